What follows belongs to an exercise in optimizing a design on an open flow for small area, a short achievable clock period and few clock cycles per item; a production flow would make more cautious choices.
In this exercise RTL edits were held to simulation tests only and were not proved equivalent to the original.
The runs stand in the order in which they began. Some may have run side by side, so a run need not build on the results above it, and the first need not be the original design.
Not every run is shown, and edits may drop behaviour that the tests do not exercise.
No activity file was given, so power comes from the tool's default toggle rates.

## design/flow/design.v

```verilog
module hmac_tag_check (
    input  wire         clk,
    input  wire         rst,         
    input  wire         start,
    output wire         ready,
    input  wire [255:0] key,         
    input  wire [255:0] tag,         
    input  wire [1:0]   tag_len,     
    input  wire [15:0]  msg_len,     
    input  wire         in_valid,
    output wire         in_ready,
    input  wire [31:0]  in_data,     
    output wire         done,
    output wire         pass,
    output wire [255:0] mac
);
    localparam [2:0] S_IDLE  = 3'd0,
                     S_LOAD  = 3'd1,
                     S_ROUND = 3'd2,
                     S_FINAL = 3'd3,
                     S_DONE  = 3'd4;
    localparam [1:0] P_IKEY = 2'd0,    
                     P_MSG  = 2'd1,    
                     P_OKEY = 2'd2,    
                     P_OMSG = 2'd3;    
    reg [2:0]   state;
    reg [1:0]   phase;
    reg [255:0] key_r;
    reg [255:0] tag_r;
    reg [1:0]   tag_len_r;
    reg [15:0]  len_r;
    reg [31:0]  h0, h1, h2, h3, h4, h5, h6, h7;
    reg [31:0]  a, b, c, d, e, f, g, h;
    reg [31:0]  w [0:15];
    reg [255:0] inner;
    reg [3:0]   widx;        
    reg [11:0]  blk;         
    reg [5:0]   rnd;
    reg [31:0] k_t;
    always @(*) begin
        case (rnd)
            6'd0:  k_t = 32'h428a2f98; 6'd1:  k_t = 32'h71374491;
            6'd2:  k_t = 32'hb5c0fbcf; 6'd3:  k_t = 32'he9b5dba5;
            6'd4:  k_t = 32'h3956c25b; 6'd5:  k_t = 32'h59f111f1;
            6'd6:  k_t = 32'h923f82a4; 6'd7:  k_t = 32'hab1c5ed5;
            6'd8:  k_t = 32'hd807aa98; 6'd9:  k_t = 32'h12835b01;
            6'd10: k_t = 32'h243185be; 6'd11: k_t = 32'h550c7dc3;
            6'd12: k_t = 32'h72be5d74; 6'd13: k_t = 32'h80deb1fe;
            6'd14: k_t = 32'h9bdc06a7; 6'd15: k_t = 32'hc19bf174;
            6'd16: k_t = 32'he49b69c1; 6'd17: k_t = 32'hefbe4786;
            6'd18: k_t = 32'h0fc19dc6; 6'd19: k_t = 32'h240ca1cc;
            6'd20: k_t = 32'h2de92c6f; 6'd21: k_t = 32'h4a7484aa;
            6'd22: k_t = 32'h5cb0a9dc; 6'd23: k_t = 32'h76f988da;
            6'd24: k_t = 32'h983e5152; 6'd25: k_t = 32'ha831c66d;
            6'd26: k_t = 32'hb00327c8; 6'd27: k_t = 32'hbf597fc7;
            6'd28: k_t = 32'hc6e00bf3; 6'd29: k_t = 32'hd5a79147;
            6'd30: k_t = 32'h06ca6351; 6'd31: k_t = 32'h14292967;
            6'd32: k_t = 32'h27b70a85; 6'd33: k_t = 32'h2e1b2138;
            6'd34: k_t = 32'h4d2c6dfc; 6'd35: k_t = 32'h53380d13;
            6'd36: k_t = 32'h650a7354; 6'd37: k_t = 32'h766a0abb;
            6'd38: k_t = 32'h81c2c92e; 6'd39: k_t = 32'h92722c85;
            6'd40: k_t = 32'ha2bfe8a1; 6'd41: k_t = 32'ha81a664b;
            6'd42: k_t = 32'hc24b8b70; 6'd43: k_t = 32'hc76c51a3;
            6'd44: k_t = 32'hd192e819; 6'd45: k_t = 32'hd6990624;
            6'd46: k_t = 32'hf40e3585; 6'd47: k_t = 32'h106aa070;
            6'd48: k_t = 32'h19a4c116; 6'd49: k_t = 32'h1e376c08;
            6'd50: k_t = 32'h2748774c; 6'd51: k_t = 32'h34b0bcb5;
            6'd52: k_t = 32'h391c0cb3; 6'd53: k_t = 32'h4ed8aa4a;
            6'd54: k_t = 32'h5b9cca4f; 6'd55: k_t = 32'h682e6ff3;
            6'd56: k_t = 32'h748f82ee; 6'd57: k_t = 32'h78a5636f;
            6'd58: k_t = 32'h84c87814; 6'd59: k_t = 32'h8cc70208;
            6'd60: k_t = 32'h90befffa; 6'd61: k_t = 32'ha4506ceb;
            6'd62: k_t = 32'hbef9a3f7; default: k_t = 32'hc67178f2;
        endcase
    end
    localparam [31:0] IV0 = 32'h6a09e667, IV1 = 32'hbb67ae85,
                      IV2 = 32'h3c6ef372, IV3 = 32'ha54ff53a,
                      IV4 = 32'h510e527f, IV5 = 32'h9b05688c,
                      IV6 = 32'h1f83d9ab, IV7 = 32'h5be0cd19;
    wire [15:0] nwords  = (len_r + 16'd3) >> 2;                 
    wire [11:0] nblocks = ({2'b00, len_r[15:6]} + ((len_r[5:0] >= 6'd56) ? 12'd2 : 12'd1));
    wire        last_blk = (blk == nblocks - 12'd1);
    wire [15:0] word_no  = {blk[11:0], widx};                   
    wire [1:0]  tail     = len_r[1:0];                          
    wire [31:0] key_word = key_r[255 - 32*widx -: 32];
    reg  [31:0] msg_word;
    always @(*) begin
        if (word_no < nwords) begin
            if (word_no == nwords - 16'd1 && tail != 2'd0) begin
                case (tail)
                    2'd1:    msg_word = {in_data[31:24], 8'h80, 16'h0};
                    2'd2:    msg_word = {in_data[31:16], 8'h80, 8'h0};
                    default: msg_word = {in_data[31:8], 8'h80};
                endcase
            end else
                msg_word = in_data;
        end else if (word_no == nwords && tail == 2'd0)
            msg_word = 32'h80000000;
        else if (last_blk && widx == 4'd15)
            msg_word = {13'h0, len_r, 3'b000} + 32'd512;                  
        else
            msg_word = 32'h0;
    end
    wire need_input = (phase == P_MSG) && (word_no < nwords);
    reg [31:0] load_word;
    always @(*) begin
        case (phase)
            P_IKEY: load_word = (widx < 4'd8) ? (key_word ^ 32'h36363636) : 32'h36363636;
            P_MSG:  load_word = msg_word;
            P_OKEY: load_word = (widx < 4'd8) ? (key_word ^ 32'h5c5c5c5c) : 32'h5c5c5c5c;
            default: begin
                if (widx < 4'd8)       load_word = inner[255 - 32*widx -: 32];
                else if (widx == 4'd8) load_word = 32'h80000000;
                else if (widx == 4'd15) load_word = 32'd768;        
                else                   load_word = 32'h0;
            end
        endcase
    end
    wire load_go = (state == S_LOAD) && (!need_input || in_valid);
    assign in_ready = (state == S_LOAD) && need_input;
    assign ready    = (state == S_IDLE);
    wire [31:0] s0 = {a[1:0], a[31:2]} ^ {a[12:0], a[31:13]} ^ {a[21:0], a[31:22]};
    wire [31:0] s1 = {e[5:0], e[31:6]} ^ {e[10:0], e[31:11]} ^ {e[24:0], e[31:25]};
    wire [31:0] ch  = (e & f) ^ (~e & g);
    wire [31:0] maj = (a & b) ^ (a & c) ^ (b & c);
    wire [31:0] t1  = h + s1 + ch + k_t + w[0];
    wire [31:0] t2  = s0 + maj;
    wire [31:0] ws0 = {w[1][6:0], w[1][31:7]} ^ {w[1][17:0], w[1][31:18]} ^ (w[1] >> 3);
    wire [31:0] ws1 = {w[14][16:0], w[14][31:17]} ^ {w[14][18:0], w[14][31:19]} ^ (w[14] >> 10);
    wire [31:0] wnew = ws1 + w[9] + ws0 + w[0];
    wire [31:0] n0 = h0 + a, n1 = h1 + b, n2 = h2 + c, n3 = h3 + d;
    wire [31:0] n4 = h4 + e, n5 = h5 + f, n6 = h6 + g, n7 = h7 + h;
    integer i;
    always @(posedge clk) begin
        if (rst) begin
            state <= S_IDLE;
            phase <= P_IKEY;
            widx  <= 4'd0;
            blk   <= 12'd0;
            rnd   <= 6'd0;
        end else begin
            case (state)
                S_IDLE: begin
                    if (start) begin
                        key_r     <= key;
                        tag_r     <= tag;
                        tag_len_r <= tag_len;
                        len_r     <= msg_len;
                        h0 <= IV0; h1 <= IV1; h2 <= IV2; h3 <= IV3;
                        h4 <= IV4; h5 <= IV5; h6 <= IV6; h7 <= IV7;
                        phase <= P_IKEY;
                        widx  <= 4'd0;
                        blk   <= 12'd0;
                        state <= S_LOAD;
                    end
                end
                S_LOAD: begin
                    if (load_go) begin
                        w[widx] <= load_word;
                        widx    <= widx + 4'd1;
                        if (widx == 4'd15) begin
                            a <= h0; b <= h1; c <= h2; d <= h3;
                            e <= h4; f <= h5; g <= h6; h <= h7;
                            rnd   <= 6'd0;
                            state <= S_ROUND;
                        end
                    end
                end
                S_ROUND: begin
                    h <= g; g <= f; f <= e; e <= d + t1;
                    d <= c; c <= b; b <= a; a <= t1 + t2;
                    for (i = 0; i < 15; i = i + 1)
                        w[i] <= w[i + 1];
                    w[15] <= wnew;
                    rnd <= rnd + 6'd1;
                    if (rnd == 6'd63)
                        state <= S_FINAL;
                end
                S_FINAL: begin
                    widx  <= 4'd0;
                    state <= S_LOAD;
                    case (phase)
                        P_IKEY: begin
                            h0 <= n0; h1 <= n1; h2 <= n2; h3 <= n3;
                            h4 <= n4; h5 <= n5; h6 <= n6; h7 <= n7;
                            phase <= P_MSG;
                            blk   <= 12'd0;
                        end
                        P_MSG: begin
                            if (last_blk) begin
                                inner <= {n0, n1, n2, n3, n4, n5, n6, n7};
                                h0 <= IV0; h1 <= IV1; h2 <= IV2; h3 <= IV3;
                                h4 <= IV4; h5 <= IV5; h6 <= IV6; h7 <= IV7;
                                phase <= P_OKEY;
                            end else begin
                                h0 <= n0; h1 <= n1; h2 <= n2; h3 <= n3;
                                h4 <= n4; h5 <= n5; h6 <= n6; h7 <= n7;
                                blk <= blk + 12'd1;
                            end
                        end
                        P_OKEY: begin
                            h0 <= n0; h1 <= n1; h2 <= n2; h3 <= n3;
                            h4 <= n4; h5 <= n5; h6 <= n6; h7 <= n7;
                            phase <= P_OMSG;
                        end
                        default: begin
                            h0 <= n0; h1 <= n1; h2 <= n2; h3 <= n3;
                            h4 <= n4; h5 <= n5; h6 <= n6; h7 <= n7;
                            state <= S_DONE;
                        end
                    endcase
                end
                default: begin   
                    state <= S_IDLE;
                end
            endcase
        end
    end
    assign mac  = {h0, h1, h2, h3, h4, h5, h6, h7};
    assign done = (state == S_DONE);
    wire [255:0] tag_mask = (tag_len_r == 2'd0) ? {{80{1'b1}},  176'h0} :
                            (tag_len_r == 2'd1) ? {{128{1'b1}}, 128'h0} :
                                                  {256{1'b1}};
    assign pass = (((mac ^ tag_r) & tag_mask) == 256'h0);
endmodule
```

## design/flow/run.sh

```bash
#!/bin/bash
# synth_recipe.tcl (not shown) runs the flow's synth.tcl, then flattens the netlist and writes it again
# the make line also repeats each setting of config.mk as NAME=value (left out here)
make -C /OpenROAD-flow-scripts/flow DESIGN_CONFIG=/design/flow/config.mk WORK_HOME=/design/flow/orfs CLKGATE_MAP_FILE= SYNTH_SCRIPT=/design/flow/synth_recipe.tcl finish
```

## design/flow/config.mk

```make
export PLATFORM = sky130hd
export DESIGN_NAME = hmac_tag_check
export DESIGN_NICKNAME = hmac_tag_check
export VERILOG_FILES = /design/flow/design.v
export SDC_FILE = /design/flow/constraint.sdc
export NUM_CORES = 4
export LEC_CHECK = 0
export CAP_MARGIN = 20
export CORE_MARGIN = 2
export CORE_UTILIZATION = 40
export PLACE_DENSITY = 0.6
export SLEW_MARGIN = 20
```

## design/flow/constraint.sdc

```tcl
create_clock -name core_clock -period 10.0 [get_ports {clk}]
set_input_delay 2.0000 -clock core_clock [delete_from_list [all_inputs] [get_ports {clk}]]
set_output_delay 2.0000 -clock core_clock [all_outputs]
set_load 0.01 [all_outputs]
```

==> flow_results.org, run 1 <==
** Logic synthesis
- Fraction of registers with async set or reset after synthesis :: 0%
- Number of synthesis warnings :: 1
- Number of flops mapped to enable cells by yosys :: 1,810
- Library cells used by synthesis :: 92
- A synthesized cell averages 11.20 µm².
- Most used flip-flop cell after synthesis :: sky130_fd_sc_hd__edfxtp_1
- Sequential area share after synthesis :: 53.80%
- Register bit total from synthesis :: 1,869
- The synthesized netlist occupies a cell area of 0.1032 mm².
- Counting every instance in the synthesized netlist gives 9,220.
- Post-synth net total :: 10,420

** Critical path
- The critical path in this run is classified as register to register.
- The critical path crosses 29 cells after its start point.
- Sum of buffers and inverters on the critical path :: 2
- Critical R2R Launch :: e[26]$_DFFE_PP_
- In this design, the critical path's most frequently occurring cell is sky130_fd_sc_hd__fa_1.
- Slowest cell on the critical path :: sky130_fd_sc_hd__edfxtp_1
- In this run the register-to-register setup slack is 1.49 ns.
- STA classifies the critical path startpoint as a register.
- The largest single stage delay on the critical path is 0.59 ns.
- For the worst setup path, the data required time is 10.61 ns.
- Among cell families on the critical path, the largest total delay comes from adder cells.
- Arrival time of data at the critical path endpoint :: 9.11 ns
- Cell count of the worst reg-to-reg path :: 29
- The worst setup path is captured at a register.
- Critical Path Fanout Max :: 6
- Worst reg2reg path endpoint :: a[30]$_DFFE_PP_

** CTS
- Post-CTS Hold Fix Bufs :: 0
- In this run, CTS created clock tree buffers numbering 210.
- Clock tree synthesis found a total of 1,869 sinks.
- Total setup buffers inserted after CTS :: 0
- After clock tree synthesis, the clock-pin slew on the worst setup and hold paths is 0.06 ns.
- Number of resized instances in the post-cts repair step :: 0
- The clock reaches the later pin of the worst-skew pair after 0.90 ns.
- CTS built an H-tree with a depth of 4.
- The longest clock path from root to sink contains 3 buffers.
- TritonCTS built the clock tree.
- The tree is rooted in a sky130_fd_sc_hd__clkbuf_16.

** Timing
- Share of the clock period used by the worst path :: 85.06%
- Hold is met by 0.4952 ns.
- Pins Over Slew Limit :: 0
- Setup repair after global routing left no endpoint under its margin.
- In the post-route analysis, the smallest setup slack over all paths is 1.494 ns.
- The clock arrives with 0.08549 ns of skew.
- Headroom to the max-slew limit came out at 11.70%.
- For this run, the top clock speed supported by timing is 117.6 MHz.
- Total of endpoints with negative setup slack in the final report :: 0
- Hold Vio Cnt, Final :: 0
- The worst path needs 8.506 ns of the cycle, external delays included.
- Transition at the pin with the smallest max-transition slack :: 1.324 ns

** Flow run
- Max-cap violations in this run came to 0.

** Route
- Remaining number of nets flagged by the antenna check after routing :: 0
- Via density :: 5.905
- Before antenna repair, the detailed router went through 7 iterations.
- The routed design has 451.6 mm of wire.
- For this block, the initial DRC count from the detailed router was 10,150.
- Post-route DRC violation count :: 0
- After detailed routing, the average wire length per cell comes to 33.18 µm.
- Vias :: 80,360

** Die
- The core region is 0.2567 mm².
- Row Count :: 186
- The die is 512.0 µm wide.
- Initial Utilization :: 40.21%
- Die outline height :: 512.0 µm
- The die covers 0.2621 mm².
- Pin placement for this block handled 826 I/O pins.

** Pwr
- VDD sags by at most 0.2006 mV.
- In this run the static leakage power is 0.04499 µW.
- Total power per unit cell area :: 156.4 mW/mm²

** Final layout
- For this run, the post-layout net count is 11,220.
- Summing all flip-flop and latch instances after layout gives 0.05554 mm².
- Area of the multi-input gates :: 0.04465 mm²
- The area growth from synthesis to layout is 19.34%.
- Number of inserted filler cells in the final layout :: 23,330
- Share of final-layout standard cells stronger than drive strength 1 :: 6.483%

** Placed design
- DP Worst Slack :: 1.649 ns
- Placer Congestion :: 0.9894
- HPWL reported at the end of detailed placement :: 347.7 mm
- Buffers placed on the I/O ports in this run total 825.

** GRT
- Entering global routing, the biggest net connects 141 pins.
- The total overflow left after global routing is 0.
- Antenna violations before repair :: 39
- Met3 usage :: 6.783%
- Global routing used 44.18% of the available met1 tracks.
- Global routing consumed, on the met2 layer, 52.51% of the routing resources.
- Global routing used 33.57% of the available tracks.
- The layer flagged by global routing as most heavily used is met2.
- First-pass GRT wire length :: 618.1 mm
- Vias in the first global route :: 77,270

** Outcome
- The run finished with no timing, DRC or antenna violations.

** Min path
- In this run the worst hold path is classified as register to register.
- Hold worst-path end :: w[11][25]$_DFFE_PP_
- Hold Path Cell Cnt :: 2
- Worst Min Path Start :: w[12][25]$_DFFE_PP_
## per-stage QoR
stage	total power (µW)	util [%]	std cells	instance area (µm²)	TNS [ns]
3_5_place_dp	11310	45.21	13200	116000	0
5_1_grt	19780	47.97	13590	123100	0
4_1_cts	19310	47.95	13580	123100	0
6_report	19270	47.99	13610	123200	0
3_3_place_gp	11290	45.20	13190	116000	0
2_1_floorplan	10300	-	9220	103300	-7526.10
## kinds of logic after synthesis
group,Yosys count,synth area share (%)
AOI/OAI and AO/OA,1808,11.59
xor gates and xnor gates,900,7.676
adders and majority gates,656,9.321
buffers and inverters,886,3.255
DFF,1869,53.80
muxes,156,1.561
and+or+nand+nor,2945,12.80
## Yosys cell counts (all sizes together) (196+ instances only)
library cell  number  share of area [%]
a21o             197                1.4
a21oi            421                2.1
clkbuf           383                1.4
edfxtp          1810                 53
fa               196                3.8
ha               437                5.3
inv              436                1.6
nand2           1251                4.6
nor2             763                2.8
o21ai            364                1.8
xnor2            494                4.2
xor2             403                3.4
## layout by cell type (no fill, tap or decap), types with 144 or more instances in the layout
cell type,n
sky130_fd_sc_hd__a21o_1,197
sky130_fd_sc_hd__a21oi_1,417
sky130_fd_sc_hd__a221oi_1,162
sky130_fd_sc_hd__and2_1,144
sky130_fd_sc_hd__buf_4,202
sky130_fd_sc_hd__clkbuf_16,212
sky130_fd_sc_hd__clkdlybuf4s50_1,824
sky130_fd_sc_hd__edfxtp_1,1810
sky130_fd_sc_hd__fa_1,196
sky130_fd_sc_hd__ha_1,436
sky130_fd_sc_hd__inv_1,434
sky130_fd_sc_hd__nand2_1,1236
sky130_fd_sc_hd__nor2_1,759
sky130_fd_sc_hd__nor3_1,159
sky130_fd_sc_hd__o21ai_0,353
sky130_fd_sc_hd__xnor2_1,493
sky130_fd_sc_hd__xor2_1,401
## power breakdown
part,switching [µW],total [µW],internal [µW]
clock,3480,8080,4600
sequential,105,8890,8780
combinational,1420,2310,883
total,5010,19300,14300
## tightest hold or removal path, delay by kind of cell (launching register included)
kind | cells | cell delay (ns)
flops | 1 | 0.32
simple gates | 2 | 0.11
## state kept, by name, summed over array words and instances, names as in the netlist, 16 cells and up
name / flops
a: 32
h6: 32
h5: 32
h1: 32
h: 32
h4: 32
k_t: 32
h3: 32
tag_r: 256
g: 32
key_r: 256
h0: 32
h7: 32
h2: 32
f: 32
d: 32
len_r: 16
inner: 256
e: 32
c: 32
b: 32
w: 512
## worst max-delay path by stage
| stage | startpoint | to |
|---|---|---|
| 2_1_floorplan | rst | key_r[0]$_DFFE_PP_ |
| 3_3_place_gp | e[27]$_DFFE_PP_ | a[31]$_DFFE_PP_ |
| 3_5_place_dp | e[27]$_DFFE_PP_ | a[31]$_DFFE_PP_ |
| 4_1_cts | e[27]$_DFFE_PP_ | a[31]$_DFFE_PP_ |
| 5_1_grt | e[27]$_DFFE_PP_ | a[31]$_DFFE_PP_ |
| 6_report | e[26]$_DFFE_PP_ | a[30]$_DFFE_PP_ |
## layout make-up
| type | instances | area share (%) |
|---|---|---|
| Antenna cell | 30 | 0.06094 |
| Multi-Input combinational cell | 6465 | 36.25 |
| Clock buffer | 253 | 4.456 |
| Clock inverter | 131 | 1.262 |
| Sequential cell | 1869 | 45.08 |
| Inverter | 439 | 1.339 |
| Tap cell | 3384 | 3.437 |
| Timing Repair Buffer | 1039 | 8.113 |
## metal layers
layer / vias to the layer above / wire length, µm
met2: 4072 / 204800
met1: 40760 / 182900
met5: - / 168
li1: 34750 / -
met4: 22 / 27000
met3: 761 / 36730
Testbench counts, summed over its fixed seeds: cycles 150,733, items 320.
==> inputs of run 2 (changes only) <==
==> design/flow/design.v (replaced) <==
module hmac_tag_check (
    input  wire         clk,
    input  wire         rst,         
    input  wire         start,
    output wire         ready,
    input  wire [255:0] key,         
    input  wire [255:0] tag,         
    input  wire [1:0]   tag_len,     
    input  wire [15:0]  msg_len,     
    input  wire         in_valid,
    output wire         in_ready,
    input  wire [31:0]  in_data,     
    output wire         done,
    output wire         pass,
    output wire [255:0] mac
);
    localparam [2:0] P_IDLE  = 3'd0,
                     P_PRE   = 3'd1,    
                     P_IKEY  = 3'd2,    
                     P_MSG   = 3'd3,    
                     P_OKEY  = 3'd4,    
                     P_OUTER = 3'd5,    
                     P_DONE  = 3'd6;    
    reg [2:0]   phase;
    reg [6:0]   bc;
    reg [255:0] tag_r;
    reg [1:0]   tag_len_r;
    reg [15:0]  len_r;
    reg [15:0]  rem;         
    reg         padded;      
    reg         lastblk;     
    reg [31:0]  a, b, c, d, e, f, g;
    reg [31:0]  p;           
    reg [31:0]  w [0:15];    
    reg [31:0]  ha [0:3];    
    reg [31:0]  he [0:3];    
    reg [31:0]  ks [0:7];    
    function [31:0] kconst(input [5:0] i);
        case (i)
            6'd0:  kconst = 32'h428a2f98; 6'd1:  kconst = 32'h71374491;
            6'd2:  kconst = 32'hb5c0fbcf; 6'd3:  kconst = 32'he9b5dba5;
            6'd4:  kconst = 32'h3956c25b; 6'd5:  kconst = 32'h59f111f1;
            6'd6:  kconst = 32'h923f82a4; 6'd7:  kconst = 32'hab1c5ed5;
            6'd8:  kconst = 32'hd807aa98; 6'd9:  kconst = 32'h12835b01;
            6'd10: kconst = 32'h243185be; 6'd11: kconst = 32'h550c7dc3;
            6'd12: kconst = 32'h72be5d74; 6'd13: kconst = 32'h80deb1fe;
            6'd14: kconst = 32'h9bdc06a7; 6'd15: kconst = 32'hc19bf174;
            6'd16: kconst = 32'he49b69c1; 6'd17: kconst = 32'hefbe4786;
            6'd18: kconst = 32'h0fc19dc6; 6'd19: kconst = 32'h240ca1cc;
            6'd20: kconst = 32'h2de92c6f; 6'd21: kconst = 32'h4a7484aa;
            6'd22: kconst = 32'h5cb0a9dc; 6'd23: kconst = 32'h76f988da;
            6'd24: kconst = 32'h983e5152; 6'd25: kconst = 32'ha831c66d;
            6'd26: kconst = 32'hb00327c8; 6'd27: kconst = 32'hbf597fc7;
            6'd28: kconst = 32'hc6e00bf3; 6'd29: kconst = 32'hd5a79147;
            6'd30: kconst = 32'h06ca6351; 6'd31: kconst = 32'h14292967;
            6'd32: kconst = 32'h27b70a85; 6'd33: kconst = 32'h2e1b2138;
            6'd34: kconst = 32'h4d2c6dfc; 6'd35: kconst = 32'h53380d13;
            6'd36: kconst = 32'h650a7354; 6'd37: kconst = 32'h766a0abb;
            6'd38: kconst = 32'h81c2c92e; 6'd39: kconst = 32'h92722c85;
            6'd40: kconst = 32'ha2bfe8a1; 6'd41: kconst = 32'ha81a664b;
            6'd42: kconst = 32'hc24b8b70; 6'd43: kconst = 32'hc76c51a3;
            6'd44: kconst = 32'hd192e819; 6'd45: kconst = 32'hd6990624;
            6'd46: kconst = 32'hf40e3585; 6'd47: kconst = 32'h106aa070;
            6'd48: kconst = 32'h19a4c116; 6'd49: kconst = 32'h1e376c08;
            6'd50: kconst = 32'h2748774c; 6'd51: kconst = 32'h34b0bcb5;
            6'd52: kconst = 32'h391c0cb3; 6'd53: kconst = 32'h4ed8aa4a;
            6'd54: kconst = 32'h5b9cca4f; 6'd55: kconst = 32'h682e6ff3;
            6'd56: kconst = 32'h748f82ee; 6'd57: kconst = 32'h78a5636f;
            6'd58: kconst = 32'h84c87814; 6'd59: kconst = 32'h8cc70208;
            6'd60: kconst = 32'h90befffa; 6'd61: kconst = 32'ha4506ceb;
            6'd62: kconst = 32'hbef9a3f7; default: kconst = 32'hc67178f2;
        endcase
    endfunction
    localparam [31:0] IV0 = 32'h6a09e667, IV1 = 32'hbb67ae85,
                      IV2 = 32'h3c6ef372, IV3 = 32'ha54ff53a,
                      IV4 = 32'h510e527f, IV5 = 32'h9b05688c,
                      IV6 = 32'h1f83d9ab, IV7 = 32'h5be0cd19;
    wire bc_last  = (bc == 7'd65);
    wire bc_w0    = (bc == 7'd64);           
    wire in_block = (phase == P_IKEY) || (phase == P_MSG) ||
                    (phase == P_OKEY) || (phase == P_OUTER);
    wire key_blk  = (phase == P_IKEY) || (phase == P_OKEY);
    reg [2:0] nphase;                         
    always @(*) begin
        case (phase)
            P_PRE:   nphase = P_IKEY;
            P_IKEY:  nphase = P_MSG;
            P_MSG:   nphase = lastblk ? P_OKEY : P_MSG;
            P_OKEY:  nphase = P_OUTER;
            default: nphase = P_DONE;
        endcase
    end
    wire [2:0] fphase = bc_w0 ? nphase : phase;
    wire [3:0] fslot  = bc_w0 ? 4'd0 : bc_last ? 4'd1 : bc[3:0] + 4'd2;
    wire       feed   = bc_w0 || bc_last || (bc < 7'd14);    
    wire msg_feed  = feed && (fphase == P_MSG);
    wire need_word = msg_feed && (rem != 16'd0) && !(lastblk && fslot[3:1] == 3'b111 && !bc_w0);
    wire stall     = need_word && !in_valid;
    reg [31:0] msg_word;
    always @(*) begin
        if (fslot == 4'd15 && lastblk)
            msg_word = {13'h0, len_r, 3'b000} + 32'd512;       
        else if (fslot == 4'd14 && lastblk)
            msg_word = 32'h0;
        else if (rem[15:2] != 14'd0)
            msg_word = in_data;
        else begin
            case (rem[1:0])
                2'd1:    msg_word = {in_data[31:24], 8'h80, 16'h0};
                2'd2:    msg_word = {in_data[31:16], 8'h80, 8'h0};
                2'd3:    msg_word = {in_data[31:8], 8'h80};
                default: msg_word = padded ? 32'h0 : 32'h80000000;
            endcase
        end
    end
    wire [31:0] kpad = (fphase == P_IKEY) ? 32'h36363636 : 32'h5c5c5c5c;
    reg  [31:0] blk_word;
    always @(*) begin
        case (fphase)
            P_MSG: blk_word = msg_word;
            P_OUTER: begin
                if (fslot[3] == 1'b0)  blk_word = ks[7];
                else if (fslot == 4'd8)  blk_word = 32'h80000000;
                else if (fslot == 4'd15) blk_word = 32'd768;     
                else                     blk_word = 32'h0;
            end
            default: blk_word = (fslot[3] == 1'b0) ? (ks[7] ^ kpad) : kpad;
        endcase
    end
    wire ks_shift = feed && fslot[3] == 1'b0 &&
                    (fphase == P_IKEY || fphase == P_OKEY || fphase == P_OUTER);
    wire [31:0] ws0 = {w[1][6:0], w[1][31:7]} ^ {w[1][17:0], w[1][31:18]} ^ (w[1] >> 3);
    wire [31:0] ws1 = {w[14][16:0], w[14][31:17]} ^ {w[14][18:0], w[14][31:19]} ^ (w[14] >> 10);
    wire [31:0] wnew = ws1 + w[9] + ws0 + w[0];
    wire [31:0] wtail = feed ? blk_word : wnew;
    wire [31:0] s0  = {a[1:0], a[31:2]} ^ {a[12:0], a[31:13]} ^ {a[21:0], a[31:22]};
    wire [31:0] s1  = {e[5:0], e[31:6]} ^ {e[10:0], e[31:11]} ^ {e[24:0], e[31:25]};
    wire [31:0] ch  = (e & f) ^ (~e & g);
    wire [31:0] maj = (a & b) ^ (a & c) ^ (b & c);
    wire [31:0] x1s = p ^ s1 ^ ch;
    wire [31:0] x1c = {((p & s1) | (p & ch) | (s1 & ch)), 1'b0} ;
    wire [31:0] xes = x1s ^ x1c ^ d;
    wire [31:0] xec = {((x1s & x1c) | (x1s & d) | (x1c & d)), 1'b0};
    wire [31:0] e_new = xes + xec;
    wire [31:0] x2s = x1s ^ x1c ^ s0;
    wire [31:0] x2c = {((x1s & x1c) | (x1s & s0) | (x1c & s0)), 1'b0};
    wire [31:0] x3s = x2s ^ x2c ^ maj;
    wire [31:0] x3c = {((x2s & x2c) | (x2s & maj) | (x2c & maj)), 1'b0};
    wire [31:0] a_new = x3s + x3c;
    wire [31:0] hnext = bc_last ? (key_blk ? IV7 : he[3]) : g;
    wire [5:0]  kidx  = bc_last ? 6'd0 : (bc[5:0] + 6'd1);
    wire [31:0] p_new = hnext + kconst(kidx) + w[15];
    wire        chain = in_block && (bc >= 7'd61) && (bc <= 7'd64);
    reg  [31:0] iva, ive;
    always @(*) begin
        case (bc[1:0])
            2'd1:    begin iva = IV3; ive = IV7; end    
            2'd2:    begin iva = IV2; ive = IV6; end    
            2'd3:    begin iva = IV1; ive = IV5; end    
            default: begin iva = IV0; ive = IV4; end    
        endcase
    end
    wire [31:0] suma = (key_blk ? iva : ha[3]) + a;
    wire [31:0] sume = (key_blk ? ive : he[3]) + e;
    assign ready    = (phase == P_IDLE) || (phase == P_DONE);
    assign in_ready = need_word;
    reg done_r;
    integer i;
    always @(posedge clk) begin
        if (rst) begin
            phase  <= P_IDLE;
            done_r <= 1'b0;
        end else if (!stall) begin
            done_r <= 1'b0;
            if (ready) begin
                if (start) begin
                    tag_r     <= tag;
                    tag_len_r <= tag_len;
                    len_r     <= msg_len;
                    rem       <= msg_len;
                    padded    <= 1'b0;
                    for (i = 0; i < 8; i = i + 1)
                        ks[i] <= key[32*i +: 32];
                    phase <= P_PRE;
                    bc    <= 7'd64;
                end else
                    phase <= P_IDLE;
            end else begin
                bc <= bc_last ? 7'd0 : bc + 7'd1;
                if (bc_w0) begin
                    phase <= nphase;
                    if (nphase == P_DONE) done_r <= 1'b1;
                end
                if (ks_shift) begin
                    for (i = 1; i < 8; i = i + 1)
                        ks[i] <= ks[i - 1];
                    ks[0] <= ks[7];
                end else if (phase == P_OKEY && bc == 7'd10) begin
                    ks[7] <= ha[0]; ks[6] <= ha[1]; ks[5] <= ha[2]; ks[4] <= ha[3];
                    ks[3] <= he[0]; ks[2] <= he[1]; ks[1] <= he[2]; ks[0] <= he[3];
                end
            end
            if (msg_feed) begin
                if (fslot == 4'd0)
                    lastblk <= padded || (rem <= 16'd55);
                if (need_word) begin
                    if (rem[15:2] != 14'd0) begin
                        rem <= rem - 16'd4;
                    end else begin
                        rem    <= 16'd0;
                        padded <= 1'b1;
                    end
                end else if (!(lastblk && fslot[3:1] == 3'b111 && !bc_w0))
                    padded <= 1'b1;
            end
            for (i = 0; i < 15; i = i + 1)
                w[i] <= w[i + 1];
            w[15] <= wtail;
            if (bc_last) begin
                if (key_blk) begin
                    a <= IV0; b <= IV1; c <= IV2; d <= IV3;
                    e <= IV4; f <= IV5; g <= IV6;
                end else begin
                    a <= ha[0]; b <= ha[1]; c <= ha[2]; d <= ha[3];
                    e <= he[0]; f <= he[1]; g <= he[2];
                end
            end else begin
                a <= a_new; b <= a; c <= b; d <= c;
                e <= e_new; f <= e; g <= f;
            end
            p <= p_new;
            if (chain) begin
                ha[0] <= suma; ha[1] <= ha[0]; ha[2] <= ha[1]; ha[3] <= ha[2];
                he[0] <= sume; he[1] <= he[0]; he[2] <= he[1]; he[3] <= he[2];
            end
        end
    end
    assign mac  = {ha[0], ha[1], ha[2], ha[3], he[0], he[1], he[2], he[3]};
    assign done = done_r;
    wire [255:0] tag_mask = (tag_len_r == 2'd0) ? {{80{1'b1}},  176'h0} :
                            (tag_len_r == 2'd1) ? {{128{1'b1}}, 128'h0} :
                                                  {256{1'b1}};
    assign pass = (((mac ^ tag_r) & tag_mask) == 256'h0);
endmodule
==> run 2 against run 1 <==
  * Sequential share of layout area up 2.9 points
  * Via count shrank 27%
  * Still clean on timing, DRC and antenna
  * Critical path type unchanged
  * Worst hold slack got worse by 0.11 ns
  * Non-clock buffer count fell by 86
==> flow_results.org, run 2 <==
** Timing
- The pin slew with the least headroom to its limit was 1.360 ns (+0.03580 ns).
- Crit path time final :: 7.528 ns (-0.9777 ns)
- Hold Vio Cnt, Final :: 0 (unchanged)
- Clk_skew :: 0.04167 ns (-0.04382 ns)
- Total of endpoints with negative setup slack in the final report :: 0 (unchanged)
- The maximum operating frequency came to 132.8 MHz (+13%).
- The max-slew violation count was 0 (unchanged).
- Setup repair after global routing left no endpoint under its margin.
- The fraction of the cycle the final worst path needs is 75.28% (-9.8 points).
- The headroom to the max-slew limit is 9.318% (-2.4 points).

** Route
- The length of routed met2 wiring was 163.1 mm (-20%).
- The remaining number of nets flagged by the antenna check after routing came to 0 (unchanged).
- The violation count after the first detailed-route iteration is 7,231 (-29%).
- Amount of wire on met3 after detailed routing :: 26.46 mm (-28%)
- In this run the top signal layer used is met5.
- Vias :: 58,400 (-27%)
- Routed wire length per instance :: 33.76 µm (+1.7%)
- Overall routed net length :: 340.2 mm (-25%)
- The length of the first detailed-routing pass in iterations is 6 (-1).
- Via density :: 5.795 (-1.9%)
- Post-route DRC violation count :: 0 (unchanged)
- The routed length on met1 is 130.0 mm (-29%).

** CTS
- TritonCTS built the clock tree.
- The latest clock arrival within the worst-skew pair came to 0.86 ns (-0.04 ns).
- The post-cts repair resize count was 0 (unchanged).
- The number of levels the H-tree was split into is 4 (unchanged).
- In this run the clock root is driven by a sky130_fd_sc_hd__clkbuf_16.
- Clock sink total :: 1,583 (-15%)
- The setup fix buffers added after clock tree synthesis came to 0 (unchanged).
- The total clock buffers created by CTS came to 175 (-17%).
- The count of hold-fix buffers inserted at cts is 0 (unchanged).
- Clock slew seen by the registers of the worst setup and hold paths :: 0.06 ns (about the same)
- Max Buffers Root-to-Sink :: 3 (unchanged)

** Logic synthesis
- Top post-synthesis cells by area :: sky130_fd_sc_hd__edfxtp_1 58%, sky130_fd_sc_hd__fa_1 5.4%, sky130_fd_sc_hd__xnor2_1 4.1%
- The number of instances in the synthesized netlist came to 6,442 (-30%).
- Netlist Area Pre-Place :: 0.08157 mm² (-21%)
- Number of flops mapped to enable cells by yosys :: 1,579 (-13%)
- Share of the synthesized area in the top cell type :: 58.13% (+5.5 points)
- Most used flip-flop cell after synthesis :: sky130_fd_sc_hd__edfxtp_1
- The per-instance average area after synthesis was 12.66 µm² (+13%).
- Summed over all instances, the cell type with the most area after synthesis is sky130_fd_sc_hd__edfxtp_1.
- The share of synthesized registers carrying an async set or reset is 0% (unchanged).
- Number of synthesis warnings :: 5 (+4)
- The distinct cell type count of the synthesized netlist was 98 (+6.5%).
- The total of flip-flops plus latches after synthesis was 1,583 (-15%).
- Leading post-synthesis cells by instance count :: 1,579 x sky130_fd_sc_hd__edfxtp_1, 558 x sky130_fd_sc_hd__nand2_1, 486 x sky130_fd_sc_hd__o21ai_0
- The portion of the post-synthesis area used by sequential elements was 58.23% (+4.4 points).
- Count leader, synth :: sky130_fd_sc_hd__edfxtp_1
- The synthesized net count was 7,440 (-29%).

** Final layout
- Register with the highest flop count :: w
- Max reg flops :: 512 (unchanged)
- Leaving out fill and tap cells, the most frequent cell in the layout is sky130_fd_sc_hd__edfxtp_1.
- The share of cells above drive strength 1 was 6.527% (+0.044 points).
- The multi-input combinational cell area was 0.03133 mm² (-30%).
- Relative to the synthesized area, the layout overhead comes to 21.34%.
- Number of nets in the layout :: 8,237 (-27%)
- Number of inserted filler cells in the final layout :: 17,980 (-23%)
- Final Instance Count excl. Fillers :: 10,080 (-26%)
- Register cell area after layout :: 0.04750 mm² (-14%)
- Regs by FF count :: w x512, ks x256, tag_r x256
- Leaving out fill and tap cells, the most frequent cells in the layout are 1,579 x sky130_fd_sc_hd__edfxtp_1, 825 x sky130_fd_sc_hd__clkdlybuf4s50_1, 555 x sky130_fd_sc_hd__nand2_1, 485 x sky130_fd_sc_hd__o21ai_0, 416 x sky130_fd_sc_hd__inv_1.

** Critical path
- Minimum setup slack among reg-to-reg paths :: 2.47 ns (+0.98 ns)
- Worst reg2reg path endpoint :: p[31]$_DFFE_PP_
- The largest driver fanout on the critical path is 35 (+29).
- The critical path starts at bc[0]$_SDFFCE_PP0P_.
- The worst setup path is launched from a register.
- In this run the worst setup path terminates at p[31]$_DFFE_PP_.
- In this run the critical register-to-register path is launched from bc[0]$_SDFFCE_PP0P_.
- The required time of the worst setup path is 10.58 ns (-0.03 ns).
- The data arrival time of the critical path was 8.11 ns (-1.00 ns).
- The cell depth of the worst flop-to-flop path is 24 (-17%).
- Critical path type :: register to register
- Sort of element at the end of the critical path :: register

** Die
- The horizontal die dimension is 455.6 µm (-11%).
- Die area :: 0.2076 mm² (-21%)
- Initial Utilization :: 40.28% (+0.064 points)
- Row Count :: 165 (-11%)
- Number of top-level pins :: 826 (unchanged)
- Die outline height :: 455.6 µm (-11%)
- The core area was 0.2025 mm² (-21%).

** GRT
- The number of antenna violations at the first check in global routing came to 38 (-2.6%).
- Final global-route overflow total :: 0 (unchanged)
- Vias in the first global route :: 57,520 (-26%)
- The total track usage came to 31.99% (-1.6 points).
- The largest net degree at the start of global routing was 199 (+41%).
- First-pass GRT wire length :: 460.8 mm (-25%)

** Outcome
- Status :: finished clean

** Min path
- The path class of the tightest hold or removal check is register to register.

** Placed design
- The detailed placement HPWL is 261.6 mm (-25%).
- Placed Instances :: 9,732 (-26%)
- Count of buffers inserted at the top-level ports :: 825 (unchanged)
- Placer Congestion :: 0.9833 (-0.62%)

** Flow run
- Max-capacitance violation count :: 0 (unchanged)
==> run 2: cell count changes in the layout (fill, tap and decap cells not counted), sizes merged, moves of 120 or more <==
cell	previous run	this run
edfxtp	1810	1579
and2	147	17
o21ai	364	492
nor2	763	256
mux2i	125	275
a221oi	163	23
ha	437	213
a21o	197	77
nand2	1251	559
==> run 2: worst min path at each step <==
stage | start | end | slack (ns) | depth (start not counted)
4_1_cts | w[12][1]$_DFFE_PP_ | w[11][1]$_DFFE_PP_ | 0.38 | 0
2_1_floorplan | w[11][0]$_DFFE_PP_ | w[10][0]$_DFFE_PP_ | 0.40 | 0
5_1_grt | w[12][1]$_DFFE_PP_ | w[11][1]$_DFFE_PP_ | 0.39 | 0
3_5_place_dp | w[11][15]$_DFFE_PP_ | w[10][15]$_DFFE_PP_ | 0.40 | 0
6_report | w[4][12]$_DFFE_PP_ | w[3][12]$_DFFE_PP_ | 0.39 | 0
3_3_place_gp | w[13][19]$_DFFE_PP_ | w[12][19]$_DFFE_PP_ | 0.40 | 0
==> run 2: critical path: stages, from the launching register on <==
cell	delay, ns
sky130_fd_sc_hd__edfxtp_1	0.35
sky130_fd_sc_hd__buf_4	0.40
sky130_fd_sc_hd__ha_1	0.33
sky130_fd_sc_hd__nor2b_1	0.29
sky130_fd_sc_hd__nand2_4	0.07
sky130_fd_sc_hd__and2_1	0.35
sky130_fd_sc_hd__ha_1	1.01
sky130_fd_sc_hd__or3_1	0.25
sky130_fd_sc_hd__a31oi_1	0.09
sky130_fd_sc_hd__o211ai_1	0.19
sky130_fd_sc_hd__o21ai_0	0.15
sky130_fd_sc_hd__fa_1	0.54
sky130_fd_sc_hd__inv_1	0.04
sky130_fd_sc_hd__ha_1	0.21
sky130_fd_sc_hd__fa_1	0.47
sky130_fd_sc_hd__a21oi_1	0.16
sky130_fd_sc_hd__buf_4	0.14
sky130_fd_sc_hd__o2111ai_1	0.22
sky130_fd_sc_hd__a41oi_1	0.53
sky130_fd_sc_hd__o21ai_0	0.23
sky130_fd_sc_hd__a21o_1	0.27
sky130_fd_sc_hd__a311oi_1	0.50
sky130_fd_sc_hd__o31ai_1	0.16
sky130_fd_sc_hd__a21oi_1	0.19
sky130_fd_sc_hd__xnor2_1	0.08
==> run 2: cell families (layout without fill, tap and decap cells) <==
| group | count (synthesis) | after routing | synth area share [%] |
|---|---|---|---|
| muxes | 313 | 313 | 3.913 |
| AOI/OAI and AO/OA | 1442 | 1442 | 11.26 |
| buffers and inverters | 756 | 1699 | 3.589 |
| other | 0 | 19 | 0 |
| DFF | 1583 | 1583 | 58.23 |
| adders and majority gates | 463 | 463 | 9.022 |
| and+or+nand+nor | 1207 | 1207 | 6.705 |
| xor gates and xnor gates | 678 | 678 | 7.280 |
==> run 2: metrics by stage <==
step                      utilization [%]  TNS (ns)  instance area [µm²]  setup WS (ns)  hold slack [ns]
after floorplan                         -  -4364.63                81610         -4.613           0.4003
after global placement              45.98         0                93120          2.615           0.4003
after CTS                           48.84         0                98920          2.540           0.3842
after global routing                48.86         0                98950          2.009           0.3890
final                               48.87         0                98980          2.472           0.3859
after detailed placement            45.98         0                93120          2.563           0.4045
==> run 2: final cells by class <==
type	instances	share of cell area, %
Clock buffer	215	4.641
Inverter	423	1.621
Timing Repair Buffer	953	9.462
Sequential cell	1583	47.99
Clock inverter	108	1.214
Multi-Input combinational cell	4103	31.65
Antenna cell	19	0.04804
Tap cell	2672	3.378
==> run 2: routing by layer <==
metal | up-vias | track usage (%)
met3 | 621 | 6.235
met2 | 2921 | 52.57
met1 | 29710 | 39.85
li1 | 25130 | -
met4 | 12 | 17.23
met5 | - | 0
Testbench counts for the RTL of run 2, summed over its fixed seeds: cycles 122,946, items 320.
Power of run 2 is left out: the tool's default activity adds up to more than one toggle a clock period on the data nets, which glitch-free logic cannot reach.
==> inputs of run 3 (changes only) <==
==> design/flow/design.v (replaced) <==
module hmac_tag_check (
    input  wire         clk,
    input  wire         rst,         
    input  wire         start,
    output wire         ready,
    input  wire [255:0] key,         
    input  wire [255:0] tag,         
    input  wire [1:0]   tag_len,     
    input  wire [15:0]  msg_len,     
    input  wire         in_valid,
    output wire         in_ready,
    input  wire [31:0]  in_data,     
    output wire         done,
    output wire         pass,
    output wire [255:0] mac
);
    localparam [2:0] P_IDLE  = 3'd0,
                     P_PRE   = 3'd1,    
                     P_IKEY  = 3'd2,    
                     P_MSG   = 3'd3,    
                     P_OKEY  = 3'd4,    
                     P_OUTER = 3'd5,    
                     P_DONE  = 3'd6;    
    reg [2:0]   phase;
    reg [6:0]   bc;
    reg [5:0]   kc;          
    reg         civ;         
    reg [255:0] tag_r;
    reg [1:0]   tag_len_r;
    reg [15:0]  len_r;
    reg [15:0]  rem;         
    reg         rem_nz;      
    reg         padded;      
    reg         lastblk;     
    reg         lb_new;      
    reg [31:0]  a, b, c, d, e, f, g;
    reg [31:0]  p;           
    reg [31:0]  w [0:15];    
    reg [31:0]  ha [0:3];    
    reg [31:0]  he [0:3];    
    reg [31:0]  ks [0:7];    
    reg [31:0] k_t;
    always @(*) begin
        case (kc)
            6'd0:  k_t = 32'h428a2f98; 6'd1:  k_t = 32'h71374491;
            6'd2:  k_t = 32'hb5c0fbcf; 6'd3:  k_t = 32'he9b5dba5;
            6'd4:  k_t = 32'h3956c25b; 6'd5:  k_t = 32'h59f111f1;
            6'd6:  k_t = 32'h923f82a4; 6'd7:  k_t = 32'hab1c5ed5;
            6'd8:  k_t = 32'hd807aa98; 6'd9:  k_t = 32'h12835b01;
            6'd10: k_t = 32'h243185be; 6'd11: k_t = 32'h550c7dc3;
            6'd12: k_t = 32'h72be5d74; 6'd13: k_t = 32'h80deb1fe;
            6'd14: k_t = 32'h9bdc06a7; 6'd15: k_t = 32'hc19bf174;
            6'd16: k_t = 32'he49b69c1; 6'd17: k_t = 32'hefbe4786;
            6'd18: k_t = 32'h0fc19dc6; 6'd19: k_t = 32'h240ca1cc;
            6'd20: k_t = 32'h2de92c6f; 6'd21: k_t = 32'h4a7484aa;
            6'd22: k_t = 32'h5cb0a9dc; 6'd23: k_t = 32'h76f988da;
            6'd24: k_t = 32'h983e5152; 6'd25: k_t = 32'ha831c66d;
            6'd26: k_t = 32'hb00327c8; 6'd27: k_t = 32'hbf597fc7;
            6'd28: k_t = 32'hc6e00bf3; 6'd29: k_t = 32'hd5a79147;
            6'd30: k_t = 32'h06ca6351; 6'd31: k_t = 32'h14292967;
            6'd32: k_t = 32'h27b70a85; 6'd33: k_t = 32'h2e1b2138;
            6'd34: k_t = 32'h4d2c6dfc; 6'd35: k_t = 32'h53380d13;
            6'd36: k_t = 32'h650a7354; 6'd37: k_t = 32'h766a0abb;
            6'd38: k_t = 32'h81c2c92e; 6'd39: k_t = 32'h92722c85;
            6'd40: k_t = 32'ha2bfe8a1; 6'd41: k_t = 32'ha81a664b;
            6'd42: k_t = 32'hc24b8b70; 6'd43: k_t = 32'hc76c51a3;
            6'd44: k_t = 32'hd192e819; 6'd45: k_t = 32'hd6990624;
            6'd46: k_t = 32'hf40e3585; 6'd47: k_t = 32'h106aa070;
            6'd48: k_t = 32'h19a4c116; 6'd49: k_t = 32'h1e376c08;
            6'd50: k_t = 32'h2748774c; 6'd51: k_t = 32'h34b0bcb5;
            6'd52: k_t = 32'h391c0cb3; 6'd53: k_t = 32'h4ed8aa4a;
            6'd54: k_t = 32'h5b9cca4f; 6'd55: k_t = 32'h682e6ff3;
            6'd56: k_t = 32'h748f82ee; 6'd57: k_t = 32'h78a5636f;
            6'd58: k_t = 32'h84c87814; 6'd59: k_t = 32'h8cc70208;
            6'd60: k_t = 32'h90befffa; 6'd61: k_t = 32'ha4506ceb;
            6'd62: k_t = 32'hbef9a3f7; default: k_t = 32'hc67178f2;
        endcase
    end
    localparam [31:0] IV0 = 32'h6a09e667, IV1 = 32'hbb67ae85,
                      IV2 = 32'h3c6ef372, IV3 = 32'ha54ff53a,
                      IV4 = 32'h510e527f, IV5 = 32'h9b05688c,
                      IV6 = 32'h1f83d9ab, IV7 = 32'h5be0cd19;
    reg        rec;          
    reg  [4:0] rcnt;         
    reg        rs0;          
    reg        ri;           
    reg        pend;         
    reg  [4:0] jsave;        
    function [2:0] next_phase(input [2:0] ph, input lb);
        case (ph)
            P_PRE:   next_phase = P_IKEY;
            P_IKEY:  next_phase = P_MSG;
            P_MSG:   next_phase = lb ? P_OKEY : P_MSG;
            P_OKEY:  next_phase = P_OUTER;
            default: next_phase = P_DONE;
        endcase
    endfunction
    function need_f(input [2:0] ph, input [6:0] bcv, input rc, input r0,
                    input r1, input pd, input [4:0] js, input rnz, input lb);
        reg       nm, tr, fd, mf, rg;
        reg [2:0] fp;
        reg [3:0] fs;
        begin
            nm = !rc && !r0 && !r1;
            tr = nm && (bcv == 7'd63 || bcv == 7'd64);
            fp = tr ? next_phase(ph, lb) : ph;
            fs = (r0 || (nm && bcv == 7'd63)) ? 4'd0 :
                 (r1 || (nm && bcv == 7'd64)) ? 4'd1 : bcv[3:0] + 4'd2;
            fd = r0 || r1 || (nm && !pd && (tr || (bcv < 7'd14)));
            mf = fd && (fp == P_MSG);
            rg = !tr && ({1'b0, fs} < js);
            need_f = mf && rnz && !rg && !(lb && fs[3:1] == 3'b111 && !tr);
        end
    endfunction
    wire norm     = !rec && !rs0 && !ri;
    wire trans    = norm && (bc == 7'd63 || bc == 7'd64);   
    wire bc_end   = norm && (bc == 7'd64);
    wire init     = (bc_end && !pend) || ri;               
    wire in_block = (phase == P_IKEY) || (phase == P_MSG) ||
                    (phase == P_OKEY) || (phase == P_OUTER);
    wire [2:0] nphase = next_phase(phase, lastblk);        
    wire [2:0] fphase = trans ? nphase : phase;
    wire [3:0] fslot  = (rs0 || (norm && bc == 7'd63)) ? 4'd0 :
                        (ri  || (norm && bc == 7'd64)) ? 4'd1 : bc[3:0] + 4'd2;
    wire       feed   = rs0 || ri || (norm && !pend && (trans || (bc < 7'd14)));    
    wire       fkey   = (fphase == P_IKEY) || (fphase == P_OKEY);
    wire msg_feed  = feed && (fphase == P_MSG);
    wire len_slot  = lastblk && fslot[3:1] == 3'b111 && !trans;
    wire ring      = msg_feed && !trans && ({1'b0, fslot} < jsave);
    wire need_word = msg_feed && !ring && rem_nz && !len_slot;
    wire miss      = need_word && !in_valid;
    wire take_msg  = msg_feed && !ring && !miss;    
    reg [31:0] msg_word;
    always @(*) begin
        if (fslot == 4'd15 && lastblk)
            msg_word = {13'h0, len_r, 3'b000} + 32'd512;       
        else if (fslot == 4'd14 && lastblk)
            msg_word = 32'h0;
        else if (rem[15:2] != 14'd0)
            msg_word = in_data;
        else begin
            case (rem[1:0])
                2'd1:    msg_word = {in_data[31:24], 8'h80, 16'h0};
                2'd2:    msg_word = {in_data[31:16], 8'h80, 8'h0};
                2'd3:    msg_word = {in_data[31:8], 8'h80};
                default: msg_word = padded ? 32'h0 : 32'h80000000;
            endcase
        end
    end
    wire [31:0] kpad = (fphase == P_IKEY) ? 32'h36363636 : 32'h5c5c5c5c;
    reg  [31:0] blk_word;
    always @(*) begin
        case (fphase)
            P_MSG: blk_word = msg_word;
            P_OUTER: begin
                if (fslot[3] == 1'b0)  blk_word = ks[7];
                else if (fslot == 4'd8)  blk_word = 32'h80000000;
                else if (fslot == 4'd15) blk_word = 32'd768;     
                else                     blk_word = 32'h0;
            end
            default: blk_word = (fslot[3] == 1'b0) ? (ks[7] ^ kpad) : kpad;
        endcase
    end
    wire ks_shift = feed && fslot[3] == 1'b0 &&
                    (fphase == P_IKEY || fphase == P_OKEY || fphase == P_OUTER);
    wire [31:0] ws0 = {w[1][6:0], w[1][31:7]} ^ {w[1][17:0], w[1][31:18]} ^ (w[1] >> 3);
    wire [31:0] ws1 = {w[14][16:0], w[14][31:17]} ^ {w[14][18:0], w[14][31:19]} ^ (w[14] >> 10);
    wire [31:0] wnew = ws1 + w[9] + ws0 + w[0];
    wire [31:0] wtail = (rec || pend || ring || miss) ? w[0] : feed ? blk_word : wnew;
    wire [31:0] s0  = {a[1:0], a[31:2]} ^ {a[12:0], a[31:13]} ^ {a[21:0], a[31:22]};
    wire [31:0] s1  = {e[5:0], e[31:6]} ^ {e[10:0], e[31:11]} ^ {e[24:0], e[31:25]};
    wire [31:0] ch  = (e & f) ^ (~e & g);
    wire [31:0] maj = (a & b) ^ (a & c) ^ (b & c);
    wire [31:0] x1s = p ^ s1 ^ ch;
    wire [31:0] x1c = {((p & s1) | (p & ch) | (s1 & ch)), 1'b0} ;
    wire [31:0] xes = x1s ^ x1c ^ d;
    wire [31:0] xec = {((x1s & x1c) | (x1s & d) | (x1c & d)), 1'b0};
    wire [31:0] e_new = xes + xec;
    wire [31:0] x2s = x1s ^ x1c ^ s0;
    wire [31:0] x2c = {((x1s & x1c) | (x1s & s0) | (x1c & s0)), 1'b0};
    wire [31:0] x3s = x2s ^ x2c ^ maj;
    wire [31:0] x3c = {((x2s & x2c) | (x2s & maj) | (x2c & maj)), 1'b0};
    wire [31:0] a_new = x3s + x3c;
    wire        chain_zero = (rec && rcnt <= 5'd2) || (rs0 && !miss) || ri;
    wire        chain = (norm && in_block && (bc >= 7'd61) && (bc <= 7'd64)) || chain_zero;
    reg  [31:0] iva, ive;
    always @(*) begin
        case (bc[1:0])
            2'd1:    begin iva = IV3; ive = IV7; end    
            2'd2:    begin iva = IV2; ive = IV6; end    
            2'd3:    begin iva = IV1; ive = IV5; end    
            default: begin iva = IV0; ive = IV4; end    
        endcase
    end
    wire [31:0] suma = (civ ? iva : ha[3]) + (chain_zero ? 32'h0 : a);
    wire [31:0] sume = (civ ? ive : he[3]) + (chain_zero ? 32'h0 : e);
    wire [31:0] hnext = init ? (fkey ? IV7 : he[2]) : g;
    wire [31:0] p_new = hnext + k_t + w[15];
    reg done_r, ready_r, in_ready_r;
    assign ready    = ready_r;
    assign in_ready = in_ready_r;
    integer i;
    reg [2:0]  phase_n;
    reg [6:0]  bc_n;
    reg        rec_n, rs0_n, ri_n, pend_n, done_n, civ_n;
    reg [4:0]  rcnt_n;
    reg [4:0]  jsave_n;
    reg [15:0] rem_n;
    reg        padded_n, lastblk_n, lb_new_n;
    always @(*) begin
        phase_n = phase; bc_n = bc; rec_n = rec; rs0_n = rs0; ri_n = ri;
        pend_n = pend; rcnt_n = rcnt; jsave_n = jsave; rem_n = rem;
        padded_n = padded; lastblk_n = lastblk; lb_new_n = lb_new; civ_n = civ;
        done_n = 1'b0;
        if (ready) begin
            if (start) begin
                rem_n    = msg_len;
                padded_n = 1'b0;
                phase_n  = P_PRE;
                bc_n     = 7'd63;
                pend_n   = 1'b0;
            end else
                phase_n = P_IDLE;
        end else begin
            if (norm) begin
                bc_n = (bc == 7'd64) ? 7'd0 : bc + 7'd1;
                if (bc == 7'd63)
                    jsave_n = 5'd0;
                if (bc_end) begin
                    phase_n   = nphase;
                    civ_n     = (nphase == P_IKEY) || (nphase == P_OKEY);
                    lastblk_n = lb_new;
                    done_n    = (nphase == P_DONE);
                    pend_n    = 1'b0;
                    if (pend) begin      
                        rec_n  = 1'b1;
                        rcnt_n = 5'd2;
                    end
                end
            end
            if (rec) begin
                rcnt_n = rcnt - 5'd1;
                if (rcnt == 5'd1) begin
                    rec_n = 1'b0;
                    rs0_n = 1'b1;
                end
            end
            if (rs0 && !miss) begin
                rs0_n = 1'b0;
                ri_n  = 1'b1;
            end
            if (ri) begin
                ri_n      = 1'b0;
                bc_n      = 7'd0;
                lastblk_n = lb_new;
            end
            if (miss) begin
                if (norm && bc == 7'd63) begin
                    pend_n = 1'b1;           
                end else if (rs0) begin
                    rs0_n = 1'b1;            
                end else begin
                    jsave_n = {1'b0, fslot};
                    rs0_n   = 1'b0;
                    ri_n    = 1'b0;
                    rec_n   = 1'b1;
                    rcnt_n  = (fslot <= 4'd13) ? 5'd15 - {1'b0, fslot} :
                                                 5'd31 - {1'b0, fslot};
                end
            end
        end
        if (take_msg) begin
            if (fslot == 4'd0)
                lb_new_n = padded || (rem <= 16'd55);
            if (need_word) begin
                if (rem[15:2] != 14'd0) begin
                    rem_n = rem - 16'd4;
                end else begin
                    rem_n    = 16'd0;
                    padded_n = 1'b1;
                end
            end else if (!len_slot)
                padded_n = 1'b1;
        end
        if (rst) begin
            phase_n = P_IDLE;
            rec_n   = 1'b0;
            rs0_n   = 1'b0;
            ri_n    = 1'b0;
            pend_n  = 1'b0;
            done_n  = 1'b0;
        end
    end
    always @(posedge clk) begin
        phase   <= phase_n;
        bc      <= bc_n;
        rec     <= rec_n;
        rs0     <= rs0_n;
        ri      <= ri_n;
        pend    <= pend_n;
        rcnt    <= rcnt_n;
        jsave   <= jsave_n;
        rem     <= rem_n;
        rem_nz  <= (rem_n != 16'd0);
        padded  <= padded_n;
        lastblk <= lastblk_n;
        lb_new  <= lb_new_n;
        civ     <= civ_n;
        done_r  <= done_n;
        ready_r <= (phase_n == P_IDLE) || (phase_n == P_DONE);
        in_ready_r <= need_f(phase_n, bc_n, rec_n, rs0_n, ri_n, pend_n, jsave_n,
                             rem_n != 16'd0, lastblk_n);
        if (ready && start) begin
            tag_r     <= tag;
            tag_len_r <= tag_len;
            len_r     <= msg_len;
            for (i = 0; i < 8; i = i + 1)
                ks[i] <= key[32*i +: 32];
        end else if (ks_shift) begin
            for (i = 1; i < 8; i = i + 1)
                ks[i] <= ks[i - 1];
            ks[0] <= ks[7];
        end else if (phase == P_OKEY && bc == 7'd10) begin
            ks[7] <= ha[0]; ks[6] <= ha[1]; ks[5] <= ha[2]; ks[4] <= ha[3];
            ks[3] <= he[0]; ks[2] <= he[1]; ks[1] <= he[2]; ks[0] <= he[3];
        end
        if (chain) begin
            ha[0] <= suma; ha[1] <= ha[0]; ha[2] <= ha[1]; ha[3] <= ha[2];
            he[0] <= sume; he[1] <= he[0]; he[2] <= he[1]; he[3] <= he[2];
        end
    end
    always @(posedge clk) begin
        for (i = 0; i < 15; i = i + 1)
            w[i] <= w[i + 1];
        w[15] <= wtail;
        if (init) begin
            if (fkey) begin
                a <= IV0; b <= IV1; c <= IV2; d <= IV3;
                e <= IV4; f <= IV5; g <= IV6;
            end else begin
                a <= suma;  b <= ha[0]; c <= ha[1]; d <= ha[2];
                e <= sume;  f <= he[0]; g <= he[1];
            end
        end else begin
            a <= a_new; b <= a; c <= b; d <= c;
            e <= e_new; f <= e; g <= f;
        end
        p  <= p_new;
        kc <= (ri_n || (!rec_n && !rs0_n && bc_n == 7'd64)) ? 6'd0 : kc + 6'd1;
    end
    assign mac  = {ha[0], ha[1], ha[2], ha[3], he[0], he[1], he[2], he[3]};
    assign done = done_r;
    wire [255:0] tag_mask = (tag_len_r == 2'd0) ? {{80{1'b1}},  176'h0} :
                            (tag_len_r == 2'd1) ? {{128{1'b1}}, 128'h0} :
                                                  {256{1'b1}};
    wire [255:0] diff_n = {32'h0, ha[0] ^ tag_r[223:192], ha[1] ^ tag_r[191:160],
                           ha[2] ^ tag_r[159:128], 32'h0, he[0] ^ tag_r[95:64],
                           he[1] ^ tag_r[63:32], he[2] ^ tag_r[31:0]};
    reg eq6_r;
    always @(posedge clk)
        eq6_r <= ((diff_n & tag_mask) == 256'h0);
    assign pass = eq6_r && (ha[0] == tag_r[255:224]) &&
                  (tag_len_r[1] == 1'b0 || he[0] == tag_r[127:96]);
endmodule
==> design/flow/flow/run.sh (new file) <==
#!/bin/bash
# Layout flow: the standard flow, with every port buffered by the
# smallest buffer (buf_1) instead of the delay buffer buffer_ports picks.
set -euo pipefail
export BUFFER_PORTS_ARGS="-buffer_cell sky130_fd_sc_hd__buf_1"
bash standard.sh synth > synth.log 2>&1
bash standard.sh > layout.log 2>&1
==> design/flow/standard.sh (new file) <==
#!/bin/bash
# synth_recipe.tcl (not shown) runs the flow's synth.tcl, then flattens the netlist and writes it again
# the make line also repeats each setting of config.mk as NAME=value (left out here)
make -C /OpenROAD-flow-scripts/flow DESIGN_CONFIG=/design/flow/config.mk WORK_HOME=/design/flow/orfs CLKGATE_MAP_FILE= SYNTH_SCRIPT=/design/flow/synth_recipe.tcl "${@:-finish}"
--- a/design/flow/config.mk
+++ b/design/flow/config.mk
@@ -8,5 +8,6 @@
 export CAP_MARGIN = 20
 export CORE_MARGIN = 2
-export CORE_UTILIZATION = 40
-export PLACE_DENSITY = 0.6
+export CORE_UTILIZATION = 60
+export PLACE_DENSITY = 0.72
+export SETUP_SLACK_MARGIN = 5
 export SLEW_MARGIN = 20
removed: design/flow/run.sh
==> run 3 against run 2 <==
  * Still clean
  * Flip-flop and latch count rose by 58
  * Clock skew grew 0.033 ns
  * Critical path type unchanged
  * Global-route usage is 17 points higher
  * Worst setup slack gained 1.5 ns
  * Sequential share of layout area is 3.6 points lower
  * First-iteration DRC count increased by 51%
==> flow_results.org, run 3 <==
** Logic synthesis
- Number of instances in the synthesized netlist :: 6,630 (+2.9%)
- The mapped cell area is 0.07592 mm² (-6.9%).
- Sorting the synthesized cells by area gives the leading types as sky130_fd_sc_hd__edfxtp_1 31%, sky130_fd_sc_hd__dfxtp_1 22%, sky130_fd_sc_hd__fa_1 5.8%.
- The synthesized design spends more area on one cell type than any other, namely sky130_fd_sc_hd__edfxtp_1.
- Leading post-synthesis cells by instance count :: 848 x sky130_fd_sc_hd__dfxtp_1, 793 x sky130_fd_sc_hd__edfxtp_1, 507 x sky130_fd_sc_hd__o21ai_0
- The total of flip-flops plus latches after synthesis came to 1,641 (+3.7%).
- Fraction of registers with async set or reset after synthesis :: 0% (unchanged)
- The synthesized net count was 7,637 (+2.6%).
- Count leader, synth :: sky130_fd_sc_hd__dfxtp_1
- Number of synthesis warnings :: 5 (unchanged)
- In the synthesized netlist the dominant register cell turns out to be sky130_fd_sc_hd__dfxtp_1.
- The number of synthesized flops with an enable pin was 793 (-50%).
- Share of the synthesized area in the top cell type :: 31.37% (-27 points)
- Syn Area/Cell :: 11.45 µm² (-9.6%)
- The portion of the post-synthesis area used by sequential elements is 53.73% (-4.5 points).
- Library cells used by synthesis :: 99 (+1.0%)

** Critical path
- Crit-path max cell delay :: 0.50 ns (-0.51 ns)
- The cell depth of the worst flop-to-flop path was 30 (+25%).
- Critical Path Fanout Max :: 6 (-83%)
- Worst EP required :: 10.69 ns (+0.11 ns)
- In this run the critical register-to-register path is launched from bc[1]$_DFF_P_.
- Critical path type :: register to register
- In this run the critical register-to-register path is captured at e[26]$_DFF_P_.
- The worst setup path is launched from a register.
- Slowest cell on the critical path :: sky130_fd_sc_hd__or4b_4
- Sum of buffers and inverters on the critical path :: 6 (+3)
- Minimum setup slack among reg-to-reg paths :: 3.95 ns (+1.48 ns)
- The data arrival time of the critical path was 6.74 ns (-1.37 ns).
- STA classifies the critical path endpoint as a register.
- Crit path max-delay family :: compound AO/OA/AOI/OAI gates

** GRT
- The largest net degree at the start of global routing was 215 (+8.0%).
- Vias in the first global route :: 59,950 (+4.2%)
- GRT Overall Usage :: 49.41% (+17 points)
- The total grt overflow is 0 (unchanged).
- The wire length of the first global-routing pass is 448.5 mm (-2.7%).
- Antenna violations before repair :: 55 (+45%)

** Final layout
- Commonest non-fill, non-tap cell in the layout :: sky130_fd_sc_hd__buf_1
- Layout overhead on the synthesized area :: 21.39% (about the same)
- Leading cell types in the layout, fill and taps excluded :: 823 x sky130_fd_sc_hd__buf_1, 799 x sky130_fd_sc_hd__dfxtp_1, 793 x sky130_fd_sc_hd__edfxtp_1, 487 x sky130_fd_sc_hd__nand2_1, 457 x sky130_fd_sc_hd__o21ai_0
- Max reg flops :: 512 (unchanged)
- Regs by FF count :: w x512, ks x256, tag_r x256
- Number of nets in the layout :: 8,690 (+5.5%)
- The register with the most flip-flops in the final layout is w.
- The share of cells above drive strength 1 was 14.52% (+8.0 points).

** Route
- The detailed-route vias per instance is 6.695 (+16%).
- The remaining number of nets flagged by the antenna check after routing is 0 (unchanged).
- Routed wire length per instance :: 34.96 µm (+3.6%)
- The wire length after detailed routing was 332.4 mm (-2.3%).
- The DRC violations left was 0 (unchanged).
- The length of the first detailed-routing pass in iterations was 10 (+4).
- The detailed-route via count is 63,660 (+9.0%).
- The violation count after the first detailed-route iteration is 10,890 (+51%).

** Timing
- Share of the clock period used by the worst path :: 60.49% (-15 points)
- The count of final hold-check violations is 0 (unchanged).
- The pin slew with the least headroom to its limit came to 1.300 ns (-0.05996 ns).
- Crit path time final :: 6.049 ns (-1.479 ns)
- Max-slew headroom at the worst pin :: 12.69% (+3.4 points)
- Clk_skew :: 0.07438 ns (+0.03271 ns)
- Highest Clock Rate :: 165.3 MHz (+24%)
- Total of endpoints with negative setup slack in the final report :: 0 (unchanged)
- Setup repair after global routing missed its margin :: yes
- Pins Over Slew Limit :: 0 (unchanged)
- Setup TNS :: 0 ns (unchanged)

** CTS
- The latest clock arrival within the worst-skew pair was 0.85 ns (about the same).
- Post-CTS Hold Fix Bufs :: 0 (unchanged)
- The total clock buffers created by CTS came to 164 (-6.3%).
- Clock tree root driver cell :: sky130_fd_sc_hd__clkbuf_16
- Clock slew seen by the registers of the worst setup and hold paths :: 0.06 ns (about the same)
- Clock tree from TritonCTS :: done
- The number of levels the H-tree was split into is 4 (unchanged).
- The sink count of the clock tree came to 1,641 (+3.7%).
- Max Buffers Root-to-Sink :: 3 (unchanged)

** Placed design
- The routability congestion estimate was 1.053 (+7.1%).
- HPWL reported at the end of detailed placement :: 237.2 mm (-9.3%)
- Count of buffers inserted at the top-level ports :: 825 (unchanged)

** Die
- The height of the die is 359.7 µm (-21%).
- The area of the die was 0.1294 mm² (-38%).
- Area of the placeable core :: 0.1256 mm² (-38%)
- Row Count :: 130 (-21%)
- Initial Utilization :: 60.46% (+20 points)
- Number of top-level pins :: 826 (unchanged)
- The horizontal die dimension came to 359.7 µm (-21%).

** Min path
- Hold Path Cell Cnt :: 0 (unchanged)
- Hold Path Class :: register to register
- The worst hold path terminates at w[6][5]$_DFF_P_.
- The worst hold path begins at w[7][5]$_DFF_P_.

** Flow run
- The max-capacitance violation count came to 0 (unchanged).

** Outcome
- The flow ran to the end and the layout has no timing, DRC or antenna violations.
run 3: cell count changes in the layout (fill, tap and decap cells not counted), sizes merged, moves of 49 or more:
cell | previous run | this run
nand2 | 559 | 510
clkdlybuf4s50 | 825 | 0
edfxtp | 1579 | 793
buf | 126 | 1206
and2 | 17 | 80
inv | 423 | 372
dfxtp | 4 | 848
run 3: worst max path at each step:
stage / from / end / slack (ns) / depth (start not counted)
floorplan: bc[1]$_DFF_P_ / he[0][30]$_DFFE_PP_ / 4.47 / 29
global placement: bc[0]$_DFF_P_ / a[30]$_DFF_P_ / 2.59 / 29
detailed placement: bc[0]$_DFF_P_ / a[30]$_DFF_P_ / 2.40 / 29
CTS: bc[1]$_DFF_P_ / e[30]$_DFF_P_ / 4.15 / 31
global route: bc[1]$_DFF_P_ / he[0][31]$_DFFE_PP_ / 3.87 / 30
finish: bc[1]$_DFF_P_ / e[26]$_DFF_P_ / 3.95 / 30
run 3: metal layers:
layer | up-vias | track usage, % | share of wire (%) | wire [µm]
li1 | 25740 | - | - | -
met4 | 50 | 34.58 | 8.6 | 28690
met5 | - | 1.110 | 0.18 | 591
met2 | 5820 | 69.91 | 41 | 137300
met3 | 1416 | 20.94 | 16 | 54260
met1 | 30630 | 60.88 | 34 | 111500
run 3: timing repair:
item / in CTS / in global routing
endpoints found under the hold margin: 0 / 0
setup endpoints to repair: 717 / 492
cloned: 14 / 5
gates resized for setup: 391 / 231
setup buffers: 176 / 84
pin swaps: 170 / 142
run 3: cell families (layout without fill, tap and decap cells):
| logic type | count (synthesis) | count (layout) | share of synthesized area [%] |
|---|---|---|---|
| multiplexers | 310 | 310 | 4.092 |
| flip-flops | 1641 | 1641 | 53.73 |
| adder cells (fa/ha/maj) | 473 | 473 | 9.855 |
| AND/OR/NAND/NOR | 1325 | 1333 | 8.201 |
| other | 0 | 33 | 0 |
| XOR/XNOR | 679 | 679 | 7.833 |
| AO/OA/AOI/OAI | 1499 | 1499 | 12.77 |
| buffers and inverters | 703 | 1890 | 3.519 |
run 3: area by class of cell:
cell class              count  area (µm²)
well taps                1650        2064
repair buffers           1214        6698
fillers                  8314       33410
clock buffers             212        4466
clock inverters            96        1264
diodes                     33       82.58
flip-flops and latches   1641       40880
repair inverters            1       8.758
multi-input cells        4294       35250
inverters                 367        1444
run 3: stage by stage:
stage	cells	utilization [%]	setup slack [ns]	hold WS, ns	instance area, µm²
CTS	9386	71.88	4.150	0.2822	90260
global placement	8888	64.69	2.595	0.3097	81230
global route	9480	73.33	3.867	0.3036	92090
finish	9508	73.39	3.951	0.2820	92160
floorplan	6630	-	4.472	0.3096	76400
detailed placement	8888	64.69	2.401	0.3121	81230
Testbench counts for the RTL of run 3, summed over its fixed seeds: cycles 121,413, items 320.
Power of run 3 is left out for the same reason.
==> inputs of run 4 (changes only) <==
--- a/design/flow/design.v
+++ b/design/flow/design.v
@@ -116,5 +116,7 @@
     wire trans    = norm && (bc == 7'd63 || bc == 7'd64);   
     wire bc_end   = norm && (bc == 7'd64);
-    wire init     = (bc_end && !pend) || ri;               
+    reg  init;               
+    reg  ikey;               
+    reg  zadd;               
     wire in_block = (phase == P_IKEY) || (phase == P_MSG) ||
                     (phase == P_OKEY) || (phase == P_OUTER);
@@ -193,7 +195,7 @@
         endcase
     end
-    wire [31:0] suma = (civ ? iva : ha[3]) + (chain_zero ? 32'h0 : a);
-    wire [31:0] sume = (civ ? ive : he[3]) + (chain_zero ? 32'h0 : e);
-    wire [31:0] hnext = init ? (fkey ? IV7 : he[2]) : g;
+    wire [31:0] suma = (civ ? iva : ha[3]) + (zadd ? 32'h0 : a);
+    wire [31:0] sume = (civ ? ive : he[3]) + (zadd ? 32'h0 : e);
+    wire [31:0] hnext = init ? (ikey ? IV7 : he[2]) : g;
     wire [31:0] p_new = hnext + k_t + w[15];
     reg done_r, ready_r, in_ready_r;
@@ -309,4 +311,8 @@
         done_r  <= done_n;
         ready_r <= (phase_n == P_IDLE) || (phase_n == P_DONE);
+        init <= (!rec_n && !rs0_n && !ri_n && !pend_n && bc_n == 7'd64) || ri_n;
+        ikey <= !ri_n && (next_phase(phase_n, lastblk_n) == P_IKEY ||
+                          next_phase(phase_n, lastblk_n) == P_OKEY);
+        zadd <= (rec_n && rcnt_n <= 5'd2) || rs0_n || ri_n;
         in_ready_r <= need_f(phase_n, bc_n, rec_n, rs0_n, ri_n, pend_n, jsave_n,
                              rem_n != 16'd0, lastblk_n);
@@ -335,5 +341,5 @@
         w[15] <= wtail;
         if (init) begin
-            if (fkey) begin
+            if (ikey) begin
                 a <= IV0; b <= IV1; c <= IV2; d <= IV3;
                 e <= IV4; f <= IV5; g <= IV6;
--- a/design/flow/config.mk
+++ b/design/flow/config.mk
@@ -8,6 +8,9 @@
 export CAP_MARGIN = 20
 export CORE_MARGIN = 2
-export CORE_UTILIZATION = 60
-export PLACE_DENSITY = 0.72
+export CORE_UTILIZATION = 50
+export CTS_BUF_LIST = sky130_fd_sc_hd__clkbuf_8
+export CTS_CLUSTER_DIAMETER = 40
+export CTS_CLUSTER_SIZE = 12
+export PLACE_DENSITY = 0.65
 export SETUP_SLACK_MARGIN = 5
 export SLEW_MARGIN = 20
==> run 4 against run 3 <==
  * Clock skew grew 0.0031 ns
  * Critical endpoint is now a[29]$_DFF_P_
  * Register-to-register slack improved by 0.83 ns
  * Critical path depth down 9
  * Non-clock buffer count is 141 lower
  * Still clean on timing, DRC and antenna
  * Fmax grew 16%
  * Die area is 20% higher
  * Synthesized cell count grew 0.33%
  * Clock-buffer cell count grew 31
  * Highest routed layer unchanged
  * First-iteration DRC count fell by 20%
==> flow_results.org, run 4 <==
** Logic synthesis
- Among all cell types in the netlist, the one instantiated most often is sky130_fd_sc_hd__dfxtp_1.
- In the synthesized netlist the dominant register cell turns out to be sky130_fd_sc_hd__dfxtp_1.
- Most area-hungry cell type in the Yosys netlist :: sky130_fd_sc_hd__edfxtp_1
- Syn Area/Cell :: 11.46 µm² (about the same)
- Number of flops mapped to enable cells by yosys :: 788 (-0.63%)
- The total of flip-flops plus latches after synthesis came to 1,644 (+0.18%).
- Number of synthesis warnings :: 5 (unchanged)
- The synthesized net count came to 7,660 (+0.30%).
- The mapped cell area was 0.07624 mm² (+0.43%).
- The portion of the post-synthesis area used by sequential elements came to 53.51% (-0.22 points).
- The share of synthesized registers carrying an async set or reset was 0% (unchanged).
- Library cells used by synthesis :: 101 (+2.0%)
- The number of instances in the synthesized netlist was 6,652 (+0.33%).
- Top post-synthesis cells by area :: sky130_fd_sc_hd__edfxtp_1 31%, sky130_fd_sc_hd__dfxtp_1 22%, sky130_fd_sc_hd__fa_1 5.8%
- The share of Yosys cell area claimed by the top area cell type was 31.04% (-0.33 points).
- After synthesis, the most frequently instantiated cells are 856 x sky130_fd_sc_hd__dfxtp_1, 788 x sky130_fd_sc_hd__edfxtp_1, 554 x sky130_fd_sc_hd__nand2_1.

** CTS
- Post-CTS Hold Fix Bufs :: 0 (unchanged)
- Clock tree from TritonCTS :: done
- Clock slew seen by the registers of the worst setup and hold paths :: 0.08 ns (+0.02 ns)
- The latest clock arrival within the worst-skew pair was 1.00 ns (+0.15 ns).
- Htree depth :: 4 (unchanged)
- CTS placed an instance of sky130_fd_sc_hd__clkbuf_8 at the clock tree root.
- The total clock buffers created by CTS came to 232 (+41%).
- The sink count of the clock tree is 1,644 (+0.18%).
- Max Buffers Root-to-Sink :: 3 (unchanged)

** Timing
- The fraction of the cycle the final worst path needs came to 52.18% (-8.3 points).
- Crit path time final :: 5.218 ns (-0.8307 ns)
- Setup repair after global routing missed its margin :: yes
- Max-slew headroom at the worst pin :: 21.26% (+8.6 points)
- Hold Vio Cnt, Final :: 0 (unchanged)
- The number of endpoints failing setup at the final stage is 0 (unchanged).
- The pin slew with the least headroom to its limit is 1.170 ns (-0.1300 ns).
- The maximum operating frequency was 191.6 MHz (+16%).
- Clk_skew :: 0.07749 ns (+0.003107 ns)
- Pins Over Slew Limit :: 0 (unchanged)
- The worst-case hold slack was 0.3116 ns (+0.02964 ns).

** Critical path
- Critical Path Fanout Max :: 2 (-4)
- The required time of the worst setup path was 10.91 ns (+0.22 ns).
- Kind of launch point of the worst setup path :: register
- Arrival time of data at the critical path endpoint :: 6.13 ns (-0.61 ns)
- The signal on the critical path passes through clkinvlp_4, xnor2_4, fa_2, fa_1, inv_2, fa_1, ha_2, inv_2, fa_2, nor2b_2, o21ai_2, a21boi_2, o21ai_2, a2111oi_2, buf_4, o41a_1, nand3_2, a31oi_4, o41a_1, mux2i_1, o21a_1.
- Critical path type :: register to register
- Minimum setup slack among reg-to-reg paths :: 4.78 ns (+0.83 ns)
- Sort of element at the end of the critical path :: register
- Slowest cell on the critical path :: sky130_fd_sc_hd__fa_2
- Crit-path max cell delay :: 0.55 ns (+0.05 ns)

** Route
- The remaining number of nets flagged by the antenna check after routing is 0 (unchanged).
- The detailed-route via count was 60,850 (-4.4%).
- The routed length per placed instance came to 34.53 µm (-1.2%).
- The DRC violations left came to 0 (unchanged).
- Number of DRC markers after the initial detailed-route iteration :: 8,725 (-20%)
- The length of the first detailed-routing pass in iterations was 6 (-4).
- Via density :: 6.154 (-8.1%)
- The wire length after detailed routing is 341.5 mm (+2.7%).

** Final layout
- The share of cells above drive strength 1 was 12.17% (-2.4 points).
- Register with the highest flop count :: w
- Register cell area after layout :: 0.04091 mm² (about the same)
- The final-layout fill cell count is 13,020 (+57%).
- Number of nets in the layout :: 8,656 (-0.39%)
- Area of the multi-input gates :: 0.03406 mm² (-3.4%)
- Leading cell types in the layout, fill and taps excluded :: 823 x sky130_fd_sc_hd__buf_1, 800 x sky130_fd_sc_hd__dfxtp_1, 788 x sky130_fd_sc_hd__edfxtp_1, 539 x sky130_fd_sc_hd__nand2_1, 500 x sky130_fd_sc_hd__o21ai_0
- Compared with the post-synthesis result, the final layout area differs by 17.44%.
- The number of flip-flops in the largest register was 512 (unchanged).
- Commonest non-fill, non-tap cell in the layout :: sky130_fd_sc_hd__buf_1
- Regs by FF count :: w x512, ks x256, tag_r x256

** Die
- Number of top-level pins :: 826 (unchanged)
- Row Count :: 143 (+10%)
- Die area :: 0.1556 mm² (+20%)
- The horizontal die dimension was 394.5 µm (+9.7%).
- Initial Utilization :: 50.25% (-10 points)
- The core area came to 0.1517 mm² (+21%).
- Die outline height :: 394.5 µm (+9.7%)

** GRT
- Final global-route overflow total :: 0 (unchanged)
- Vias in the first global route :: 57,770 (-3.6%)
- The largest net degree at the start of global routing was 203 (-5.6%).
- Antenna violations before repair :: 26 (-53%)
- The wire length of the first global-routing pass came to 457.9 mm (+2.1%).
- GRT Overall Usage :: 42.50% (-6.9 points)

** Flow run
- The max-capacitance violation count came to 0 (unchanged).

** Placed design
- The count of input and output buffers came to 825 (unchanged).
- The detailed placement HPWL is 258.7 mm (+9.1%).
- Placer Congestion :: 1.063 (+0.89%)

** Min path
- Hold Path Class :: register to register

** Outcome
- The flow ran to the end and the layout has no timing, DRC or antenna violations.
## run 4: cell count changes after synthesis, sizes merged, moves of 23 or more
cell	before	now
nor2b	29	78
and2	80	22
xnor2	373	396
clkbuf	279	251
nand2	507	558
a21oi	287	263
## run 4: worst max-delay path: cells and delay by family (launching register included)
family / cells / cell delay (ns)
AOI/OAI and AO/OA: 8 / 1.41
xor gates and xnor gates: 1 / 0.32
adders and majority gates: 5 / 2.09
buffers and inverters: 4 / 0.48
DFF: 1 / 0.36
muxes: 1 / 0.19
and+or+nand+nor: 2 / 0.27
## run 4: stage by stage
stage	worst slack (ns)	instances	instance area [µm²]	TNS (ns)	utilization [%]
2_1_floorplan	-2.498	6652	76480	-639.46	-
3_3_place_gp	2.620	9325	81940	0	54.01
3_5_place_dp	2.657	9325	81950	0	54.01
4_1_cts	4.934	9816	88520	0	58.34
5_1_grt	4.668	9875	89500	0	58.99
6_report	4.782	9889	89540	0	59.01
## run 4: worst paths after layout
path / from / depth (start not counted) / end
min reg2reg: w[11][4]$_DFF_P_ / 0 / w[10][4]$_DFF_P_
max reg2reg: e[26]$_DFF_P_ / 21 / a[29]$_DFF_P_
min: w[11][4]$_DFF_P_ / 0 / w[10][4]$_DFF_P_
max: e[26]$_DFF_P_ / 21 / a[29]$_DFF_P_
## run 4: cell families after synthesis
group                      share of synthesized area (%)
xor gates and xnor gates                           7.915
and+or+nand+nor                                    8.145
adders and majority gates                          9.817
AOI/OAI and AO/OA                                  13.08
muxes                                              3.983
buffers and inverters                              3.553
DFF                                                53.51
## run 4: area by class of cell
cell class / count / area share, %
antenna: 18 / 0.05031
inverter: 373 / 1.667
tap: 2030 / 2.837
clock buffer: 243 / 3.735
clock inverter: 184 / 2.011
sequential: 1644 / 45.69
timing repair inverter: 1 / 0.009782
timing repair buffer: 1073 / 5.956
multi-input combinational: 4323 / 38.04
## run 4: timing repair
action,in CTS,in global routing
pin swaps,58,50
gates resized for setup,241,124
setup buffers,60,49
gates cloned,4,6
setup endpoints to repair,742,253
## run 4: metal layers
metal	global-route usage, %	vias to the layer above	wire length (µm)	part of all wire, %
li1	-	25760	-	-
met1	54.78	30220	128700	38
met5	0	-	121	0.035
met4	27.71	12	26690	7.8
met2	62.88	4054	147300	43
met3	11.76	807	38710	11
Testbench counts for the RTL of run 4, summed over its fixed seeds: cycles 121,413, items 320.
Power of run 4 is left out for the same reason.
==> inputs of run 5 (changes only) <==
--- a/design/flow/config.mk
+++ b/design/flow/config.mk
@@ -6,11 +6,11 @@
 export NUM_CORES = 4
 export LEC_CHECK = 0
-export CAP_MARGIN = 20
+export CAP_MARGIN = 30
 export CORE_MARGIN = 2
-export CORE_UTILIZATION = 50
+export CORE_UTILIZATION = 55
 export CTS_BUF_LIST = sky130_fd_sc_hd__clkbuf_8
 export CTS_CLUSTER_DIAMETER = 40
 export CTS_CLUSTER_SIZE = 12
-export PLACE_DENSITY = 0.65
+export PLACE_DENSITY = 0.68
 export SETUP_SLACK_MARGIN = 5
-export SLEW_MARGIN = 20
+export SLEW_MARGIN = 30
==> run 5 against run 4 <==
  * Non-clock buffer count fell by 16
  * Flip-flop and latch count stayed put
  * Sequential share of layout area grew 0.45 points
  * Clock skew rose by 0.0017 ns
  * Routed wire length down 4.0%
  * First-iteration DRC count increased by 3.6%
  * Design area is 0.97% lower
  * Final cell count is 3.0% lower
  * Worst setup slack better by 0.14 ns
  * Core utilization rose by 5.5 points
  * Clock-buffer cell count is 8 lower
  * Synthesized cell count unchanged
  * Critical path type unchanged
==> flow_results.org, run 5 <==
** Outcome
- The flow ran to the end and the layout has no timing, DRC or antenna violations.

** Route
- Routed wire length per instance :: 34.16 µm (-1.1%)
- The remaining number of nets flagged by the antenna check after routing is 0 (unchanged).
- The detailed-route vias per instance was 6.334 (+2.9%).
- Overall routed net length :: 327.8 mm (-4.0%)
- First-pass iteration count of the detailed router :: 9 (+3)
- The DRC violations left came to 0 (unchanged).
- The detailed-route via count was 60,770 (-0.14%).
- The violation count after the first detailed-route iteration came to 9,041 (+3.6%).

** Logic synthesis
- In the synthesized netlist, the cells that appear most often are 856 x sky130_fd_sc_hd__dfxtp_1, 788 x sky130_fd_sc_hd__edfxtp_1, 554 x sky130_fd_sc_hd__nand2_1.
- The number of instances in the synthesized netlist was 6,652 (unchanged).
- The portion of the post-synthesis area used by sequential elements came to 53.51% (unchanged).
- Share of the synthesized area in the top cell type :: 31.04% (unchanged)
- Number of synthesis warnings :: 5 (unchanged)
- Top post-synthesis cells by area :: sky130_fd_sc_hd__edfxtp_1 31%, sky130_fd_sc_hd__dfxtp_1 22%, sky130_fd_sc_hd__fa_1 5.8%
- Fraction of registers with async set or reset after synthesis :: 0% (unchanged)
- The most common cell in the synthesized netlist is sky130_fd_sc_hd__dfxtp_1.
- Most used flip-flop cell after synthesis :: sky130_fd_sc_hd__dfxtp_1
- The total of flip-flops plus latches after synthesis is 1,644 (unchanged).
- Post-synth net total :: 7,660 (unchanged)
- Number of flops mapped to enable cells by yosys :: 788 (unchanged)
- Library cells used by synthesis :: 101 (unchanged)
- Summed over all instances, the cell type with the most area after synthesis is sky130_fd_sc_hd__edfxtp_1.
- The per-instance average area after synthesis came to 11.46 µm² (unchanged).
- Netlist Area Pre-Place :: 0.07624 mm² (unchanged)

** Die
- Number of top-level pins :: 826 (unchanged)
- The height of the die was 376.3 µm (-4.6%).
- The site row count was 136 (-4.9%).
- Die area :: 0.1416 mm² (-9.0%)
- Initial Utilization :: 55.45% (+5.2 points)
- Die width :: 376.3 µm (-4.6%)
- Area of the placeable core :: 0.1375 mm² (-9.4%)

** Final layout
- Layout overhead on the synthesized area :: 16.30%
- Leading cell types in the layout, fill and taps excluded :: 823 x sky130_fd_sc_hd__buf_1, 805 x sky130_fd_sc_hd__dfxtp_1, 788 x sky130_fd_sc_hd__edfxtp_1, 543 x sky130_fd_sc_hd__nand2_1, 513 x sky130_fd_sc_hd__o21ai_0
- More flip-flops sit in one register than any other, and that register is w.
- Regs by FF count :: w x512, ks x256, tag_r x256
- Share of final-layout standard cells stronger than drive strength 1 :: 11.62% (-0.55 points)
- Max reg flops :: 512 (unchanged)
- Commonest non-fill, non-tap cell in the layout :: sky130_fd_sc_hd__buf_1
- The number of nets in the final layout is 8,622 (-0.39%).

** Timing
- Crit path time final :: 5.075 ns (-0.1432 ns)
- The fraction of the cycle the final worst path needs is 50.75% (-1.4 points).
- Setup repair after global routing could not meet its margin everywhere.
- The count of final hold-check violations came to 0 (unchanged).
- The worst-case hold slack came to 0.3082 ns (-0.003492 ns).
- Transition at the pin with the smallest max-transition slack :: 1.181 ns (+0.01055 ns)
- The max-slew violation count came to 0 (unchanged).
- Total of endpoints with negative setup slack in the final report :: 0 (unchanged)
- Clk_skew :: 0.07923 ns (+0.001740 ns)
- The headroom to the max-slew limit was 20.55% (-0.71 points).
- The maximum operating frequency came to 197.0 MHz (+2.8%).

** Critical path
- Crit-path most repeated cell :: sky130_fd_sc_hd__buf_6
- Minimum setup slack among reg-to-reg paths :: 4.92 ns (+0.14 ns)
- The required time of the worst setup path was 10.87 ns (-0.04 ns).
- The largest driver fanout on the critical path came to 5 (+3).
- Arrival time of data at the critical path endpoint :: 5.94 ns (-0.19 ns)
- The critical path goes through buf_4, mux2i_1, fa_1, inv_1, fa_1, fa_1, ha_1, or3_1, a211oi_4, o211ai_1, a31oi_2, buf_4, buf_6, buf_6, buf_6, buf_6, buf_6, buf_6, xnor2_2, a22o_1.
- Critical path type :: register to register
- The worst setup path is captured at a register.
- Slowest cell on the critical path :: sky130_fd_sc_hd__fa_1
- The cell family contributing the most delay on the critical path is adder cells.
- The worst setup path is launched from a register.
- The largest stage delay on the critical path is 0.61 ns (+0.06 ns).
- Sum of buffers and inverters on the critical path :: 9 (+5)

** Placed design
- The detailed placement HPWL is 247.8 mm (-4.2%).
- The routability congestion estimate came to 1.058 (-0.40%).
- The count of input and output buffers was 825 (unchanged).

** GRT
- Maximum number of pins on one net before global-route repair :: 136 (-33%)
- GRT Overall Usage :: 45.21% (+2.7 points)
- Vias in the first global route :: 57,470 (-0.51%)
- The number of antenna violations at the first check in global routing is 25 (-3.8%).
- Final global-route overflow total :: 0 (unchanged)
- First-pass GRT wire length :: 441.9 mm (-3.5%)

** Flow run
- The max-capacitance violation count is 0 (unchanged).

** CTS
- Max Buffers Root-to-Sink :: 3 (unchanged)
- Clock buffer count from CTS :: 218 (-6.0%)
- Htree depth :: 4 (unchanged)
- Clock tree root driver cell :: sky130_fd_sc_hd__clkbuf_8
- TritonCTS built the clock tree.
- The latest clock arrival within the worst-skew pair is 0.99 ns (about the same).
- Clock slew seen by the registers of the worst setup and hold paths :: 0.07 ns (about the same)
- The count of hold-fix buffers inserted at cts was 0 (unchanged).
- Clock sink total :: 1,644 (unchanged)

** Min path
- The path class of the tightest hold or removal check is register to register.
## run 5: cell counts after synthesis
No cell type changed its count.
## run 5: worst paths after layout
kind | startpoint | end | cells after the start
worst max register to register | e[13]$_DFF_P_ | a[22]$_DFF_P_ | 20
worst min-delay path | w[13][17]$_DFF_P_ | w[12][17]$_DFF_P_ | 0
worst max-delay path | e[13]$_DFF_P_ | a[22]$_DFF_P_ | 20
worst min register to register | w[13][17]$_DFF_P_ | w[12][17]$_DFF_P_ | 0
## run 5: per-layer routing
| layer | track usage, % | wire, µm | vias up | share of wire (%) |
|---|---|---|---|---|
| li1 | - | - | 25640 | - |
| met3 | 15.38 | 42800 | 983 | 13 |
| met1 | 56.12 | 117000 | 29670 | 36 |
| met5 | 0 | 54 | - | 0.016 |
| met2 | 65.02 | 137600 | 4470 | 42 |
| met4 | 34.35 | 30290 | 8 | 9.2 |
## run 5: logic make-up (layout without fill, tap and decap cells)
family          count (synthesis)  in the layout  synth area share, %
flops                        1644           1644                53.51
compound gates               1529           1529                13.08
simple gates                 1323           1325                8.145
buf+inv                       691           1819                3.553
xor+xnor                      689            689                7.915
fa+ha+maj                     473            473                9.817
mux                           303            303                3.983
other cells                     0             18                    0
## run 5: through the flow
stage / setup slack, ns / setup TNS (ns) / area (µm²) / utilization [%] / std cells
after global placement: 2.634 / 0 / 81570 / 59.33 / 9085
after global routing: 4.858 / 0 / 88640 / 64.47 / 9581
after CTS: 4.988 / 0 / 87870 / 63.91 / 9537
after floorplan: -2.498 / -639.46 / 76480 / - / 6652
after detailed placement: 2.649 / 0 / 81620 / 59.37 / 9086
final: 4.925 / 0 / 88670 / 64.49 / 9594
## run 5: layout make-up
type                    instances  area (µm²)
well taps                    1794        2245
flip-flops and latches       1644       40920
clock inverters               153        1594
inverters                     373        1470
repair inverters                1       8.758
clock buffers                 235        3234
diodes                         18       45.04
repair buffers               1057        5146
multi-input cells            4319       34010
fillers                     10850       48820
## run 5: repair_timing
item                                    in CTS  in global routing
endpoints found under the hold margin        0                  0
gates cloned                                 4                  0
setup buffers                               59                 36
endpoints found under the setup margin     431                233
gates resized for setup                    220                 99
pin swaps                                   56                 50
Power of run 5 is left out for the same reason.
==> inputs of run 6 (changes only) <==
--- a/design/flow/config.mk
+++ b/design/flow/config.mk
@@ -8,9 +8,9 @@
 export CAP_MARGIN = 30
 export CORE_MARGIN = 2
-export CORE_UTILIZATION = 55
+export CORE_UTILIZATION = 60
 export CTS_BUF_LIST = sky130_fd_sc_hd__clkbuf_8
 export CTS_CLUSTER_DIAMETER = 40
 export CTS_CLUSTER_SIZE = 12
-export PLACE_DENSITY = 0.68
+export PLACE_DENSITY = 0.72
 export SETUP_SLACK_MARGIN = 5
 export SLEW_MARGIN = 30
==> run 6 against run 5 <==
  * Still clean
  * Worst hold slack gained 0.0055 ns
  * Sequential share of layout area hardly changed
  * Worst setup slack got worse by 0.30 ns
  * Critical endpoint is now pass
  * Highest routed layer unchanged
==> flow_results.org, run 6 <==
** Outcome
- The run finished with no timing, DRC or antenna violations.

** Route
- The length of the first detailed-routing pass in iterations came to 6 (-3).
- The remaining number of nets flagged by the antenna check after routing is 0 (unchanged).
- Routed signal wires occupy layers up through met5.
- Via density :: 6.580 (+3.9%)
- The violation count after the first detailed-route iteration came to 10,490 (+16%).
- The routed length on met3 was 46.86 mm (+9.5%).
- The routed length on met1 came to 112.5 mm (-3.8%).
- The length of routed met2 wiring came to 135.1 mm (-1.8%).
- The wire length after detailed routing came to 326.7 mm (-0.34%).
- The routed length per placed instance was 34.61 µm (+1.3%).
- The DRC violations left came to 0 (unchanged).
- The detailed-route via count is 62,100 (+2.2%).

** CTS
- Clock buffer count from CTS :: 212 (-2.8%)
- Clock latency on the worst-skew pair :: 1.02 ns (+0.03 ns)
- The number of levels the H-tree was split into came to 4 (unchanged).
- The maximum number of buffers from clock root to sink came to 3 (unchanged).
- In this run the clock root is driven by a sky130_fd_sc_hd__clkbuf_8.
- Clock slew seen by the registers of the worst setup and hold paths :: 0.08 ns (about the same)
- The count of hold-fix buffers inserted at cts came to 0 (unchanged).
- Clock tree from TritonCTS :: done
- The sink count of the clock tree came to 1,644 (unchanged).

** Logic synthesis
- Top post-synthesis cells by area :: sky130_fd_sc_hd__edfxtp_1 31%, sky130_fd_sc_hd__dfxtp_1 22%, sky130_fd_sc_hd__fa_1 5.8%
- Share of the synthesized area in the top cell type :: 31.04% (unchanged)
- Leading post-synthesis cells by instance count :: 856 x sky130_fd_sc_hd__dfxtp_1, 788 x sky130_fd_sc_hd__edfxtp_1, 554 x sky130_fd_sc_hd__nand2_1
- Register bit total from synthesis :: 1,644 (unchanged)
- Most used flip-flop cell after synthesis :: sky130_fd_sc_hd__dfxtp_1
- Post-synth net total :: 7,660 (unchanged)
- Number of synthesis warnings :: 5 (unchanged)
- Most area-hungry cell type in the Yosys netlist :: sky130_fd_sc_hd__edfxtp_1
- Library cells used by synthesis :: 101 (unchanged)
- The share of synthesized registers carrying an async set or reset is 0% (unchanged).
- Netlist Area Pre-Place :: 0.07624 mm² (unchanged)
- Count leader, synth :: sky130_fd_sc_hd__dfxtp_1
- Sequential area share after synthesis :: 53.51% (unchanged)
- The per-instance average area after synthesis was 11.46 µm² (unchanged).
- The number of synthesized flops with an enable pin is 788 (unchanged).
- Number of instances in the synthesized netlist :: 6,652 (unchanged)

** Die
- Initial Utilization :: 60.56% (+5.1 points)
- The height of the die was 360.5 µm (-4.2%).
- Die area :: 0.1299 mm² (-8.2%)
- Number of top-level pins :: 826 (unchanged)
- The site row count is 130 (-4.4%).
- Die width :: 360.5 µm (-4.2%)
- Area of the placeable core :: 0.1259 mm² (-8.4%)

** Timing
- The fraction of the cycle the final worst path needs came to 53.72% (+3.0 points).
- The pin slew with the least headroom to its limit is 1.098 ns (-0.08231 ns).
- The headroom to the max-slew limit is 26.24% (+5.7 points).
- The worst-case hold slack was 0.3136 ns (+0.005461 ns).
- The maximum operating frequency was 186.2 MHz (-5.5%).
- Setup repair after global routing missed its margin :: yes
- PnR worst setup slack :: 4.628 ns (-0.2966 ns)
- The minimum clock period after layout is 5.372 ns (+0.2966 ns).
- Clk_skew :: 0.07015 ns (-0.009080 ns)
- The max-slew violation count was 0 (unchanged).
- The number of endpoints failing setup at the final stage was 0 (unchanged).
- Hold Vio Cnt, Final :: 0 (unchanged)

** Min path
- The worst hold path terminates at w[12][20]$_DFF_P_.
- The startpoint identified for the worst hold timing path is w[13][20]$_DFF_P_.
- Hold Path Cell Cnt :: 0 (unchanged)
- In this run the worst hold path is classified as register to register.

** Critical path
- Minimum setup slack among reg-to-reg paths :: 4.68 ns (-0.24 ns)
- The worst setup path is of the register to output port kind.
- Crit path cell chain :: xnor2_2, nand4_1, nor4_4, nand2_4, a2111oi_4, buf_2
- Kind of launch point of the worst setup path :: register
- The data arrival time of the critical path is 3.37 ns (-2.57 ns).
- Sort of element at the end of the critical path :: output port
- The startpoint identified for the worst register-to-register timing path is e[12]$_DFF_P_.
- The required time of the worst setup path was 8.00 ns (-2.87 ns).
- Critical Path Fanout Max :: 2 (-3)
- Worst reg2reg path endpoint :: a[28]$_DFF_P_
- Crit path max-delay family :: simple AND/OR/NAND/NOR gates
- The number of buffers and inverters on the critical path is 1 (-8).
- The cell depth of the worst flop-to-flop path came to 19 (-5.0%).
- Among all stages on the critical path, the largest delay is contributed by sky130_fd_sc_hd__edfxtp_1.
- The largest stage delay on the critical path came to 0.52 ns (-0.09 ns).

** Placed design
- The detailed placement HPWL was 242.7 mm (-2.1%).
- Placement-stage cell area :: 0.08140 mm² (-0.27%)
- The count of input and output buffers was 825 (unchanged).
- The routability congestion estimate is 1.067 (+0.85%).
- The setup slack at placement came to 2.667 ns (+0.01800 ns).

** GRT
- GRT Overall Usage :: 48.93% (+3.7 points)
- First-pass GRT wire length :: 443.4 mm (+0.33%)
- Antenna violations before repair :: 35 (+40%)
- Maximum number of pins on one net before global-route repair :: 149 (+9.6%)
- The total grt overflow came to 0 (unchanged).
- Vias in the first global route :: 59,170 (+3.0%)

** Final layout
- The share of cells above drive strength 1 was 11.97% (+0.35 points).
- Post-route cell area :: 0.08868 mm² (about the same)
- Final standard cell utilization of the core :: 70.44% (+5.9 points)
- Max reg flops :: 512 (unchanged)
- The library cell used most frequently in the layout, excluding fill and tap cells, is sky130_fd_sc_hd__buf_1.
- w holds more flip-flops than any other register.
- The number of nets in the final layout is 8,614 (-0.093%).
- Leading cell types in the layout, fill and taps excluded :: 823 x sky130_fd_sc_hd__buf_1, 803 x sky130_fd_sc_hd__dfxtp_1, 788 x sky130_fd_sc_hd__edfxtp_1, 540 x sky130_fd_sc_hd__nand2_1, 510 x sky130_fd_sc_hd__o21ai_0
- Regs by FF count :: w x512, ks x256, tag_r x256
- The layout-stage area growth over the synthesis result came to 16.31% (about the same).

** Flow run
- Max-capacitance violation count :: 0 (unchanged)
==> run 6: cell count changes in the layout (fill, tap and decap cells not counted), moves of 6 or more <==
cell,before,now
sky130_fd_sc_hd__clkbuf_8,235,227
sky130_fd_sc_hd__buf_6,24,14
sky130_fd_sc_hd__bufinv_16,20,12
sky130_fd_sc_hd__buf_12,8,15
sky130_fd_sc_hd__inv_8,20,28
sky130_fd_sc_hd__clkinvlp_4,24,16
sky130_fd_sc_hd__mux2i_1,279,250
sky130_fd_sc_hd__inv_1,374,382
sky130_fd_sc_hd__mux2i_2,18,32
sky130_fd_sc_hd__clkinv_2,25,19
sky130_fd_sc_hd__mux2i_4,3,18
==> run 6: layout make-up <==
class,instances,area [µm²]
Antenna cell,18,45.04
Clock buffer,227,3124
Clock inverter,151,1419
Fill cell,9004,37220
Inverter,373,1506
Multi-Input combinational cell,4318,34400
Sequential cell,1644,40920
Tap cell,1650,2064
Timing Repair Buffer,1056,5186
Timing Repair inverter,1,8.758
==> run 6: cells by family after synthesis <==
group / synth area share, %
buffers and inverters: 3.553
DFF: 53.51
and+or+nand+nor: 8.145
adders and majority gates: 9.817
muxes: 3.983
xor gates and xnor gates: 7.915
AOI/OAI and AO/OA: 13.08
==> run 6: timing repair <==
action,4_1_cts,5_1_grt
hold endpoints to repair,0,0
setup buffers,69,38
endpoints found under the setup margin,626,389
resized for setup,240,160
pin swaps,46,50
gates cloned,2,2
==> run 6: worst reg2reg max path: cells and delay by family, from the launching register on <==
| kind | cells | cell delay, ns |
|---|---|---|
| AO/OA/AOI/OAI | 7 | 1.75 |
| adder cells (fa/ha/maj) | 4 | 1.68 |
| AND/OR/NAND/NOR | 3 | 0.58 |
| buffers and inverters | 4 | 0.47 |
| flip-flops | 1 | 0.39 |
| multiplexers | 1 | 0.39 |
==> run 6: metal layers <==
metal / up-vias / track usage (%)
li1: 25580 / -
met1: 30120 / 59.98
met2: 5185 / 69.35
met3: 1184 / 18.45
met4: 30 / 38.67
met5: - / 0.4440
==> run 6: worst max path at each step <==
| stage | slack [ns] | endpoint | cells after the start | start |
|---|---|---|---|---|
| 6_report | 4.63 | pass | 6 | he[0][2]$_DFFE_PP_ |
| 2_1_floorplan | -2.50 | ha[0][0]$_DFFE_PP_ | 6 | in_valid |
| 3_3_place_gp | 2.55 | k_t[13]$_DFF_P_ | 17 | start |
| 4_1_cts | 4.69 | pass | 6 | he[0][12]$_DFFE_PP_ |
| 3_5_place_dp | 2.67 | k_t[14]$_DFF_P_ | 18 | start |
| 5_1_grt | 4.62 | pass | 6 | he[0][12]$_DFFE_PP_ |
==> run 6: per-stage QoR <==
step / TNS, ns / std cells
3_5_place_dp: 0 / 8929
4_1_cts: 0 / 9378
5_1_grt: 0 / 9426
6_report: 0 / 9438
3_3_place_gp: 0 / 8929
2_1_floorplan: -639.46 / 6652
Power of run 6 is left out for the same reason.

-- what the ideal ports hide --
The flow's constraints put no driver on any port. The routed layouts listed below were extracted and timed again, unchanged, in two steps. Step 1 assumes that a clkbuf_16 drives the clock port and a buf_2 every other input. Step 2, shift: input delay + t, output delay - t, t = (earliest + latest rising clock arrival at the registers) / 2. This alone moves slack from input paths to output paths. Three values: no drivers, after step 1, after step 2; two values: the first two.
run	t (ns)	setup WS [ns]	hold slack, ns	clock arrival spread, ns
run 1	0.954	1.494 / 1.494 / 1.494	0.495 / 0.495 / 0.495	0.087 / 0.087
run 2	0.935	2.472 / 2.472 / 2.472	0.386 / 0.386 / 0.386	0.049 / 0.049
run 3	0.903	3.951 / 3.951 / 3.771	0.282 / 0.282 / 0.282	0.077 / 0.077
run 4	1.056	4.782 / 4.782 / 4.115	0.312 / 0.312 / 0.312	0.078 / 0.078
run 5	1.042	4.925 / 4.904 / 4.061	0.308 / 0.308 / 0.308	0.086 / 0.086
run 6	1.074	4.628 / 4.536 / 4.105	0.314 / 0.314 / 0.314	0.070 / 0.070
After both steps setup and hold are still met in every run listed. For run 5, which loses most, drivers alone change the setup slack by -0.021 ns; drivers and shift together by -0.864 ns.
